From an optimization exercise on the open Yosys and OpenROAD flow, aimed at small area, a short achievable clock period and few clock cycles per item; shortcuts taken in it are not production practice. RTL that was checked went through simulation tests only; none was proved equivalent to the original. The runs stand in the order in which they began. Some may have run side by side, so a run need not build on the results above it, and the first need not be the original design. Some runs may be left out. An edit can pass the tests and still lose a function that they never use. The RTL of runs 3, 6 and 8 was laid out without a check of its function.

==> flow/design.v <==
module fma32 (
    input  wire        clk,
    input  wire        rst,
    input  wire        in_valid,
    output wire        in_ready,
    input  wire [31:0] a,
    input  wire [31:0] b,
    input  wire [31:0] c,
    output reg         out_valid,
    output reg  [31:0] d
);
    assign in_ready = 1'b1;
    reg        v1;
    reg [31:0] a1, b1, c1;
    always @(posedge clk) begin
        if (rst) begin
            v1 <= 1'b0;
        end else begin
            v1 <= in_valid;
        end
        if (in_valid) begin
            a1 <= a;
            b1 <= b;
            c1 <= c;
        end
    end
    wire        sa = a1[31];
    wire        sb = b1[31];
    wire        sc = c1[31];
    wire [7:0]  ea = a1[30:23];
    wire [7:0]  eb = b1[30:23];
    wire [7:0]  ec = c1[30:23];
    wire [22:0] fa = a1[22:0];
    wire [22:0] fb = b1[22:0];
    wire [22:0] fc = c1[22:0];
    wire a_nan  = (ea == 8'hFF) && (fa != 23'd0);
    wire b_nan  = (eb == 8'hFF) && (fb != 23'd0);
    wire c_nan  = (ec == 8'hFF) && (fc != 23'd0);
    wire a_inf  = (ea == 8'hFF) && (fa == 23'd0);
    wire b_inf  = (eb == 8'hFF) && (fb == 23'd0);
    wire c_inf  = (ec == 8'hFF) && (fc == 23'd0);
    wire a_zero = (ea == 8'h00) && (fa == 23'd0);
    wire b_zero = (eb == 8'h00) && (fb == 23'd0);
    wire c_zero = (ec == 8'h00) && (fc == 23'd0);
    wire sp = sa ^ sb;                        
    wire [23:0] ma = {(ea != 8'd0), fa};
    wire [23:0] mb = {(eb != 8'd0), fb};
    wire [23:0] mc = {(ec != 8'd0), fc};
    wire [9:0]  xa = (ea == 8'd0) ? 10'd1 : {2'b00, ea};
    wire [9:0]  xb = (eb == 8'd0) ? 10'd1 : {2'b00, eb};
    wire [9:0]  xc = (ec == 8'd0) ? 10'd1 : {2'b00, ec};
    wire [47:0] prod = ma * mb;
    wire signed [11:0] sh_raw  = $signed({2'b00, xa}) + $signed({2'b00, xb})
                               - $signed({2'b00, xc}) - 12'sd98;
    wire               clamped = sh_raw[11];
    wire        [6:0]  sh      = clamped ? 7'd0
                               : (sh_raw > 12'sd80) ? 7'd80 : sh_raw[6:0];
    wire signed [11:0] base = clamped ? ($signed({2'b00, xc}) - 12'sd202)
                                      : ($signed({2'b00, xa}) + $signed({2'b00, xb}) - 12'sd300);
    wire [158:0] c_wide    = {mc, 135'd0} >> sh;         
    wire [78:0]  c_al      = {c_wide[158:81], |c_wide[80:0]};
    wire [78:0]  p_al      = {28'd0, prod, 3'd0};
    wire [80:0] c_s = sc ? -{2'b00, c_al} : {2'b00, c_al};
    wire [80:0] p_s = sp ? -{2'b00, p_al} : {2'b00, p_al};
    wire [80:0] sum = c_s + p_s;
    wire        rs  = sum[80];
    wire [80:0] sum_abs = rs ? -sum : sum;
    wire [78:0] mag = sum_abs[78:0];
    reg [6:0] lead;
    integer i;
    always @(*) begin
        lead = 7'd0;
        for (i = 0; i < 79; i = i + 1)
            if (mag[i]) lead = i[6:0];
    end
    wire signed [11:0] k     = -12'sd123 - base;
    wire signed [11:0] lead_s = {5'd0, lead};
    wire               subn  = lead_s < k;
    wire signed [11:0] top   = subn ? k : lead_s;
    wire [6:0]  lsh = (top <= 12'sd78) ? (7'd78 - top[6:0]) : 7'd0;
    wire [11:0] rsh_full = top - 12'sd78;
    wire [6:0]  rsh = (top <= 12'sd78) ? 7'd0
                    : (rsh_full > 12'sd80) ? 7'd80 : rsh_full[6:0];
    wire [78:0]  t_l  = mag << lsh;
    wire [158:0] t_rw = {t_l, 80'd0} >> rsh;
    wire [78:0]  t    = t_rw[158:80];
    wire         rst_sticky = |t_rw[79:0];
    wire [23:0] sig    = t[78:55];
    wire        guard  = t[54];
    wire        sticky = (|t[53:0]) | rst_sticky;
    wire        rnd_up = guard & (sticky | sig[0]);
    wire [24:0] sig_r  = {1'b0, sig} + {24'd0, rnd_up};
    wire signed [11:0] em1_s = base + lead_s + 12'sd123;
    wire [10:0] em1 = subn ? 11'd0 : em1_s[10:0];
    wire [33:0] pk = {em1, 23'd0} + {9'd0, sig_r};
    wire        ovf = pk[33:23] >= 11'd255;
    wire [31:0] fin_res = ovf ? {rs, 8'hFF, 23'd0} : {rs, pk[30:0]};
    wire prod_inf = a_inf | b_inf;
    wire invalid  = a_nan | b_nan | c_nan
                  | (a_inf & b_zero) | (b_inf & a_zero)
                  | (prod_inf & c_inf & (sp != sc));
    wire prod_zero = a_zero | b_zero;
    reg [31:0] result;
    always @(*) begin
        if (invalid)
            result = 32'h7FC00000;
        else if (prod_inf)
            result = {sp, 8'hFF, 23'd0};
        else if (c_inf)
            result = c1;
        else if (prod_zero)
            result = c_zero ? {sp & sc, 31'd0} : c1;
        else if (mag == 79'd0)
            result = 32'd0;
        else
            result = fin_res;
    end
    always @(posedge clk) begin
        if (rst) begin
            out_valid <= 1'b0;
        end else begin
            out_valid <= v1;
        end
        if (v1) begin
            d <= result;
        end
    end
endmodule
==> flow/run.sh <==
#!/bin/bash
# synth_recipe.tcl (not shown) runs the flow's synth.tcl, then flattens the netlist and writes it again
# the make line also repeats each setting of config.mk as NAME=value (left out here)
make -C /OpenROAD-flow-scripts/flow DESIGN_CONFIG=/design/flow/config.mk WORK_HOME=/design/flow/orfs CLKGATE_MAP_FILE= SYNTH_SCRIPT=/design/flow/synth_recipe.tcl finish
==> flow/config.mk <==
export PLATFORM = sky130hd
export DESIGN_NAME = fma32
export DESIGN_NICKNAME = fma32
export VERILOG_FILES = /design/flow/design.v
export SDC_FILE = /design/flow/constraint.sdc
export NUM_CORES = 4
export LEC_CHECK = 0
export CAP_MARGIN = 20
export CORE_MARGIN = 2
export CORE_UTILIZATION = 40
export SLEW_MARGIN = 20
==> flow/constraint.sdc <==
create_clock -name core_clock -period 28.0 [get_ports {clk}]
set_input_delay 5.6000 -clock core_clock [delete_from_list [all_inputs] [get_ports {clk}]]
set_output_delay 5.6000 -clock core_clock [all_outputs]
set_load 0.01 [all_outputs]
==> results of run 1 <==
[layout make-up]
| type | instances | area, µm² |
|---|---|---|
| fill | 15181 | 74250 |
| sequential | 130 | 3884 |
| inverter | 662 | 2485 |
| antenna | 20 | 50.05 |
| clock buffer | 17 | 425.4 |
| tap | 2044 | 2557 |
| clock inverter | 15 | 188.9 |
| timing repair buffer | 1972 | 15870 |
| multi-input combinational | 7151 | 54160 |
[flip-flops by register name (all words and copies together) (netlist names)]
name / cells
a1: 32
b1: 32
c1: 32
d: 32
out_valid: 1
v1: 1
[cells by family (layout without fill, tap and decap cells)]
logic type / Yosys count / after routing / share of synthesized area
AO/OA/AOI/OAI: 2688 / 2688 / 0.3097
AND/OR/NAND/NOR: 3218 / 3218 / 0.2556
adder cells (fa/ha/maj): 793 / 793 / 0.2196
buffers and inverters: 1282 / 2666 / 0.08431
multiplexers: 107 / 107 / 0.01894
flip-flops: 130 / 130 / 0.06280
other: 1 / 21 / 0.00006064
XOR/XNOR: 344 / 344 / 0.04896
[what timing repair did]
action	CTS	global route
hold endpoints to repair	0	0
resized for setup	6	216
pin swaps	0	53
setup endpoints to repair	31	31
setup buffers	0	36
[cell usage in the layout (no fill, tap or decap), drive strengths merged, types with 47 or more instances in the layout]
cell	n
or2	73
and3	88
a2111oi	52
and2	277
inv	670
a211oi	159
nand2b	61
a21o	117
fa	487
xor2	123
o21a	53
o21ai	511
a32oi	56
o211ai	151
buf	1842
a22oi	47
o22ai	99
nand3	291
mux2i	66
nor4	104
o2111ai	89
nand4	134
nor3	284
xnor2	221
or3	91
clkdlybuf4s50	130
o31ai	81
a221oi	82
a31oi	117
nor2	595
nand2	1038
ha	306
edfxtp	128
a21oi	524
[cell usage after synthesis (all sizes together) (56+ instances only)]
| cell | count | share of area |
|---|---|---|
| and2 | 277 | 0.028 |
| o21ai | 511 | 0.042 |
| buf | 207 | 0.019 |
| mux2i | 66 | 0.011 |
| o211ai | 151 | 0.019 |
| o2111ai | 89 | 0.013 |
| xnor2 | 221 | 0.032 |
| a21oi | 524 | 0.044 |
| ha | 306 | 0.062 |
| nor3 | 284 | 0.024 |
| a21o | 117 | 0.014 |
| a211oi | 159 | 0.020 |
| and3 | 88 | 0.0089 |
| xor2 | 123 | 0.017 |
| nand4 | 134 | 0.014 |
| o22ai | 99 | 0.011 |
| a31oi | 117 | 0.012 |
| or3 | 91 | 0.0093 |
| nand2 | 1038 | 0.063 |
| a32oi | 56 | 0.0086 |
| nand2b | 61 | 0.0062 |
| clkbuf | 413 | 0.025 |
| inv | 660 | 0.040 |
| nand3 | 291 | 0.024 |
| o31ai | 81 | 0.010 |
| edfxtp | 128 | 0.062 |
| fa | 487 | 0.16 |
| nor4 | 104 | 0.011 |
| a221oi | 82 | 0.013 |
| nor2 | 595 | 0.036 |
| or2 | 73 | 0.0074 |
[worst max path at each step]
stage / end / from / cells after the start
after global routing: d[1] / b1[23] / 115
after CTS: d[5] / a1[27] / 121
after detailed placement: d[2] / a1[27] / 116
final: d[14] / b1[23] / 110
after global placement: d[1] / b1[24] / 115
after floorplan: d[18] / b1[24] / 117
[metrics by stage]
stage | hold slack [ns] | instances
3_5_place_dp | 0.7880 | 11915
6_report | 0.8016 | 12011
5_1_grt | 0.8256 | 12000
3_3_place_gp | 0.7894 | 11914
2_1_floorplan | 0.5928 | 8563
4_1_cts | 0.8057 | 11947
[routing by layer]
metal  vias to the layer above  part of all wire  track usage
met1                     39106              0.34       0.5570
li1                      34125                 -            -
met4                        28              0.11       0.4156
met2                      6293              0.42       0.7395
met5                         -           0.00090     0.009383
met3                      2013              0.13       0.1824
==> results.cfg, run 1 <==
[detailed_routing]
wirelength_mm = 400.7
drt_iter0_markers = 11712
route.vias.total = 81565
wl_per_cell_um = 33.36
vias_per_cell = 6.791
dr.pass1.iters = 14
ant_nets = 0
drc = 0

[cts]
numCtsBuffers = 17
clk_latency_ns = 0.47
cts_tree = done
cts_buffer_depth = 2
htreeDepth = 4
clk_pin_slew_ns = 0.07
root_buffer = clkbuf_16
hold_buffers = 0
numClockSinks = 130

[worst_hold_path]
hold_start = v1
hold_path_end = d[30]
hp-class = register to register
hold_depth = 1

[floorplanning]
die_area_mm2 = 0.1578
rows = 144
core_mm2 = 0.1539
io_pins = 133
fp.dieW_um = 397.2
start_util = 0.4019
die_h_um = 397.2

[setup_path]
cpMostUsedCell = buf_4
slowest_stage = o22ai_2
r2r_setup_slack_ns = 0.80
critPathMaxStageDelay_ns = 1.06
worstPathArrival_ns = 27.38
cp-start-kind = register
crit_family = compound AO/OA/AOI/OAI gates
r2r-start = b1[23]
criticalPathCategory = register to register
endpoint_kind = register
reg2regPathDepth = 110
cp.required_ns = 28.17
path_buf_inv = 20
crit_fanout = 20
r2r_end = d[14]

[global_routing]
grt_pass1_vias = 78720
grtUsageTotal = 0.4939
antenna_found_initial = 38
overflow = 0
grt_pass1_wl_mm = 567.9
grt_start_max_net_pins = 77

[place]
placed_cell_area_mm2 = 0.07732
finalWeightedCongestion = 1.161
preCtsSetupSlack_ns = -0.4844
io_buffer_count = 131
dp_hpwl_mm = 321.5

[logic_synthesis]
synthesis.area_mm2 = 0.06184
yosysUniqueCellTypes = 138
syn_avg_cell_area_um2 = 7.222
synth_flop_cell = edfxtp_1
ys_seq_area_frac = 0.06280
async_flop_share = 0
yosys_warnings = 1
syn_inst = 8563
synthesis.nets = 9455
synth_edf_count = 128
ys_seq_elements = 130

[timing]
tns_ns = 0
fmax_mhz = 36.76
clock-skew-final_ns = 0.01904
fin_crit_ns = 27.20
setup_ws_ns = 0.7951
hold_violations = 0
drv_slew = 0
layout_worst_path_cycle_share = 0.9716
slew_headroom = 0.1015
setup_viol = 0
worst_pin_slew_ns = 1.348

[job]
drv_cap = 0

[finish]
syn_to_final_growth_pct = 28.75
layout-drive-gt1-share = 0.2342
stdcell_area_mm2 = 0.07962
fin_util = 0.5174
nNetsFinal = 10826

[run_status]
status = timing/DRC/antenna clean
Testbench counts, summed over its fixed seeds: cycles 24,016, items 24,000.
Power of run 1 is left out: the tool's default activity adds up to more than one toggle a clock period on the data nets, which glitch-free logic cannot reach.
==> run 2, diff against run 1 <==
==> flow/design.v (replaced) <==
module fma32 (
    input  wire        clk,
    input  wire        rst,
    input  wire        in_valid,
    output wire        in_ready,
    input  wire [31:0] a,
    input  wire [31:0] b,
    input  wire [31:0] c,
    output reg         out_valid,
    output reg  [31:0] d
);
    assign in_ready = 1'b1;
    reg        v0;
    reg [31:0] a0, b0, c0;
    always @(posedge clk) begin
        v0 <= in_valid & ~rst;
        a0 <= a;
        b0 <= b;
        c0 <= c;
    end
    wire        sa = a0[31];
    wire        sb = b0[31];
    wire        sc = c0[31];
    wire [7:0]  ea = a0[30:23];
    wire [7:0]  eb = b0[30:23];
    wire [7:0]  ec = c0[30:23];
    wire [22:0] fa = a0[22:0];
    wire [22:0] fb = b0[22:0];
    wire [22:0] fc = c0[22:0];
    wire ea_max = &ea, eb_max = &eb, ec_max = &ec;
    wire ea_nz  = |ea, eb_nz  = |eb, ec_nz  = |ec;
    wire fa_nz  = |fa, fb_nz  = |fb, fc_nz  = |fc;
    wire a_nan  = ea_max & fa_nz;
    wire b_nan  = eb_max & fb_nz;
    wire c_nan  = ec_max & fc_nz;
    wire a_inf  = ea_max & ~fa_nz;
    wire b_inf  = eb_max & ~fb_nz;
    wire c_inf  = ec_max & ~fc_nz;
    wire a_zero = ~ea_nz & ~fa_nz;
    wire b_zero = ~eb_nz & ~fb_nz;
    wire c_zero = ~ec_nz & ~fc_nz;
    wire sp = sa ^ sb;
    wire [23:0] ma = {ea_nz, fa};
    wire [23:0] mb = {eb_nz, fb};
    wire [23:0] mc = {ec_nz, fc};
    wire [7:0]  xa = {ea[7:1], ea[0] | ~ea_nz};
    wire [7:0]  xb = {eb[7:1], eb[0] | ~eb_nz};
    wire [7:0]  xc = {ec[7:1], ec[0] | ~ec_nz};
    wire [47:0] prod = ma * mb;
    wire [9:0]  xab     = {2'b00, xa} + {2'b00, xb};
    wire [10:0] sh_raw  = {1'b0, xab} - {3'b000, xc} - 11'd98;
    wire        a_or_b_zero = a_zero | b_zero;
    wire        clamped = sh_raw[10] | a_or_b_zero;
    wire [6:0]  sh      = clamped ? 7'd0
                        : (sh_raw[9:0] > 10'd80) ? 7'd80 : sh_raw[6:0];
    wire [8:0]  limit   = clamped ? ({1'b0, xc} - 9'd1) : (xab[8:0] - 9'd99);
    wire [103:0] cw     = {mc, 80'd0} >> sh;
    wire [78:0]  c_al   = {cw[103:26], |cw[25:0]};
    wire prod_inf = a_inf | b_inf;
    wire invalid  = a_nan | b_nan | c_nan
                  | (a_inf & b_zero) | (b_inf & a_zero)
                  | (prod_inf & c_inf & (sp != sc));
    reg        v1;
    reg [47:0] prod1;
    reg [78:0] c_al1;
    reg [8:0]  limit1;
    reg        sub1, sc1, sp1, nan1, inf1, infs1, zs1;
    always @(posedge clk) begin
        v1     <= v0 & ~rst;
        prod1  <= prod;
        c_al1  <= c_al;
        limit1 <= limit;
        sub1   <= sp ^ sc;
        sc1    <= sc;
        sp1    <= sp;
        nan1   <= invalid;
        inf1   <= prod_inf | c_inf;
        infs1  <= prod_inf ? sp : sc;
        zs1    <= a_or_b_zero & sp & sc;
    end
    wire [78:0] p_al = {28'd0, prod1, 3'd0};
    wire [79:0] t    = {1'b0, c_al1} + {1'b0, p_al ^ {79{sub1}}};
    wire        co   = t[79];
    wire        inc  = sub1 & co;
    wire        inv  = sub1 & ~co;
    wire [78:0] mag  = (t[78:0] + {78'd0, inc}) ^ {79{inv}};
    wire        rs   = sub1 ? (co ? sc1 : sp1) : sc1;
    wire [78:0] stop = (limit1 <= 9'd78) ? (79'd1 << (7'd78 - limit1[6:0])) : 79'd0;
    wire [78:0] lzin = mag | stop;
    reg [6:0] lz;
    integer i;
    always @(*) begin
        lz = 7'd0;
        for (i = 0; i < 79; i = i + 1)
            if (lzin[i]) lz = 7'd78 - i[6:0];
    end
    wire zero = ~|mag;
    reg        v2;
    reg [78:0] mag2;
    reg [6:0]  lz2;
    reg [8:0]  limit2;
    reg        rs2, nan2, inf2, infs2, zs2, zero2;
    always @(posedge clk) begin
        v2     <= v1 & ~rst;
        mag2   <= mag;
        lz2    <= lz;
        limit2 <= limit1;
        rs2    <= rs;
        nan2   <= nan1;
        inf2   <= inf1;
        infs2  <= infs1;
        zs2    <= zs1;
        zero2  <= zero;
    end
    wire [78:0] tn     = mag2 << lz2;
    wire [23:0] sig    = tn[78:55];
    wire        guard  = tn[54];
    wire        sticky = |tn[53:0];
    wire        rnd_up = guard & (sticky | sig[0]);
    wire [24:0] sig_r  = {1'b0, sig} + {24'd0, rnd_up};
    wire [8:0]  em1 = limit2 - {2'b00, lz2};
    wire [9:0]  ex  = {1'b0, em1} + {8'd0, sig_r[24:23]};
    wire        ovf = ex >= 10'd255;
    reg [31:0] result;
    always @(*) begin
        if (nan2)
            result = 32'h7FC00000;
        else if (inf2)
            result = {infs2, 8'hFF, 23'd0};
        else if (zero2)
            result = {zs2, 31'd0};
        else if (ovf)
            result = {rs2, 8'hFF, 23'd0};
        else
            result = {rs2, ex[7:0], sig_r[22:0]};
    end
    always @(posedge clk) begin
        out_valid <= v2 & ~rst;
        d         <= result;
    end
endmodule
==> run 2 against run 1 <==
Effect of this change: global-route usage is 24 points lower; final area shrank 35%; clock-buffer cell count grew 39; via count down 48%; first-iteration DRC count is 71% lower; register-to-register slack gained 18 ns; still clean on timing, DRC and antenna.
==> results.cfg, run 2 <==
[run_status]
status = timing/DRC/antenna clean

[global_routing]
grt_pass1_wl_mm = 239.5
grt_pass1_vias = 40747
overflow = 0
grt_start_max_net_pins = 86
antenna_found_initial = 1
grtUsageTotal = 0.2510

[cts]
hold_buffers = 0
root_buffer = clkbuf_16
post-cts-setup-buffers = 0
htreeDepth = 2
clk_pin_slew_ns = 0.07
numCtsBuffers = 47
cts_resized = 0
clk_latency_ns = 0.66
numClockSinks = 376
cts_buffer_depth = 3
cts_tree = done

[timing]
layout_worst_path_cycle_share = 0.3335
fmax_mhz = 107.1
grt_setup_unrepaired = no
worst_pin_slew_ns = 1.134
clock-skew-final_ns = 0.05120
fin_crit_ns = 9.338
slew_headroom = 0.2381
hold_violations = 0
drv_slew = 0
setup_viol = 0
tns_ns = 0

[place]
io_buffer_count = 131
placed_cell_area_mm2 = 0.05035
finalWeightedCongestion = 0.9749
dp_hpwl_mm = 121.4

[detailed_routing]
wirelength_mm = 155.4
drc = 0
drt_iter0_markers = 3357
route.vias.total = 42141
ant_nets = 0
dr.pass1.iters = 6
wl_per_cell_um = 21.16
vias_per_cell = 5.738

[floorplanning]
core_mm2 = 0.1181
die_area_mm2 = 0.1219
die_h_um = 349.1
start_util = 0.4034
fp.dieW_um = 349.1
rows = 126
io_pins = 133

[setup_path]
worstPathArrival_ns = 9.89
cp-start-kind = register
r2r_setup_slack_ns = 18.66
cp.required_ns = 28.55
r2r_end = lz2[6]
endpoint_kind = register
reg2regPathDepth = 24
path_buf_inv = 1
r2r-start = sub1
criticalPathCategory = register to register
crit_family = simple AND/OR/NAND/NOR gates
path_cells = buf_4 > xor2_1 > ha_1 > nand3_1 > or3_4 > a211o_1 > a21oi_2 > o2111a_1 > o2111ai_1 > a31oi_1 > ha_1 > ha_1 > o211ai_1 > nor4_1 > o2111a_1 > and3_1 > nand4_1 > nor3_1 > nand4_1 > or3_4 > xnor2_1 > o311ai_0 > nand4_1 > nor4_1
slowest_stage = o311ai_0
crit_fanout = 42
critPathMaxStageDelay_ns = 0.71

[finish]
syn_to_final_growth_pct = 9.207
fillers = 11698
nNetsFinal = 6642
stdcell_area_mm2 = 0.05202
layout-drive-gt1-share = 0.05889
largest_registers = c_al1 x79, mag2 x79, prod1 x48
final_common_cell = nand2_1
layout_common_cells = nand2_1, inv_1, fa_1
fin_util = 0.4405

[logic_synthesis]
synthesis.area_mm2 = 0.04763
yosysUniqueCellTypes = 113
ys_top_cells_by_count = nand2_1, inv_1, fa_1, nor2_1, dfxtp_1
syn_avg_cell_area_um2 = 8.199
syn_inst = 5809
ys_seq_area_frac = 0.1580
synth_area_leaders = fa_1, dfxtp_1, ha_1, nand2_1, inv_1
ys_seq_elements = 376
yosys.cell_count.top_type = nand2_1
synth_flop_cell = dfxtp_1
async_flop_share = 0
synth_edf_count = 0
synth_top_area_frac = 0.2047
synthesis.nets = 6681
yosys_warnings = 1
yosys.area.top_type = fa_1

[worst_hold_path]
hold_depth = 0
hold_path_end = zs2
hp-class = register to register
hold_start = zs1

[job]
drv_cap = 0
-- run 2: changes by cell type in the layout (fill, tap and decap cells not counted), moves of 102 or more --
cell and delta:
buf_4 -1688, dfxtp_1 +369, a21oi_1 -268, o21ai_0 -214, nand2_1 -188, nor3_1 -168, nand3_1 -153, nor2_1 -152
edfxtp_1 -128, o211ai_1 -102
-- run 2: through the flow --
step	setup WS [ns]	instances	hold WS (ns)
6_report	18.66	7344	0.3258
5_1_grt	17.83	7343	0.3401
4_1_cts	18.71	7342	0.3265
3_5_place_dp	18.73	7256	0.3121
3_3_place_gp	19.02	7256	0.3135
2_1_floorplan	20.03	5809	0.3096
-- run 2: how the worst max path moves through the flow --
stage,start,to,cells after the start
floorplan,sub1,lz2[1],30
global placement,sub1,lz2[1],28
detailed placement,sub1,lz2[6],24
CTS,sub1,lz2[6],24
global route,sub1,lz2[5],24
finish,sub1,lz2[6],24
-- run 2: final cells by class --
type / instances / area (µm²) / share of cell area
multi-input combinational: 4540 / 36750 / 0.7065
sequential: 376 / 7541 / 0.1450
inverter: 589 / 2211 / 0.04250
timing repair buffer: 216 / 1953 / 0.03755
tap: 1536 / 1922 / 0.03695
clock buffer: 56 / 1260 / 0.02422
clock inverter: 30 / 375.4 / 0.007216
antenna: 1 / 2.502 / 0.00004811
-- run 2: routing by layer --
layer,vias to the layer above,wire length [µm],GRT usage
li1,19658,-,-
met1,20684,68950,0.3428
met2,1503,69870,0.3997
met3,294,9489,0.03167
met4,2,7116,0.1063
met5,-,13,0
-- run 2: worst reg2reg max path, cell delays in order, from the launching register on --
cell and delay (ns):
dfxtp_4 0.69, buf_4 0.68, xor2_1 0.20, ha_1 0.46
nand3_1 0.15, or3_4 0.38, a211o_1 0.43, a21oi_2 0.28
o2111a_1 0.28, o2111ai_1 0.36, a31oi_1 0.31, ha_1 0.19
ha_1 0.18, o211ai_1 0.09, nor4_1 0.38, o2111a_1 0.47
and3_1 0.24, nand4_1 0.31, nor3_1 0.60, nand4_1 0.44
or3_4 0.49, xnor2_1 0.13, o311ai_0 0.71, nand4_1 0.40
nor4_1 0.39
-- run 2: kinds of logic (layout without fill, tap and decap cells) --
kind of cell             Yosys count  count (layout)  synth area share
AO/OA/AOI/OAI                   1074            1074            0.1524
XOR/XNOR                         349             349           0.06636
adder cells (fa/ha/maj)          773             773            0.2798
buffers and inverters            893             891           0.07114
flip-flops                       376             376            0.1580
multiplexers                     162             162           0.05180
other                              1               2        0.00007873
AND/OR/NAND/NOR                 2181            2181            0.2203
Testbench counts for the RTL of run 2, summed over its fixed seeds: cycles 24,032, items 24,000.
Power of run 2 is left out for the same reason.
==> run 3: too many edits to list; what changed since run 2 <==
flow/design.v: 141 -> 2408 lines; modules unchanged: 0
  fma32: edited, 141 -> 172 lines
  mul24: new, 1592 lines, shown in part
  cadd80: new, 644 lines, not shown
==> module fma32 as of run 3 <==
module fma32 (
    input  wire        clk,
    input  wire        rst,
    input  wire        in_valid,
    output wire        in_ready,
    input  wire [31:0] a,
    input  wire [31:0] b,
    input  wire [31:0] c,
    output reg         out_valid,
    output reg  [31:0] d
);
    assign in_ready = 1'b1;
    reg        v0;
    reg [31:0] a0, b0, c0;
    always @(posedge clk) begin
        v0 <= in_valid & ~rst;
        a0 <= a;
        b0 <= b;
        c0 <= c;
    end
    wire        sa = a0[31];
    wire        sb = b0[31];
    wire        sc = c0[31];
    wire [7:0]  ea = a0[30:23];
    wire [7:0]  eb = b0[30:23];
    wire [7:0]  ec = c0[30:23];
    wire [22:0] fa = a0[22:0];
    wire [22:0] fb = b0[22:0];
    wire [22:0] fc = c0[22:0];
    wire ea_max = &ea, eb_max = &eb, ec_max = &ec;
    wire ea_nz  = |ea, eb_nz  = |eb, ec_nz  = |ec;
    wire fa_nz  = |fa, fb_nz  = |fb, fc_nz  = |fc;
    wire a_nan  = ea_max & fa_nz;
    wire b_nan  = eb_max & fb_nz;
    wire c_nan  = ec_max & fc_nz;
    wire a_inf  = ea_max & ~fa_nz;
    wire b_inf  = eb_max & ~fb_nz;
    wire c_inf  = ec_max & ~fc_nz;
    wire a_zero = ~ea_nz & ~fa_nz;
    wire b_zero = ~eb_nz & ~fb_nz;
    wire sp  = sa ^ sb;
    wire sub = sp ^ sc;
    wire [23:0] ma = {ea_nz, fa};
    wire [23:0] mb = {eb_nz, fb};
    wire [23:0] mc = {ec_nz, fc};
    wire [7:0]  xa = {ea[7:1], ea[0] | ~ea_nz};
    wire [7:0]  xb = {eb[7:1], eb[0] | ~eb_nz};
    wire [7:0]  xc = {ec[7:1], ec[0] | ~ec_nz};
    wire [47:0] ps, pc;
    mul24 u_mul (.a(ma), .b(mb), .s(ps), .c(pc));
    wire [9:0]  xab     = {2'b00, xa} + {2'b00, xb};
    wire [10:0] sh_raw  = {3'b000, xa} + {3'b000, xb} + {3'b111, ~xc} - 11'd97;
    wire        a_or_b_zero = a_zero | b_zero;
    wire        clamped = sh_raw[10] | a_or_b_zero;
    wire        sh_big  = (sh_raw[9:0] > 10'd80);
    wire [6:0]  sh      = clamped ? 7'd0 : sh_big ? 7'd80 : sh_raw[6:0];
    wire [8:0]  limit   = clamped ? ({1'b0, xc} - 9'd1) : (xab[8:0] - 9'd99);
    reg [4:0] tz;
    integer k;
    always @(*) begin
        tz = 5'd24;
        for (k = 23; k >= 0; k = k - 1)
            if (mc[k]) tz = k[4:0];
    end
    wire [103:0] cw     = {mc, 80'd0} >> sh;
    wire         c_stk  = ~clamped & (ec_nz | fc_nz) & (sh_raw[9:0] >= {5'd0, tz} + 10'd55);
    wire [78:0]  c_al   = {cw[103:26], c_stk};
    wire [79:0]  cx     = {sub, c_al ^ {79{sub}}};
    wire [47:0]  cxm    = cx[50:3];
    wire [47:0]  fs     = ps ^ pc ^ cxm;
    wire [47:0]  fc3    = (ps & pc) | (ps & cxm) | (pc & cxm);
    wire [79:0]  row_a  = {cx[79:51], fs, cx[2:0]};
    wire [47:0]  row_b  = fc3;                  
    wire prod_inf = a_inf | b_inf;
    wire invalid  = a_nan | b_nan | c_nan
                  | (a_inf & b_zero) | (b_inf & a_zero)
                  | (prod_inf & c_inf & (sp != sc));
    reg        v1;
    reg [79:0] ra1;
    reg [47:0] rb1;
    reg [8:0]  limit1;
    reg        sub1, sc1, sp1, nan1, inf1, infs1, zs1;
    always @(posedge clk) begin
        v1     <= v0 & ~rst;
        ra1    <= row_a;
        rb1    <= row_b;
        limit1 <= limit;
        sub1   <= sub;
        sc1    <= sc;
        sp1    <= sp;
        nan1   <= invalid;
        inf1   <= prod_inf | c_inf;
        infs1  <= prod_inf ? sp : sc;
        zs1    <= a_or_b_zero & sp & sc;
    end
    wire [79:0] s0, s1;
    cadd80 u_add (.a(ra1), .b({28'd0, rb1, 4'd0}), .s0(s0), .s1(s1));
    wire        neg = sub1 & s1[79];
    wire [78:0] mag = neg ? ~s0[78:0] : (sub1 ? s1[78:0] : s0[78:0]);
    wire        rs  = neg ? sc1 : sp1;
    wire [78:0] stop = (limit1 <= 9'd78) ? (79'd1 << (7'd78 - limit1[6:0])) : 79'd0;
    wire [78:0] lzin = mag | stop;
    reg [6:0] lz;
    integer i;
    always @(*) begin
        lz = 7'd0;
        for (i = 0; i < 79; i = i + 1)
            if (lzin[i]) lz = 7'd78 - i[6:0];
    end
    wire zero = ~|mag;
    wire [2:0]  lzc = lz[6:4];
    reg  [39:0] m1;
    always @(*) begin
        case (lzc)
            3'd0:    m1 = mag[78:39];
            3'd1:    m1 = mag[62:23];
            3'd2:    m1 = mag[46:7];
            3'd3:    m1 = {mag[30:0], 9'd0};
            default: m1 = {mag[14:0], 25'd0};
        endcase
    end
    wire stk0 = |mag[6:0];
    wire stk1 = stk0 | (|mag[22:7]);
    wire stk2 = stk1 | (|mag[38:23]);
    wire stk  = (lzc == 3'd0) ? stk2 : (lzc == 3'd1) ? stk1 : (lzc == 3'd2) ? stk0 : 1'b0;
    wire [8:0]  em1 = limit1 - {2'b00, lz};
    reg        v2;
    reg [39:0] m2;
    reg        stk2r;
    reg [3:0]  lzf2;
    reg [8:0]  em12;
    reg        rs2, nan2, inf2, infs2, zs2, zero2;
    always @(posedge clk) begin
        v2     <= v1 & ~rst;
        m2     <= m1;
        stk2r  <= stk;
        lzf2   <= lz[3:0];
        em12   <= em1;
        rs2    <= rs;
        nan2   <= nan1;
        inf2   <= inf1;
        infs2  <= infs1;
        zs2    <= zs1;
        zero2  <= zero;
    end
    wire [39:0] tn     = m2 << lzf2;
    wire [23:0] sig    = tn[39:16];
    wire        guard  = tn[15];
    wire [14:0] smask  = ~({15{1'b1}} << (4'd15 - lzf2));
    wire        sticky = stk2r | (|(m2[14:0] & smask));
    wire        rnd_up = guard & (sticky | sig[0]);
    wire [24:0] sig_r  = {1'b0, sig} + {24'd0, rnd_up};
    wire [9:0]  ex  = {1'b0, em12} + {8'd0, sig_r[24:23]};
    wire        ovf = ex >= 10'd255;
    reg [31:0] result;
    always @(*) begin
        if (nan2)
            result = 32'h7FC00000;
        else if (inf2)
            result = {infs2, 8'hFF, 23'd0};
        else if (zero2)
            result = {zs2, 31'd0};
        else if (ovf)
            result = {rs2, 8'hFF, 23'd0};
        else
            result = {rs2, ex[7:0], sig_r[22:0]};
    end
    always @(posedge clk) begin
        out_valid <= v2 & ~rst;
        d         <= result;
    end
endmodule
==> module mul24 as of run 3, first 58 of 1592 lines <==
module mul24 (input wire [23:0] a, input wire [23:0] b, output wire [47:0] s, output wire [47:0] c);
    wire pp1 = a[0] & b[0];
    wire pp2 = a[1] & b[0];
    wire pp3 = a[2] & b[0];
    wire pp4 = a[3] & b[0];
    wire pp5 = a[4] & b[0];
    wire pp6 = a[5] & b[0];
    wire pp7 = a[6] & b[0];
    wire pp8 = a[7] & b[0];
    wire pp9 = a[8] & b[0];
    wire pp10 = a[9] & b[0];
    wire pp11 = a[10] & b[0];
    wire pp12 = a[11] & b[0];
    wire pp13 = a[12] & b[0];
    wire pp14 = a[13] & b[0];
    wire pp15 = a[14] & b[0];
    wire pp16 = a[15] & b[0];
    wire pp17 = a[16] & b[0];
    wire pp18 = a[17] & b[0];
    wire pp19 = a[18] & b[0];
    wire pp20 = a[19] & b[0];
    wire pp21 = a[20] & b[0];
    wire pp22 = a[21] & b[0];
    wire pp23 = a[22] & b[0];
    wire pp24 = a[23] & b[0];
    wire pp25 = a[0] & b[1];
    wire pp26 = a[1] & b[1];
    wire pp27 = a[2] & b[1];
    wire pp28 = a[3] & b[1];
    wire pp29 = a[4] & b[1];
    wire pp30 = a[5] & b[1];
    wire pp31 = a[6] & b[1];
    wire pp32 = a[7] & b[1];
    wire pp33 = a[8] & b[1];
    wire pp34 = a[9] & b[1];
    wire pp35 = a[10] & b[1];
    wire pp36 = a[11] & b[1];
    wire pp37 = a[12] & b[1];
    wire pp38 = a[13] & b[1];
    wire pp39 = a[14] & b[1];
    wire pp40 = a[15] & b[1];
    wire pp41 = a[16] & b[1];
    wire pp42 = a[17] & b[1];
    wire pp43 = a[18] & b[1];
    wire pp44 = a[19] & b[1];
    wire pp45 = a[20] & b[1];
    wire pp46 = a[21] & b[1];
    wire pp47 = a[22] & b[1];
    wire pp48 = a[23] & b[1];
    wire pp49 = a[0] & b[2];
    wire pp50 = a[1] & b[2];
    wire pp51 = a[2] & b[2];
    wire pp52 = a[3] & b[2];
    wire pp53 = a[4] & b[2];
    wire pp54 = a[5] & b[2];
    wire pp55 = a[6] & b[2];
    wire pp56 = a[7] & b[2];
    wire pp57 = a[8] & b[2];
==> run 3 against run 2 <==
Effect of this change: still clean; clock-buffer cell count is 3 lower; final cell count is 15% lower; die area is 14% lower; fmax is 11% higher; flip-flop and latch count is 42 lower; final area is 13% lower; critical path depth is 1 higher; non-clock buffer count is 18 higher; wire length is 0.59% higher; critical path type unchanged; highest routed layer unchanged.
==> results.cfg, run 3 <==
[run_status]
status = timing/DRC/antenna clean

[timing]
hold_violations = 0
worst_pin_slew_ns = 1.268
grt_setup_unrepaired = no
slew_headroom = 0.1519
clock-skew-final_ns = 0.03584
drv_slew = 0
layout_worst_path_cycle_share = 0.3001
fin_crit_ns = 8.403
setup_viol = 0
tns_ns = 0
fmax_mhz = 119.0

[setup_path]
r2r-start = a0[24]
r2r_setup_slack_ns = 19.60
endpoint_kind = register
crit_path_start = a0[24]
reg2regPathDepth = 25
worstPathArrival_ns = 8.90
crit_fanout = 25
endpoint = ra1[25]
cp.required_ns = 28.49
criticalPathCategory = register to register
cp-start-kind = register
r2r_end = ra1[25]

[logic_synthesis]
ys_top_cells_by_count = inv_1, fa_1, nand2_1, and2_1, dfxtp_1
synth_area_leaders = fa_1, dfxtp_1, and2_1, inv_1, nand2_1
synth_edf_count = 0
yosys_warnings = 1
synth_top_area_frac = 0.2645
synthesis.area_mm2 = 0.04110
yosys.area.top_type = fa_1
ys_seq_area_frac = 0.1627
syn_avg_cell_area_um2 = 8.472
synth_flop_cell = dfxtp_1
syn_inst = 4851
ys_seq_elements = 334
yosysUniqueCellTypes = 110
yosys.cell_count.top_type = inv_1
synthesis.nets = 5621
async_flop_share = 0

[detailed_routing]
wl_per_cell_um = 24.94
drt_iter0_markers = 3338
ant_nets = 0
wirelength_mm = 156.3
drc = 0
route.vias.total = 35939
dr.pass1.iters = 6
vias_per_cell = 5.733

[finish]
layout_common_cells = inv_1, fa_1, nand2_1
diodes = 0
regMostFlops = ra1
layout-drive-gt1-share = 0.06611
nNetsFinal = 5640
largest_reg_flops = 80
stdcell_count = 6269
fillers = 10256
largest_registers = ra1 x80, rb1 x47, m2 x40
fin_util = 0.4443
final_common_cell = inv_1
syn_to_final_growth_pct = 10.14

[job]
drv_cap = 0

[cts]
cts_resized = 0
clk_latency_ns = 0.63
cts_tree = done
numClockSinks = 334
cts_buffer_depth = 3
htreeDepth = 2
clk_pin_slew_ns = 0.06
root_buffer = clkbuf_16
numCtsBuffers = 42
post-cts-setup-buffers = 0
hold_buffers = 0

[floorplanning]
io_pins = 133
die_h_um = 324.5
rows = 117
start_util = 0.4034
fp.dieW_um = 324.5
core_mm2 = 0.1019
die_area_mm2 = 0.1053

[global_routing]
grt_start_max_net_pins = 62
grt_pass1_vias = 36203
overflow = 0
grt_pass1_wl_mm = 234.8
grtUsageTotal = 0.2937
antenna_found_initial = 1

[place]
placed_cells = 6194
io_buffer_count = 131
dp_hpwl_mm = 118.8
finalWeightedCongestion = 1.043

[worst_hold_path]
hold_depth = 0
hp-class = register to register
run 3: cell types whose count changed after synthesis, moves of 87 or more:
cell,before,now
nor2_1,430,245
ha_1,286,128
and2_1,233,457
nand2_1,848,459
o21ai_0,219,132
inv_1,584,754
run 3: how the worst min path moves through the flow:
stage	slack (ns)	startpoint	endpoint
after floorplan	0.31	inf1	inf2
after global placement	0.31	zs1	zs2
after detailed placement	0.31	nan1	nan2
after CTS	0.32	nan1	nan2
after global routing	0.34	infs1	infs2
final	0.32	nan1	nan2
run 3: through the flow:
stage               hold slack, ns  worst slack, ns  area [µm²]
global route                0.3362            18.94       45270
finish                      0.3213            19.60       45270
detailed placement          0.3128            19.76       43870
global placement            0.3128            19.72       43870
floorplan                   0.3096            22.06       41100
CTS                         0.3201            19.70       45260
run 3: kinds of logic after synthesis:
| family | count (synthesis) | share of synthesized area |
|---|---|---|
| multiplexers | 149 | 0.04618 |
| adder cells (fa/ha/maj) | 672 | 0.3037 |
| AND/OR/NAND/NOR | 1625 | 0.2045 |
| XOR/XNOR | 210 | 0.04530 |
| buffers and inverters | 1016 | 0.09541 |
| AO/OA/AOI/OAI | 844 | 0.1422 |
| flip-flops | 334 | 0.1627 |
| other | 1 | 0.00009124 |
run 3: critical path, stage by stage, from the launching register on:
cell,delay (ns)
dfxtp_1,0.41
nor4_1,0.10
nand2_1,0.07
buf_4,0.38
nand2b_1,0.16
ha_1,0.26
fa_1,0.41
a21oi_1,0.15
nor2_1,0.05
nor2_1,0.15
o21bai_1,0.08
a21oi_1,0.22
o21ai_0,0.16
ha_1,0.41
nor3b_1,0.59
nor2_1,0.07
o21ai_0,0.11
o311a_1,0.25
o2111a_1,0.64
nand3_1,0.88
mux2i_1,0.35
or3_1,0.47
o41ai_1,0.68
o21ai_0,0.43
xnor2_1,0.32
fa_1,0.45
run 3: metal layers:
metal	vias up	GRT usage	wire [µm]
met5	-	0	11
met4	2	0.1398	8602
met3	430	0.04775	11560
met2	1719	0.4779	72000
met1	17805	0.3811	64170
li1	15983	-	-
run 3: area by class of cell:
class / count / area [µm²] / share of cell area
flip-flops and latches: 334 / 6690 / 0.1478
inverters: 757 / 2841 / 0.06277
clock inverters: 22 / 220.2 / 0.004865
repair buffers: 234 / 2085 / 0.04605
clock buffers: 53 / 1164 / 0.02571
multi-input cells: 3501 / 30550 / 0.6750
well taps: 1368 / 1712 / 0.03781
Power of run 3 is not shown: the default activity estimate is doubtful for this run.
==> run 4: too many edits to list; what changed since run 3 <==
flow/design.v: 2408 -> 2506 lines; modules unchanged: 0
  fma32: edited, 172 -> 815 lines, not shown
  mul24c: new, 1687 lines, shown in part
  fa_cell: new, 4 lines
  removed: mul24, cadd80
==> module mul24c as of run 4, first 53 of 1687 lines <==
module mul24c (input wire [23:0] a, input wire [23:0] b, input wire [47:0] xn,
               output wire [47:0] sn, output wire [48:0] cn);
    wire pp1 = ~(a[0] & b[0]);
    wire pp2 = ~(a[1] & b[0]);
    wire pp3 = ~(a[2] & b[0]);
    wire pp4 = ~(a[3] & b[0]);
    wire pp5 = ~(a[4] & b[0]);
    wire pp6 = ~(a[5] & b[0]);
    wire pp7 = ~(a[6] & b[0]);
    wire pp8 = ~(a[7] & b[0]);
    wire pp9 = ~(a[8] & b[0]);
    wire pp10 = ~(a[9] & b[0]);
    wire pp11 = ~(a[10] & b[0]);
    wire pp12 = ~(a[11] & b[0]);
    wire pp13 = ~(a[12] & b[0]);
    wire pp14 = ~(a[13] & b[0]);
    wire pp15 = ~(a[14] & b[0]);
    wire pp16 = ~(a[15] & b[0]);
    wire pp17 = ~(a[16] & b[0]);
    wire pp18 = ~(a[17] & b[0]);
    wire pp19 = ~(a[18] & b[0]);
    wire pp20 = ~(a[19] & b[0]);
    wire pp21 = ~(a[20] & b[0]);
    wire pp22 = ~(a[21] & b[0]);
    wire pp23 = ~(a[22] & b[0]);
    wire pp24 = ~(a[23] & b[0]);
    wire pp25 = ~(a[0] & b[1]);
    wire pp26 = ~(a[1] & b[1]);
    wire pp27 = ~(a[2] & b[1]);
    wire pp28 = ~(a[3] & b[1]);
    wire pp29 = ~(a[4] & b[1]);
    wire pp30 = ~(a[5] & b[1]);
    wire pp31 = ~(a[6] & b[1]);
    wire pp32 = ~(a[7] & b[1]);
    wire pp33 = ~(a[8] & b[1]);
    wire pp34 = ~(a[9] & b[1]);
    wire pp35 = ~(a[10] & b[1]);
    wire pp36 = ~(a[11] & b[1]);
    wire pp37 = ~(a[12] & b[1]);
    wire pp38 = ~(a[13] & b[1]);
    wire pp39 = ~(a[14] & b[1]);
    wire pp40 = ~(a[15] & b[1]);
    wire pp41 = ~(a[16] & b[1]);
    wire pp42 = ~(a[17] & b[1]);
    wire pp43 = ~(a[18] & b[1]);
    wire pp44 = ~(a[19] & b[1]);
    wire pp45 = ~(a[20] & b[1]);
    wire pp46 = ~(a[21] & b[1]);
    wire pp47 = ~(a[22] & b[1]);
    wire pp48 = ~(a[23] & b[1]);
    wire pp49 = ~(a[0] & b[2]);
    wire pp50 = ~(a[1] & b[2]);
    wire pp51 = ~(a[2] & b[2]);
==> module fa_cell as of run 4 <==
module fa_cell (input wire a, input wire b, input wire ci, output wire s, output wire co);
    assign s  = a ^ b ^ ci;
    assign co = (a & b) | (a & ci) | (b & ci);
endmodule
--- a/flow/config.mk
+++ b/flow/config.mk
@@ -9,3 +9,6 @@
 export CORE_MARGIN = 2
-export CORE_UTILIZATION = 40
+export CORE_UTILIZATION = 55
+export GPL_TIMING_DRIVEN = 0
 export SLEW_MARGIN = 20
+export SYNTH_HIERARCHICAL = 1
+export SYNTH_MINIMUM_KEEP_SIZE = 0
==> run 4 against run 3 <==
Effect of this change: wire length grew 1.3%; final area shrank 2.7%; die area shrank 29%; core utilization grew 17 points; critical path depth grew 6; clock-buffer cell count is the same; final cell count shrank 8.6%; register-to-register slack lost 0.78 ns; setup slack lost 0.78 ns; critical endpoint is now em12[8].
==> results.cfg, run 4 <==
[run_status]
status = timing/DRC/antenna clean

[setup_path]
endpoint = em12[8]
reg2regPathDepth = 31
endpoint_kind = register
r2r_end = em12[8]
cp-start-kind = register
worstPathArrival_ns = 9.69
cp.required_ns = 28.51
crit_fanout = 10
crit_path_start = fcn1[0]
slowest_stage = nor4_1
critPathMaxStageDelay_ns = 0.86
criticalPathCategory = register to register
r2r-start = fcn1[0]
cpMostUsedCell = inv_1
r2r_setup_slack_ns = 18.82

[timing]
worst_pin_slew_ns = 1.225
slew_headroom = 0.1603
fin_crit_ns = 9.183
drv_slew = 0
layout_worst_path_cycle_share = 0.3280
hold_violations = 0
clock-skew-final_ns = 0.04831
grt_setup_unrepaired = no
setup_viol = 0
fmax_mhz = 108.9
tns_ns = 0

[detailed_routing]
wirelength_mm = 158.3
route.vias.total = 37484
wl_per_cell_um = 27.64
ant_nets = 0
drc = 0
dr.pass1.iters = 12
vias_per_cell = 6.544
drt_iter0_markers = 4989

[worst_hold_path]
hp-class = register to register

[floorplanning]
io_pins = 133
die_h_um = 273.8
start_util = 0.5583
rows = 98
core_mm2 = 0.07173
fp.dieW_um = 273.8
die_area_mm2 = 0.07499

[cts]
clk_latency_ns = 0.62
cts_tree = done
cts_buffer_depth = 3
root_buffer = clkbuf_16
clk_pin_slew_ns = 0.06
numCtsBuffers = 40
cts_resized = 0
post-cts-setup-buffers = 0
numClockSinks = 335
htreeDepth = 2
hold_buffers = 0

[global_routing]
grtUsageTotal = 0.4205
grt_start_max_net_pins = 14
overflow = 0
grt_pass1_wl_mm = 234.1
grt_pass1_vias = 36413
antenna_found_initial = 4

[logic_synthesis]
synthesis.nets = 5343
yosys_warnings = 7
syn_inst = 4572
synthesis.area_mm2 = 0.04005
syn_avg_cell_area_um2 = 8.759

[finish]
syn_to_final_growth_pct = 9.954
stdcell_area_mm2 = 0.04403
layout_common_cells = nand2_1, fa_1, dfxtp_1
layout-drive-gt1-share = 0.09734
fin_util = 0.6139
nNetsFinal = 5519
final_common_cell = nand2_1
largest_registers = fcn1 x48, fsn1 x48, m2 x40
stdcell_count = 5728

[job]
drv_cap = 0

[place]
finalWeightedCongestion = 1.091
io_buffer_count = 131
placed_cell_area_mm2 = 0.04261
placed_cells = 5656
dp_hpwl_mm = 129.5
run 4: changes by cell type in the layout (fill, tap and decap cells not counted), moves of 21 or more:
cell | before | now
nor3_1 | 72 | 100
buf_2 | 0 | 59
nor2_1 | 245 | 276
o211ai_1 | 51 | 28
nand2_1 | 459 | 841
clkbuf_1 | 5 | 113
and2_1 | 457 | 76
o21ai_0 | 131 | 159
a22oi_1 | 45 | 24
inv_1 | 753 | 249
buf_4 | 103 | 147
buf_6 | 0 | 34
run 4: worst min path at each step:
stage	start	endpoint	slack (ns)	cells after the start
after global routing	nan1	nan2	0.33	0
after global placement	infs1	infs2	0.31	0
final	nan1	nan2	0.33	0
after floorplan	inf1	inf2	0.31	0
after CTS	infs1	infs2	0.33	0
after detailed placement	infs1	infs2	0.32	0
run 4: stage by stage:
stage | worst slack, ns | hold WS [ns]
detailed placement | 19.24 | 0.3151
floorplan | 21.44 | 0.3096
global route | 18.62 | 0.3314
finish | 18.82 | 0.3285
CTS | 19.17 | 0.3291
global placement | 19.07 | 0.3101
run 4: final cells by class:
type	count	area, µm²
multi-input combinational	3620	30220
fill	6318	27700
sequential	335	6706
buffer	361	2228
timing repair buffer	134	1334
tap	950	1189
clock buffer	53	1110
inverter	256	960.9
clock inverter	18	286.5
antenna	1	2.502
run 4: critical path, delay by kind of cell (launching register included):
kind | cells | cell delay, ns
adders and majority gates | 4 | 0.98
buffers and inverters | 8 | 2.18
xor gates and xnor gates | 2 | 0.50
AOI/OAI and AO/OA | 10 | 2.70
and+or+nand+nor | 7 | 2.41
DFF | 1 | 0.31
run 4: per-layer routing:
metal	global-route usage	vias to the layer above	part of all wire
met5	0	-	0.00017
met1	0.5441	18026	0.38
li1	-	16052	-
met4	0.2796	4	0.084
met2	0.6168	2797	0.42
met3	0.1145	605	0.12
Testbench counts for the RTL of run 4, summed over its fixed seeds: cycles 24,032, items 24,000.
Power of run 4 is not shown: the default activity estimate is doubtful for this run.
==> run 5, diff against run 4 <==
--- a/flow/config.mk
+++ b/flow/config.mk
@@ -7,7 +7,6 @@
 export LEC_CHECK = 0
-export CAP_MARGIN = 20
+export CAP_MARGIN = 60
 export CORE_MARGIN = 2
 export CORE_UTILIZATION = 55
-export GPL_TIMING_DRIVEN = 0
-export SLEW_MARGIN = 20
+export SLEW_MARGIN = 60
 export SYNTH_HIERARCHICAL = 1
==> run 5 against run 4 <==
Effect of this change: still clean on timing, DRC and antenna; sequential share of layout area increased by 0.25 points; synthesized area unchanged; die area unchanged.
==> results.cfg, run 5 <==
[setup_path]
r2r_end = em12[8]
r2r_setup_slack_ns = 19.09
r2r-start = fsn1[1]
crit_family = simple AND/OR/NAND/NOR gates
critPathMaxStageDelay_ns = 0.80
crit_fanout = 30
endpoint_kind = register
path_buf_inv = 7
slowest_stage = or4_4
worstPathArrival_ns = 9.43
reg2regPathDepth = 32
cpMostUsedCell = inv_1
cp-start-kind = register
criticalPathCategory = register to register
cp.required_ns = 28.51

[cts]
root_buffer = clkbuf_16
clk_latency_ns = 0.60
cts_resized = 0
numCtsBuffers = 40
clk_pin_slew_ns = 0.06
numClockSinks = 335
post-cts-setup-buffers = 0
htreeDepth = 2
cts_tree = done
hold_buffers = 0
cts_buffer_depth = 3

[floorplanning]
die_h_um = 273.8
start_util = 0.5583
rows = 98
fp.dieW_um = 273.8
die_area_mm2 = 0.07499
core_mm2 = 0.07173
io_pins = 133

[detailed_routing]
wl_per_cell_um = 26.92
wl_met1_mm = 59.39
wirelength_mm = 147.8
wl_met2_mm = 62.81
drc = 0
vias_per_cell = 6.542
dr.pass1.iters = 9
ant_nets = 0
met3_length_mm = 17.24
routed.top_layer = met5
drt_iter0_markers = 4385
route.vias.total = 35908

[timing]
fmax_mhz = 112.2
setup_ws_ns = 19.09
setup_viol = 0
slew_headroom = 0.5621
drv_slew = 0
clock-skew-final_ns = 0.04102
fin_crit_ns = 8.911
tns_ns = 0
worst_pin_slew_ns = 0.6508
grt_setup_unrepaired = no
hold_violations = 0
layout_worst_path_cycle_share = 0.3182

[global_routing]
antenna_found_initial = 6
overflow = 0
grt_pass1_wl_mm = 221.8
grt_pass1_vias = 35280
grtUsageTotal = 0.3934
grt_start_max_net_pins = 45

[logic_synthesis]
synthesis.nets = 5343
syn_inst = 4572
syn_avg_cell_area_um2 = 8.759
synthesis.area_mm2 = 0.04005
yosys_warnings = 7

[worst_hold_path]
hp-class = register to register
hold_start = zs1
hold_depth = 0
hold_path_end = zs2

[job]
drv_cap = 0

[finish]
final_common_cell = nand2_1
nNetsFinal = 5279
fin_util = 0.6055
syn_to_final_growth_pct = 8.461
layout-drive-gt1-share = 0.1038
largest_registers = fcn1 x48, fsn1 x48, m2 x40
layout_common_cells = nand2_1, fa_1, dfxtp_1
stdcell_area_mm2 = 0.04343

[run_status]
status = timing/DRC/antenna clean

[place]
finalWeightedCongestion = 1.078
placed_cell_area_mm2 = 0.04180
dp_hpwl_mm = 112.3
io_buffer_count = 131
preCtsSetupSlack_ns = 19.67
==> run 5: final cells by class <==
| type | count | area [µm²] |
|---|---|---|
| clock inverter | 19 | 206.4 |
| tap | 950 | 1189 |
| fill | 6385 | 28300 |
| clock buffer | 53 | 1184 |
| inverter | 256 | 963.4 |
| timing repair buffer | 255 | 2290 |
| antenna | 1 | 2.502 |
| sequential | 335 | 6725 |
| multi-input combinational | 3620 | 30870 |
==> run 5: worst max path at each step <==
| stage | start | to | slack [ns] | cells after the start |
|---|---|---|---|---|
| after floorplan | b0[24] | fcn1[9] | 21.44 | 28 |
| after global placement | b0[29] | fcn1[20] | 19.32 | 27 |
| after detailed placement | fsn1[1] | em12[8] | 19.67 | 32 |
| after CTS | fsn1[1] | em12[8] | 19.61 | 32 |
| after global routing | fsn1[1] | em12[8] | 18.82 | 32 |
| final | fsn1[1] | em12[8] | 19.09 | 32 |
==> run 5: routing by layer <==
metal  global-route usage  vias up
li1                     -    15524
met1               0.5362    17563
met2               0.5847     2330
met3               0.1027      481
met4               0.1849       10
met5                    0        -
==> run 5: metrics by stage <==
step                hold WS [ns]  instances
floorplan                 0.3096       4572
global route              0.3302       5488
detailed placement        0.3121       5411
CTS                       0.3257       5483
finish                    0.3256       5489
global placement          0.3105       5395
Power of run 5 is not shown: the default activity estimate is doubtful for this run.
==> run 6, diff against run 5 <==
--- a/flow/design.v
+++ b/flow/design.v
@@ -768,3 +768,2 @@
     wire stk  = (lzc == 3'd0) ? stk2 : (lzc == 3'd1) ? stk1 : (lzc == 3'd2) ? stk0 : 1'b0;
-    wire [8:0]  em1 = limit1 - {2'b00, lz};
     reg        v2;
@@ -772,4 +771,4 @@
     reg        stk2r;
-    reg [3:0]  lzf2;
-    reg [8:0]  em12;
+    reg [6:0]  lz2;
+    reg [8:0]  limit2;
     reg        rs2, nan2, inf2, infs2, zs2, zero2;
@@ -779,4 +778,4 @@
         stk2r  <= stk;
-        lzf2   <= lz[3:0];
-        em12   <= em1;
+        lz2    <= lz;
+        limit2 <= limit1;
         rs2    <= rs;
@@ -788,2 +787,3 @@
     end
+    wire [3:0]  lzf2   = lz2[3:0];
     wire [39:0] tn     = m2 << lzf2;
@@ -795,3 +795,4 @@
     wire [24:0] sig_r  = {1'b0, sig} + {24'd0, rnd_up};
-    wire [9:0]  ex  = {1'b0, em12} + {8'd0, sig_r[24:23]};
+    wire [8:0]  em1 = limit2 - {2'b00, lz2};
+    wire [9:0]  ex  = {1'b0, em1} + {8'd0, sig_r[24:23]};
     wire        ovf = ex >= 10'd255;
==> flow/flow/run.sh (new file) <==
#!/bin/bash
set -euo pipefail
bash standard.sh SETUP_SLACK_MARGIN=21 finish > standard_flow.log 2>&1
==> flow/standard.sh (new file) <==
#!/bin/bash
# synth_recipe.tcl (not shown) runs the flow's synth.tcl, then flattens the netlist and writes it again
# the make line also repeats each setting of config.mk as NAME=value (left out here)
make -C /OpenROAD-flow-scripts/flow DESIGN_CONFIG=/design/flow/config.mk WORK_HOME=/design/flow/orfs CLKGATE_MAP_FILE= SYNTH_SCRIPT=/design/flow/synth_recipe.tcl "${@:-finish}"
--- a/flow/config.mk
+++ b/flow/config.mk
@@ -7,6 +7,6 @@
 export LEC_CHECK = 0
-export CAP_MARGIN = 60
+export CAP_MARGIN = 20
 export CORE_MARGIN = 2
 export CORE_UTILIZATION = 55
-export SLEW_MARGIN = 60
+export SLEW_MARGIN = 20
 export SYNTH_HIERARCHICAL = 1
removed: flow/run.sh
==> run 6 against run 5 <==
Effect of this change: wire length grew 0.56%; via count shrank 0.34%; global-route usage grew 0.38 points; core utilization shrank 0.16 points; setup slack gained 2.0 ns; flip-flop and latch count grew 3; final area shrank 0.94%; die area shrank 1.3%; fmax grew 29%; sequential share of layout area grew 0.28 points; clock skew shrank 0.0074 ns; final cell count shrank 0.78%.
==> results.cfg, run 6 <==
[run_status]
status = timing/DRC/antenna clean

[floorplanning]
io_pins = 133
die_h_um = 272.0
rows = 98
start_util = 0.5545
core_mm2 = 0.07124
fp.dieW_um = 272.0
die_area_mm2 = 0.07398

[finish]
final_common_cell = nand2_1
diodes = 0
syn_to_final_growth_pct = 8.917
layout_common_cells = nand2_1, fa_1, dfxtp_1
fillers = 6305
nNetsFinal = 5233
largest_registers = fcn1 x48, fsn1 x48, m2 x40
layout-drive-gt1-share = 0.09408

[setup_path]
reg2regPathDepth = 27
cp.required_ns = 28.48
crit_fanout = 25
worstPathArrival_ns = 7.36
criticalPathCategory = register to register
r2r_setup_slack_ns = 21.12
r2r_end = fcn1[12]
cp-start-kind = register
endpoint_kind = register
r2r-start = b0[25]

[worst_hold_path]
hold_path_end = infs2
hold_start = infs1
hold_depth = 0
hp-class = register to register

[global_routing]
antenna_found_initial = 0
grt_start_max_net_pins = 63
overflow = 0
grtUsageTotal = 0.3972
grt_pass1_wl_mm = 222.1
grt_pass1_vias = 34877

[timing]
layout_worst_path_cycle_share = 0.2458
grt_setup_unrepaired = no
fmax_mhz = 145.3
slew_headroom = 0.2325
hold_violations = 0
fin_crit_ns = 6.881
drv_slew = 0
setup_viol = 0
clock-skew-final_ns = 0.03362
tns_ns = 0
worst_pin_slew_ns = 1.143
setup_ws_ns = 21.12

[detailed_routing]
drt_iter0_markers = 4668
vias_per_cell = 6.571
dr.pass1.iters = 6
route.vias.total = 35786
drc = 0
wl_per_cell_um = 27.29
ant_nets = 0
wirelength_mm = 148.6

[cts]
cts_buffer_depth = 3
cts_tree = done
hold_buffers = 0
numClockSinks = 338
clk_latency_ns = 0.61
numCtsBuffers = 42
clk_pin_slew_ns = 0.06
htreeDepth = 2
root_buffer = clkbuf_16

[logic_synthesis]
synthesis.nets = 5281
syn_inst = 4510
syn_avg_cell_area_um2 = 8.759
yosys_warnings = 7
synthesis.area_mm2 = 0.03950

[place]
dp_hpwl_mm = 112.7
io_buffer_count = 131
finalWeightedCongestion = 1.036
preCtsSetupSlack_ns = 19.81

[job]
drv_cap = 0
run 6: metal layers:
layer	part of all wire	GRT usage
met1	0.41	0.5483
met2	0.43	0.5934
met3	0.11	0.09883
met4	0.050	0.1739
met5	0	0
run 6: metrics by stage:
| step | hold WS, ns | util | std cells | instance area (µm²) |
|---|---|---|---|---|
| floorplan | 0.3096 | - | 4510 | 39500 |
| global placement | 0.3109 | 0.5721 | 5347 | 40750 |
| detailed placement | 0.3136 | 0.5721 | 5347 | 40750 |
| CTS | 0.3274 | 0.5950 | 5434 | 42390 |
| global route | 0.3315 | 0.6039 | 5446 | 43020 |
| finish | 0.3265 | 0.6039 | 5446 | 43020 |
run 6: worst max-delay path: stages, from the launching register on:
cell,delay (ns)
dfxtp_1,0.35
nor4_2,0.39
nand2_1,0.15
buf_12,0.18
nand2b_1,0.11
ha_1,0.21
fa_1,0.45
inv_1,0.08
ha_1,0.12
inv_1,0.04
ha_1,0.21
fa_1,0.43
a21o_1,0.18
a21oi_1,0.27
o21bai_1,0.12
a21oi_2,0.23
nand4_1,0.12
o31a_1,0.20
and2_4,0.25
nor2_4,0.24
buf_4,0.20
mux2i_1,0.31
o21a_2,0.26
mux2i_4,0.14
a21oi_1,0.27
o22ai_1,0.16
xnor2_2,0.53
fa_1,0.51
run 6: timing repair:
item                                    CTS  global route
pin swaps                                 5            16
setup buffers                             9            10
cloned                                    0             2
endpoints found under the setup margin  185           156
gates resized for setup                  74           119
run 6: how the worst max path moves through the flow:
stage | startpoint | end | cells past startpoint
floorplan | lz2[0] | d[12] | 23
global placement | a0[24] | fcn1[10] | 24
detailed placement | a0[24] | fcn1[6] | 24
CTS | b0[25] | fcn1[43] | 26
global route | a0[26] | fcn1[20] | 28
finish | b0[25] | fcn1[12] | 27
run 6: layout make-up:
class	instances	area, µm²	area share
Multi-Input combinational cell	3554	30290	0.7041
Sequential cell	338	6780	0.1576
Timing Repair Buffer	262	2318	0.05389
Tap cell	950	1189	0.02763
Clock buffer	52	1159	0.02693
Inverter	264	998.5	0.02321
Clock inverter	26	286.5	0.006660
Power of run 6 is not shown: the default activity estimate is doubtful for this run.
==> run 7, diff against run 6 <==
--- a/flow/design.v
+++ b/flow/design.v
@@ -768,2 +768,3 @@
     wire stk  = (lzc == 3'd0) ? stk2 : (lzc == 3'd1) ? stk1 : (lzc == 3'd2) ? stk0 : 1'b0;
+    wire [8:0]  em1 = limit1 - {2'b00, lz};
     reg        v2;
@@ -771,4 +772,4 @@
     reg        stk2r;
-    reg [6:0]  lz2;
-    reg [8:0]  limit2;
+    reg [3:0]  lzf2;
+    reg [8:0]  em12;
     reg        rs2, nan2, inf2, infs2, zs2, zero2;
@@ -778,4 +779,4 @@
         stk2r  <= stk;
-        lz2    <= lz;
-        limit2 <= limit1;
+        lzf2   <= lz[3:0];
+        em12   <= em1;
         rs2    <= rs;
@@ -787,3 +788,2 @@
     end
-    wire [3:0]  lzf2   = lz2[3:0];
     wire [39:0] tn     = m2 << lzf2;
@@ -795,4 +795,3 @@
     wire [24:0] sig_r  = {1'b0, sig} + {24'd0, rnd_up};
-    wire [8:0]  em1 = limit2 - {2'b00, lz2};
-    wire [9:0]  ex  = {1'b0, em1} + {8'd0, sig_r[24:23]};
+    wire [9:0]  ex  = {1'b0, em12} + {8'd0, sig_r[24:23]};
     wire        ovf = ex >= 10'd255;
==> run 7 against run 6 <==
Effect of this change: still clean; core utilization rose by 1.8 points; worst hold slack worse by 0.0017 ns; setup slack gained 0.012 ns; global-route usage up 0.16 points; critical path type unchanged; critical endpoint is now em12[8].
==> results.cfg, run 7 <==
[finish]
final_common_cell = nand2_1
layout-drive-gt1-share = 0.1289
fin_util = 0.6220
nNetsFinal = 5343
syn_to_final_growth_pct = 11.41
fillers = 6324
largest_registers = fcn1 x48, fsn1 x48, m2 x40
layout_common_cells = nand2_1, fa_1, dfxtp_1

[setup_path]
crit_family = compound AO/OA/AOI/OAI gates
worstPathArrival_ns = 7.33
path_buf_inv = 10
slowest_stage = or4_4
cp.required_ns = 28.46
endpoint_kind = register
crit_fanout = 31
crit_path_start = fsn1[1]
r2r-start = fsn1[1]
critPathMaxStageDelay_ns = 0.60
criticalPathCategory = register to register
cp-start-kind = register

[timing]
grt_setup_unrepaired = yes
layout_worst_path_cycle_share = 0.2453
tns_ns = 0
worst_pin_slew_ns = 1.178
fmax_mhz = 145.6
fin_crit_ns = 6.869
setup_viol = 0
slew_headroom = 0.2074
hold_violations = 0
drv_slew = 0
clock-skew-final_ns = 0.04578

[cts]
root_buffer = clkbuf_16
clk_pin_slew_ns = 0.06
numClockSinks = 335
htreeDepth = 2
cts_tree = done
hold_buffers = 0
clk_latency_ns = 0.61
numCtsBuffers = 40
cts_buffer_depth = 3

[detailed_routing]
ant_nets = 0
wl_per_cell_um = 27.28
drt_iter0_markers = 5108
wirelength_mm = 151.5
route.vias.total = 36730
drc = 0
dr.pass1.iters = 6
vias_per_cell = 6.616

[floorplanning]
core_mm2 = 0.07173
start_util = 0.5583
rows = 98
die_h_um = 273.8
fp.dieW_um = 273.8
die_area_mm2 = 0.07499
io_pins = 133

[logic_synthesis]
syn_avg_cell_area_um2 = 8.759
syn_inst = 4572
synthesis.nets = 5343
synthesis.area_mm2 = 0.04005
yosys_warnings = 7

[global_routing]
use_met2 = 0.5902
grt_start_max_net_pins = 45
grt_use_met1 = 0.5469
antenna_found_initial = 7
overflow = 0
gr-max-usage-layer = met2
grt_pass1_vias = 35776
grt_use_met3 = 0.09851
grtUsageTotal = 0.3988
grt_pass1_wl_mm = 225.0

[place]
dp_hpwl_mm = 112.1
io_buffer_count = 131
finalWeightedCongestion = 1.078

[worst_hold_path]
hold_start = inf1
hp-class = register to register

[job]
drv_cap = 0

[run_status]
status = timing/DRC/antenna clean
run 7: cell type report:
cell class,count,area [µm²],share of cell area
timing repair buffer,315,2860,0.06411
antenna,1,2.502,0.00005609
inverter,256,979.7,0.02196
tap,950,1189,0.02664
multi-input combinational,3624,31430,0.7045
clock buffer,54,1154,0.02586
sequential,335,6716,0.1505
clock inverter,17,284.0,0.006366
run 7: metrics by stage:
stage / std cells / setup slack, ns / cell area, µm² / hold WS (ns)
floorplan: 4572 / 21.44 / 40050 / 0.3096
global placement: 5395 / 19.32 / 41130 / 0.3105
detailed placement: 5395 / 19.31 / 41130 / 0.3121
CTS: 5501 / 21.00 / 43510 / 0.3258
global route: 5551 / 20.87 / 44610 / 0.3340
finish: 5552 / 21.13 / 44610 / 0.3247
run 7: routing by layer:
| metal | up-vias | wire, µm |
|---|---|---|
| li1 | 15680 | - |
| met1 | 17859 | 59570 |
| met2 | 2615 | 64610 |
| met3 | 570 | 18530 |
| met4 | 6 | 8693 |
| met5 | - | 50 |
run 7: timing repair:
item / in CTS / in global routing
gates resized for setup: 179 / 140
setup buffers: 30 / 45
endpoints found under the setup margin: 181 / 105
gates cloned: 5 / 5
pin swaps: 25 / 51
run 7: final timing paths:
path | end | slack [ns] | cells past startpoint
hold reg to reg | inf2 | 0.32 | 0
hold / removal | inf2 | 0.32 | 0
setup reg to reg | em12[8] | 21.13 | 33
setup / recovery | em12[8] | 21.13 | 33
run 7: worst register-to-register path: cells and delay by family, from the launching register on:
| family | cells | cell delay (ns) |
|---|---|---|
| buf+inv | 10 | 1.37 |
| flops | 1 | 0.31 |
| simple gates | 6 | 1.68 |
| compound gates | 11 | 2.03 |
| xor+xnor | 2 | 0.49 |
| fa+ha+maj | 4 | 0.84 |
Testbench counts for the RTL of run 7, summed over its fixed seeds: cycles 24,032, items 24,000.
Power of run 7 is not shown: the default activity estimate is doubtful for this run.
==> run 8, diff against run 7 <==
--- a/flow/design.v
+++ b/flow/design.v
@@ -768,3 +768,2 @@
     wire stk  = (lzc == 3'd0) ? stk2 : (lzc == 3'd1) ? stk1 : (lzc == 3'd2) ? stk0 : 1'b0;
-    wire [8:0]  em1 = limit1 - {2'b00, lz};
     reg        v2;
@@ -772,4 +771,4 @@
     reg        stk2r;
-    reg [3:0]  lzf2;
-    reg [8:0]  em12;
+    reg [6:0]  lz2;
+    reg [8:0]  limit2;
     reg        rs2, nan2, inf2, infs2, zs2, zero2;
@@ -779,4 +778,4 @@
         stk2r  <= stk;
-        lzf2   <= lz[3:0];
-        em12   <= em1;
+        lz2    <= lz;
+        limit2 <= limit1;
         rs2    <= rs;
@@ -788,2 +787,3 @@
     end
+    wire [3:0]  lzf2   = lz2[3:0];
     wire [39:0] tn     = m2 << lzf2;
@@ -795,3 +795,4 @@
     wire [24:0] sig_r  = {1'b0, sig} + {24'd0, rnd_up};
-    wire [9:0]  ex  = {1'b0, em12} + {8'd0, sig_r[24:23]};
+    wire [8:0]  em1 = limit2 - {2'b00, lz2};
+    wire [9:0]  ex  = {1'b0, em1} + {8'd0, sig_r[24:23]};
     wire        ovf = ex >= 10'd255;
==> flow/flow/run.sh (replaced) <==
#!/bin/bash
# Layout: the standard flow (standard.sh: unchanged synthesis and steps),
# with two settings passed to ORFS:
#  - timing repair asked to leave 21.2 ns of setup slack at the design's
#    28 ns clock, i.e. to optimise the paths towards 6.8 ns;
#  - every port still gets its buffer, but a buf_1 instead of the 10 um2
#    clkdlybuf4s50_1 that buffer_ports picks by default.
# The SDC, clock period and I/O constraints are the standard flow's, untouched.
set -euo pipefail
bash standard.sh SETUP_SLACK_MARGIN=21.2 \
  "BUFFER_PORTS_ARGS=-buffer_cell sky130_fd_sc_hd__buf_1" \
  finish > standard_flow.log 2>&1
--- a/flow/config.mk
+++ b/flow/config.mk
@@ -9,3 +9,3 @@
 export CORE_MARGIN = 2
-export CORE_UTILIZATION = 55
+export CORE_UTILIZATION = 60
 export SLEW_MARGIN = 20
==> run 8 against run 7 <==
Effect of this change: still clean; non-clock buffer count shrank 40; register-to-register slack gained 0.11 ns; worst hold slack improved by 0.0022 ns; core utilization is 2.6 points higher; global-route usage grew 2.0 points; die area down 9.4%; clock skew shrank 0.014 ns; fmax rose by 1.7%; critical endpoint is now lz2[0]; largest cell class unchanged; highest routed layer is now met4.
==> results.cfg, run 8 <==
[job]
drv_cap = 0

[setup_path]
crit_family = compound AO/OA/AOI/OAI gates
cp-start-kind = register
critPathMaxStageDelay_ns = 0.84
criticalPathCategory = register to register
crit_path_start = fsn1[16]
path_cells = inv_1 > ha_1 > and4_1 > and4_1 > nand3_1 > a21oi_1 > nor4_1 > buf_4 > nor2_4 > buf_4 > a21oi_1 > xnor2_1 > a211oi_1 > a221o_1 > a2111oi_0 > o2111ai_1 > a2bb2oi_1
slowest_stage = a2111oi_0
worstPathArrival_ns = 7.25
path_buf_inv = 3
r2r-start = fsn1[16]
endpoint_kind = register
crit_fanout = 19
r2r_setup_slack_ns = 21.24
cp.required_ns = 28.49

[finish]
fin_util = 0.6476
largest_registers = fcn1 x48, fsn1 x48, m2 x40
layout-drive-gt1-share = 0.1009
syn_to_final_growth_pct = 7.399
final_common_cell = nand2_1
diodes = 0
layout_common_cells = nand2_1, fa_1, dfxtp_1
stdcell_count = 5372
nNetsFinal = 5248

[cts]
hold_buffers = 0
htreeDepth = 2
cts_tree = done
numClockSinks = 338
numCtsBuffers = 41
root_buffer = clkbuf_16
clk_pin_slew_ns = 0.06
clk_latency_ns = 0.60
cts_buffer_depth = 3

[timing]
clock-skew-final_ns = 0.03224
setup_viol = 0
hold_violations = 0
slew_headroom = 0.1951
fin_crit_ns = 6.755
layout_worst_path_cycle_share = 0.2413
fmax_mhz = 148.0
tns_ns = 0
worst_pin_slew_ns = 1.199
grt_setup_unrepaired = no
drv_slew = 0

[detailed_routing]
ant_nets = 0
wirelength_mm = 145.0
wl_per_cell_um = 27.00
route.vias.total = 36194
vias_per_cell = 6.738
dr.pass1.iters = 8
drc = 0
drt_iter0_markers = 5243

[global_routing]
grtUsageTotal = 0.4190
overflow = 0
grt_start_max_net_pins = 52
grt_pass1_wl_mm = 214.4
grt_pass1_vias = 34405
antenna_found_initial = 0

[floorplanning]
fp.dieW_um = 260.6
io_pins = 133
start_util = 0.6030
die_h_um = 260.6
rows = 94
die_area_mm2 = 0.06790
core_mm2 = 0.06551

[run_status]
status = timing/DRC/antenna clean

[logic_synthesis]
yosys_warnings = 7
synthesis.nets = 5281
syn_inst = 4510
syn_avg_cell_area_um2 = 8.759
synthesis.area_mm2 = 0.03950

[place]
placed_cells = 5253
dp_hpwl_mm = 108.8
finalWeightedCongestion = 1.090
io_buffer_count = 131

[worst_hold_path]
hp-class = register to register
hold_start = zs1
## run 8: routing by layer
| metal | GRT usage | up-vias | wire, µm |
|---|---|---|---|
| li1 | - | 15381 | - |
| met1 | 0.5819 | 17602 | 56770 |
| met2 | 0.6051 | 2675 | 61260 |
| met3 | 0.1172 | 536 | 18530 |
| met4 | 0.2002 | 0 | 8498 |
| met5 | 0 | - | 0 |
## run 8: cell type report
cell class              instances  area [µm²]
multi-input cells            3557       30400
clock inverters                24       350.3
repair buffers                275        1677
flip-flops and latches        338        6790
clock buffers                  50        1121
fillers                      5623       23090
well taps                     864        1081
inverters                     264        1002
## run 8: worst register-to-register path, stage by stage, from the launching register on
cell and delay [ns]:
dfxtp_1 0.37, inv_1 0.06, ha_1 0.49, and4_1 0.53
and4_1 0.43, nand3_1 0.14, a21oi_1 0.46, nor4_1 0.11
buf_4 0.23, nor2_4 0.37, buf_4 0.37, a21oi_1 0.13
xnor2_1 0.71, a211oi_1 0.18, a221o_1 0.38, a2111oi_0 0.84
o2111ai_1 0.56, a2bb2oi_1 0.31
## run 8: path summary, 6_finish.rpt
kind | cells past startpoint | to
worst max-delay path | 17 | lz2[0]
worst min-delay path | 0 | zs2
worst max register to register | 17 | lz2[0]
worst min register to register | 0 | zs2
## run 8: per-stage QoR
stage               hold slack (ns)  area [µm²]  setup WS, ns
floorplan                    0.3096       39500         21.59
global placement             0.3121       39750         20.08
finish                       0.3270       42420         21.24
global route                 0.3317       42420         21.11
detailed placement           0.3128       39750         19.92
CTS                          0.3271       41670         21.13
## run 8: what timing repair did
action / 4_1_cts / 5_1_grt
setup endpoints to repair: 151 / 164
setup buffers: 12 / 24
endpoints found under the hold margin: 0 / 0
pin swaps: 10 / 29
resized for setup: 81 / 108
cloned: 0 / 9
Power of run 8 is not shown: the default activity estimate is doubtful for this run.
==> run 9, diff against run 8 <==
--- a/flow/design.v
+++ b/flow/design.v
@@ -14,7 +14,11 @@
     reg [31:0] a0, b0, c0;
+    reg        ean0, ebn0, ecn0;        
     always @(posedge clk) begin
-        v0 <= in_valid & ~rst;
-        a0 <= a;
-        b0 <= b;
-        c0 <= c;
+        v0   <= in_valid & ~rst;
+        a0   <= a;
+        b0   <= b;
+        c0   <= c;
+        ean0 <= |a[30:23];
+        ebn0 <= |b[30:23];
+        ecn0 <= |c[30:23];
     end
@@ -30,3 +34,3 @@
     wire ea_max = &ea, eb_max = &eb, ec_max = &ec;
-    wire ea_nz  = |ea, eb_nz  = |eb, ec_nz  = |ec;
+    wire ea_nz  = ean0, eb_nz  = ebn0, ec_nz  = ecn0;
     wire fa_nz  = |fa, fb_nz  = |fb, fc_nz  = |fc;
==> flow/flow/run.sh (replaced) <==
#!/bin/bash
# Layout: the standard flow (standard.sh: unchanged synthesis and steps),
# with two settings passed to ORFS:
#  - timing repair asked to leave 21.3 ns of setup slack at the design's
#    28 ns clock, i.e. to optimise the paths towards 6.7 ns;
#  - every port still gets its buffer, but a buf_1 instead of the 10 um2
#    clkdlybuf4s50_1 that buffer_ports picks by default.
# The SDC, clock period and I/O constraints are the standard flow's, untouched.
set -euo pipefail
bash standard.sh SETUP_SLACK_MARGIN=21.3 \
  "BUFFER_PORTS_ARGS=-buffer_cell sky130_fd_sc_hd__buf_1" \
  finish > standard_flow.log 2>&1
--- a/flow/config.mk
+++ b/flow/config.mk
@@ -7,2 +7,3 @@
 export LEC_CHECK = 0
+export ABC_AREA = 1
 export CAP_MARGIN = 20
==> run 9 against run 8 <==
Effect of this change: still clean on timing, DRC and antenna; sequential share of layout area up 0.34 points; critical path depth rose by 64; final area decreased by 1.2%; die area is 5.1% lower; core utilization is 3.2 points higher; synthesized cell count is 7.5% higher; clock skew is 0.0051 ns lower; non-clock buffer count grew 29; worst hold slack better by 0.018 ns; clock-buffer cell count up 2; register-to-register slack hardly changed; critical endpoint unchanged; largest cell class unchanged; highest routed layer is now met5.
==> results.cfg, run 9 <==
[cts]
clk_pin_slew_ns = 0.07
cts_buffer_depth = 3
cts_tree = done
clk_latency_ns = 0.60
hold_buffers = 0
root_buffer = clkbuf_16
numCtsBuffers = 41
htreeDepth = 2
numClockSinks = 341

[finish]
diodes = 0
syn_to_final_growth_pct = 11.95
stdcell_count = 5760
nNetsFinal = 5664
largest_registers = fcn1 x48, fsn1 x48, m2 x40
layout_common_cells = nand2_1, inv_1, fa_1
final_common_cell = nand2_1
layout-drive-gt1-share = 0.1223

[global_routing]
grt_start_max_net_pins = 53
grtUsageTotal = 0.3990
grt_pass1_wl_mm = 193.4
antenna_found_initial = 1
grt_pass1_vias = 33094
overflow = 0

[setup_path]
cp-start-kind = register
cp.required_ns = 28.49
endpoint_kind = register
worstPathArrival_ns = 7.23
crit_fanout = 12
criticalPathCategory = register to register
slowest_stage = dfxtp_1
cpMostUsedCell = nand2_1
critPathMaxStageDelay_ns = 0.31

[place]
io_buffer_count = 131
finalWeightedCongestion = 1.059
dp_hpwl_mm = 96.75
placed_cells = 5578
preCtsSetupSlack_ns = 19.02

[detailed_routing]
wl_met1_mm = 50.49
met3_length_mm = 15.76
routed.top_layer = met5
ant_nets = 0
wl_met2_mm = 58.35
wl_per_cell_um = 22.82
wirelength_mm = 131.4
vias_per_cell = 5.949
route.vias.total = 34269
drc = 0
dr.pass1.iters = 7
drt_iter0_markers = 3714

[logic_synthesis]
yosys_warnings = 7
syn_inst = 4848
synthesis.area_mm2 = 0.03745
synthesis.nets = 5619
syn_avg_cell_area_um2 = 7.725

[floorplanning]
die_area_mm2 = 0.06443
rows = 91
start_util = 0.6069
core_mm2 = 0.06171
io_pins = 133
fp.dieW_um = 253.8
die_h_um = 253.8

[timing]
hold_violations = 0
grt_setup_unrepaired = yes
setup_viol = 0
fin_crit_ns = 6.743
slew_headroom = 0.1999
layout_worst_path_cycle_share = 0.2408
tns_ns = 0
drv_slew = 0
clock-skew-final_ns = 0.02713
fmax_mhz = 148.3
setup_ws_ns = 21.26
worst_pin_slew_ns = 1.188

[job]
drv_cap = 0

[run_status]
status = timing/DRC/antenna clean

[worst_hold_path]
hp-class = register to register
[run 9: area by class of cell]
type                    instances  area [µm²]
clock buffers                  52        1129
clock inverters                21       277.8
fillers                      5238       19780
inverters                     684        2623
multi-input cells            3515       27910
flip-flops and latches        341        6855
well taps                     837        1047
repair buffers                304        2043
repair inverters                6       40.04
[run 9: routing by layer]
metal  vias up  GRT usage
li1      15140          -
met4         4     0.1818
met5         -   0.006178
met1     16345     0.5262
met2      2309     0.6130
met3       471     0.1094
[run 9: worst paths after layout]
path	start	endpoint	slack, ns	cells past startpoint
setup / recovery	fsn1[43]	lz2[0]	21.26	81
hold / removal	infs1	infs2	0.34	0
setup reg to reg	fsn1[43]	lz2[0]	21.26	81
hold reg to reg	infs1	infs2	0.34	0
[run 9: stage by stage]
stage | hold slack, ns | cell area (µm²) | util
after detailed placement | 0.3246 | 37630 | 0.6098
after CTS | 0.3476 | 40050 | 0.6490
after global routing | 0.3558 | 41930 | 0.6794
after global placement | 0.3147 | 37620 | 0.6097
after floorplan | 0.3096 | 37450 | -
final | 0.3447 | 41930 | 0.6794
[run 9: timing repair]
action	4_1_cts	5_1_grt
gates cloned	10	5
endpoints found under the hold margin	0	0
pin swaps	17	84
setup buffers	25	68
endpoints found under the setup margin	197	174
gates resized for setup	158	331
[run 9: critical path: cells and delay by family, from the launching register on]
| kind | cells | cell delay, ns |
|---|---|---|
| buffers and inverters | 6 | 0.86 |
| AOI/OAI and AO/OA | 5 | 0.79 |
| and+or+nand+nor | 68 | 4.13 |
| DFF | 1 | 0.31 |
| xor gates and xnor gates | 1 | 0.24 |
| adders and majority gates | 1 | 0.28 |
Testbench counts for the RTL of run 9, summed over its fixed seeds: cycles 24,032, items 24,000.
Power of run 9 is not shown: the default activity estimate is doubtful for this run.
==> run 10, diff against run 9 <==
--- a/flow/config.mk
+++ b/flow/config.mk
@@ -7,3 +7,2 @@
 export LEC_CHECK = 0
-export ABC_AREA = 1
 export CAP_MARGIN = 20
==> run 10 against run 9 <==
Effect of this change: critical path type is now register to output port; flip-flop and latch count did not move; synthesized cell count shrank 6.7%; non-clock buffer count decreased by 36; register-to-register slack improved by 0.17 ns; first-iteration DRC count increased by 33%; still clean; clock skew up 0.025 ns; sequential share of layout area decreased by 0.34 points; final area rose by 2.1%; via count rose by 6.0%; die area is 6.2% higher; fmax grew 1.1%; setup slack improved by 0.074 ns.
==> results.cfg, run 10 <==
[setup_path]
endpoint = d[22]
endpoint_kind = output port
criticalPathCategory = register to output port
worstPathArrival_ns = 1.07
cp.required_ns = 22.40
cp.depth = 1
r2r_setup_slack_ns = 21.43
cp-start-kind = register
critPathMaxStageDelay_ns = 0.31
r2r_end = fsn1[3]
r2r-start = ean0
crit_family = flip-flops
slowest_stage = dfxtp_1
reg2regPathDepth = 24
crit_fanout = 1
crit_path_start = d[22]
path_cells = buf_1
path_buf_inv = 1

[run_status]
status = timing/DRC/antenna clean

[job]
drv_cap = 0

[global_routing]
grt_pass1_wl_mm = 225.9
grt_start_max_net_pins = 57
grtUsageTotal = 0.4472
antenna_found_initial = 10
grt_pass1_vias = 35380
overflow = 0

[timing]
fin_crit_ns = 6.669
clock-skew-final_ns = 0.05256
layout_worst_path_cycle_share = 0.2382
fmax_mhz = 150.0
slew_headroom = 0.1704
setup_viol = 0
grt_setup_unrepaired = yes
tns_ns = 0
hold_violations = 0
drv_slew = 0
worst_pin_slew_ns = 1.244

[finish]
syn_to_final_growth_pct = 7.500
layout_common_cells = nand2_1, fa_1, dfxtp_1
layout-drive-gt1-share = 0.1038
largest_registers = fcn1 x48, fsn1 x48, m2 x40
nNetsFinal = 5248
final_common_cell = nand2_1

[detailed_routing]
ant_nets = 0
drc = 0
vias_per_cell = 6.753
wl_per_cell_um = 28.59
wirelength_mm = 153.8
drt_iter0_markers = 4955
dr.pass1.iters = 7
route.vias.total = 36320

[cts]
numClockSinks = 341
numCtsBuffers = 42
root_buffer = clkbuf_16
htreeDepth = 2
clk_latency_ns = 0.64
clk_pin_slew_ns = 0.06
cts_buffer_depth = 3
hold_buffers = 0
cts_tree = done

[logic_synthesis]
syn_inst = 4525
yosys_warnings = 7
syn_avg_cell_area_um2 = 8.797
synthesis.area_mm2 = 0.03981
synthesis.nets = 5296

[floorplanning]
die_area_mm2 = 0.06842
io_pins = 133
start_util = 0.6055
core_mm2 = 0.06575
rows = 94
fp.dieW_um = 261.6
die_h_um = 261.6

[worst_hold_path]
hp-class = register to register

[place]
dp_hpwl_mm = 112.8
io_buffer_count = 131
finalWeightedCongestion = 1.180
-- run 10: cell type report --
class,count,area [µm²]
sequential,341,6850
multi-input combinational,3569,30600
fill,5524,22950
clock buffer,53,1172
antenna,4,10.01
clock inverter,24,454.2
tap,864,1081
inverter,255,957.2
timing repair buffer,268,1667
-- run 10: worst min path at each step --
| stage | slack (ns) | to | cells after the start | startpoint |
|---|---|---|---|---|
| after global placement | 0.31 | infs2 | 0 | infs1 |
| after detailed placement | 0.31 | inf2 | 0 | inf1 |
| after CTS | 0.33 | inf2 | 0 | inf1 |
| after floorplan | 0.31 | inf2 | 0 | inf1 |
| final | 0.33 | inf2 | 0 | inf1 |
| after global routing | 0.33 | inf2 | 0 | inf1 |
-- run 10: stage by stage --
step | area [µm²] | setup slack (ns) | util | cells | hold slack [ns]
2_1_floorplan | 39810 | 21.63 | - | 4525 | 0.3096
3_3_place_gp | 40200 | 20.37 | 0.6115 | 5276 | 0.3113
3_5_place_dp | 40210 | 20.38 | 0.6116 | 5277 | 0.3121
4_1_cts | 42190 | 21.20 | 0.6417 | 5357 | 0.3266
5_1_grt | 42780 | 21.24 | 0.6507 | 5374 | 0.3284
6_report | 42790 | 21.33 | 0.6509 | 5378 | 0.3272
-- run 10: what timing repair did --
item                       CTS  global route
gates cloned                 0             3
setup buffers                3            13
setup endpoints to repair  142           165
resized for setup           89            92
pin swaps                    3            17
-- run 10: routing by layer --
layer  wire (µm)  vias to the layer above  track usage  share of wire
li1            -                    15393            -              -
met1       55810                    17483       0.5591           0.36
met2       67150                     2759       0.6771           0.44
met3       19510                      673       0.1428           0.13
met4       11200                       12       0.2734          0.073
met5         110                        -            0        0.00072
Power of run 10 is not shown: the default activity estimate is doubtful for this run.
==> run 11, diff against run 10 <==
--- a/flow/design.v
+++ b/flow/design.v
@@ -747,13 +747,15 @@
     wire        rs  = neg ? sc1 : sp1;
-    wire [78:0] stop = (limit1 <= 9'd78) ? (79'd1 << (7'd78 - limit1[6:0])) : 79'd0;
-    wire [78:0] lzin = mag | stop;
-    reg [6:0] lz;
+    reg [6:0] lzm;
     integer i;
     always @(*) begin
-        lz = 7'd0;
+        lzm = 7'd0;
         for (i = 0; i < 79; i = i + 1)
-            if (lzin[i]) lz = 7'd78 - i[6:0];
+            if (mag[i]) lzm = 7'd78 - i[6:0];
     end
-    wire zero = ~|mag;
-    wire [2:0]  lzc = lz[6:4];
+    wire [2:0] kz  = lzm[6:4];
+    wire [2:0] kl  = (|limit1[8:7]) ? 3'd7 : limit1[6:4];
+    wire       klt = kz < kl;
+    wire       kgt = kz > kl;
+    wire [2:0] kc  = klt ? kz : kl;
+    wire [2:0]  lzc = kc;
     reg  [39:0] m1;
@@ -775,5 +777,7 @@
     reg        stk2r;
-    reg [6:0]  lz2;
+    reg [2:0]  kc2;
+    reg [3:0]  lzm2;
+    reg        klt2, kgt2;
     reg [8:0]  limit2;
-    reg        rs2, nan2, inf2, infs2, zs2, zero2;
+    reg        rs2, nan2, inf2, infs2, zs2;
     always @(posedge clk) begin
@@ -782,3 +786,6 @@
         stk2r  <= stk;
-        lz2    <= lz;
+        kc2    <= kc;
+        lzm2   <= lzm[3:0];
+        klt2   <= klt;
+        kgt2   <= kgt;
         limit2 <= limit1;
@@ -789,5 +796,5 @@
         zs2    <= zs1;
-        zero2  <= zero;
     end
-    wire [3:0]  lzf2   = lz2[3:0];
+    wire [3:0]  lzl    = limit2[3:0];
+    wire [3:0]  lzf2   = klt2 ? lzm2 : kgt2 ? lzl : ((lzm2 < lzl) ? lzm2 : lzl);
     wire [39:0] tn     = m2 << lzf2;
@@ -799,5 +806,6 @@
     wire [24:0] sig_r  = {1'b0, sig} + {24'd0, rnd_up};
-    wire [8:0]  em1 = limit2 - {2'b00, lz2};
+    wire [8:0]  em1 = limit2 - {2'b00, kc2, lzf2};
     wire [9:0]  ex  = {1'b0, em1} + {8'd0, sig_r[24:23]};
     wire        ovf = ex >= 10'd255;
+    wire zero2 = ~(|m2) & ~stk2r;
     reg [31:0] result;
==> run 11 against run 10 <==
Effect of this change: still clean; synthesized cell count is 5.6% lower; critical path depth stayed put; via count is 7.1% lower; clock-buffer cell count is 1 lower; largest cell class unchanged.
==> results.cfg, run 11 <==
[run_status]
status = timing/DRC/antenna clean

[floorplanning]
io_pins = 133
fp.dieW_um = 259.4
die_area_mm2 = 0.06730
rows = 93
core_mm2 = 0.06446
die_h_um = 259.4
start_util = 0.6072

[logic_synthesis]
yosys_warnings = 7
syn_avg_cell_area_um2 = 9.160
syn_inst = 4273
synthesis.nets = 5052
synthesis.area_mm2 = 0.03914

[setup_path]
crit_fanout = 1
cp.required_ns = 22.40
crit_family = flip-flops
path_buf_inv = 1
cp-start-kind = register
path_cells = buf_1
slowest_stage = dfxtp_1
criticalPathCategory = register to output port
worstPathArrival_ns = 1.05
r2r_setup_slack_ns = 21.37
critPathMaxStageDelay_ns = 0.33
endpoint_kind = output port

[timing]
setup_viol = 0
slew_headroom = 0.2531
worst_pin_slew_ns = 1.110
grt_setup_unrepaired = yes
tns_ns = 0
drv_slew = 0
layout_worst_path_cycle_share = 0.2376
fin_crit_ns = 6.653
clock-skew-final_ns = 0.01862
hold_violations = 0
fmax_mhz = 150.3

[global_routing]
antenna_found_initial = 0
grt_pass1_wl_mm = 198.3
grt_use_met3 = 0.09686
grtUsageTotal = 0.3847
overflow = 0
grt_pass1_vias = 33225
use_met2 = 0.5679
grt_start_max_net_pins = 45
gr-max-usage-layer = met2
grt_use_met1 = 0.5411

[cts]
cts_tree = done
clk_latency_ns = 0.58
numClockSinks = 342
root_buffer = clkbuf_16
clk_pin_slew_ns = 0.06
cts_buffer_depth = 3
numCtsBuffers = 40
htreeDepth = 2

[detailed_routing]
vias_per_cell = 6.481
wirelength_mm = 131.9
route.vias.total = 33753
dr.pass1.iters = 8
drc = 0
wl_per_cell_um = 25.33
drt_iter0_markers = 4316
ant_nets = 0

[place]
dp_hpwl_mm = 94.09
finalWeightedCongestion = 1.022
io_buffer_count = 131
placed_cells = 5012

[finish]
syn_to_final_growth_pct = 10.47
final_common_cell = nand2_1
diodes = 0
stdcell_count = 5208
layout_common_cells = nand2_1, fa_1, dfxtp_1
nNetsFinal = 5105
largest_registers = fcn1 x48, fsn1 x48, m2 x40
fillers = 5377
layout-drive-gt1-share = 0.1404

[worst_hold_path]
hp-class = register to register

[job]
drv_cap = 0
## run 11: per-layer routing
layer | share of wire | up-vias
met2 | 0.44 | 2151
met1 | 0.40 | 16562
li1 | - | 14621
met3 | 0.12 | 419
met5 | 0 | -
met4 | 0.049 | 0
## run 11: timing repair
action	CTS	global route
gates cloned	6	9
resized for setup	165	128
hold buffers	0	0
endpoints found under the setup margin	169	159
setup buffers	44	68
pin swaps	28	39
## run 11: worst register-to-register path: stages (launching register included)
cell,delay (ns)
dfxtp_1,0.31
inv_1,0.04
ha_1,0.45
and3_1,0.26
a211oi_2,0.30
a311oi_4,0.11
nand4bb_4,0.25
a221o_2,0.46
a21oi_4,0.33
buf_12,0.20
buf_4,0.13
mux2i_1,0.20
xnor2_1,0.27
nor4_2,0.41
nand4_1,0.25
buf_4,0.22
a31oi_4,0.21
nand2b_1,0.14
ha_1,0.14
inv_1,0.04
a21oi_1,0.11
nor2_1,0.06
or2_4,0.28
a31o_4,0.29
nand2_8,0.16
clkinv_8,0.16
a211oi_1,0.53
o21a_1,0.25
## run 11: stage by stage
stage	util	area (µm²)	hold WS, ns	setup slack (ns)
final	0.6708	43240	0.3262	21.35
after detailed placement	0.6101	39330	0.3144	20.12
after floorplan	-	39140	0.3096	21.59
after global placement	0.6101	39330	0.3112	20.04
after CTS	0.6515	42000	0.3282	21.21
after global routing	0.6708	43240	0.3353	21.15
## run 11: area by class of cell
class | count | area, µm² | share of cell area
clock buffer | 52 | 1116 | 0.02581
clock inverter | 17 | 246.5 | 0.005700
inverter | 257 | 1006 | 0.02326
multi-input combinational | 3347 | 30610 | 0.7078
sequential | 342 | 6860 | 0.1587
tap | 855 | 1070 | 0.02474
timing repair buffer | 338 | 2336 | 0.05402
## run 11: path summary, 6_finish.rpt
path	startpoint	endpoint	cells past startpoint
setup / recovery	d[26]	d[26]	1
hold / removal	limit1[0]	limit2[0]	0
setup reg to reg	fsn1[41]	m2[2]	27
hold reg to reg	limit1[0]	limit2[0]	0
Testbench counts for the RTL of run 11, summed over its fixed seeds: cycles 24,032, items 24,000.
Power of run 11 is not shown: the default activity estimate is doubtful for this run.
==> run 12, diff against run 11 <==
--- a/flow/config.mk
+++ b/flow/config.mk
@@ -9,3 +9,3 @@
 export CORE_MARGIN = 2
-export CORE_UTILIZATION = 60
+export CORE_UTILIZATION = 66
 export SLEW_MARGIN = 20
==> run 12 against run 11 <==
Effect of this change: still clean; clock-buffer cell count grew 5; first-iteration DRC count shrank 2.0%; flip-flop and latch count is the same; fmax shrank 0.34%; via count grew 1.9%; global-route usage grew 3.1 points; critical path depth is the same; sequential share of layout area grew 0.13 points; final area shrank 0.91%; highest routed layer is now met5.
==> results.cfg, run 12 <==
[timing]
clock-skew-final_ns = 0.03580
hold_violations = 0
setup_viol = 0
grt_setup_unrepaired = yes
tns_ns = 0
slew_headroom = 0.2116
fmax_mhz = 149.8
layout_worst_path_cycle_share = 0.2384
worst_pin_slew_ns = 1.174
fin_crit_ns = 6.675
drv_slew = 0

[detailed_routing]
dr.pass1.iters = 8
ant_nets = 0
route.vias.total = 34381
drt_iter0_markers = 4230
wirelength_mm = 130.2
drc = 0
wl_per_cell_um = 25.48
vias_per_cell = 6.729

[floorplanning]
start_util = 0.6657
fp.dieW_um = 247.5
rows = 89
core_mm2 = 0.05880
io_pins = 133
die_area_mm2 = 0.06127
die_h_um = 247.5

[global_routing]
antenna_found_initial = 3
grt_pass1_wl_mm = 193.8
grt_pass1_vias = 33103
grt_start_max_net_pins = 47
overflow = 0
grtUsageTotal = 0.4162

[worst_hold_path]
hp-class = register to register

[setup_path]
crit_fanout = 1
critPathMaxStageDelay_ns = 0.32
crit_family = flip-flops
slowest_stage = dfxtp_1
cp-start-kind = register
criticalPathCategory = register to output port
endpoint_kind = output port
cp.required_ns = 22.40
path_buf_inv = 1
path_cells = buf_1
worstPathArrival_ns = 1.08

[finish]
multi_input_area_mm2 = 0.03054
layout_common_cells = nand2_1, fa_1, dfxtp_1
syn_to_final_growth_pct = 9.468
seq_area_mm2 = 0.006855
nNetsFinal = 5085
layout-drive-gt1-share = 0.1315
largest_registers = fcn1 x48, fsn1 x48, m2 x40
fillers = 4442
final_common_cell = nand2_1

[logic_synthesis]
synthesis.area_mm2 = 0.03914
syn_inst = 4273
synthesis.nets = 5052
syn_avg_cell_area_um2 = 9.160
yosys_warnings = 7

[cts]
cts_buffer_depth = 3
numClockSinks = 342
numCtsBuffers = 41
clk_pin_slew_ns = 0.06
htreeDepth = 2
root_buffer = clkbuf_16
clk_latency_ns = 0.59
cts_tree = done

[place]
io_buffer_count = 131
dp_hpwl_mm = 92.51
finalWeightedCongestion = 1.060

[run_status]
status = timing/DRC/antenna clean

[job]
drv_cap = 0
==> run 12: cell count changes in the layout (fill, tap and decap cells not counted), moves of 4 or more <==
cell | before | now
dfxtp_2 | 5 | 1
bufinv_16 | 5 | 1
dfxtp_1 | 335 | 339
mux2i_2 | 24 | 19
ha_2 | 13 | 9
mux2i_1 | 109 | 115
ha_1 | 121 | 125
o21ai_0 | 145 | 152
o21ai_1 | 15 | 10
buf_4 | 179 | 164
nor2_4 | 7 | 3
xor2_2 | 12 | 8
==> run 12: worst paths after layout <==
path,startpoint,end,slack (ns),depth (start not counted)
setup / recovery,d[13],d[13],21.32,1
hold / removal,zs1,zs2,0.33,0
setup reg to reg,fsn1[41],m2[37],21.43,25
hold reg to reg,zs1,zs2,0.33,0
==> run 12: layer usage <==
metal	part of all wire	routed length (µm)	GRT usage	vias to the layer above
met4	0.056	7308	0.1909	4
met3	0.13	17330	0.1159	524
met5	0.00055	71	0.009539	-
met1	0.37	48680	0.5618	16654
met2	0.44	56790	0.6246	2599
li1	-	-	-	14600
==> run 12: final cells by class <==
| cell class | instances | area share |
|---|---|---|
| multi-input cells | 3346 | 0.7126 |
| diodes | 1 | 0.00005840 |
| inverters | 257 | 0.02342 |
| clock buffers | 57 | 0.02748 |
| flip-flops and latches | 342 | 0.1600 |
| clock inverters | 15 | 0.003621 |
| well taps | 773 | 0.02257 |
| repair buffers | 318 | 0.05022 |
==> run 12: repair_timing <==
item                                   in CTS  in global routing
setup endpoints to repair                 166                143
pin swaps                                  25                 32
setup buffers                              40                 54
hold buffers                                0                  0
resized for setup                         140                114
cloned                                      8                  4
endpoints found under the hold margin       0                  0
==> run 12: per-stage QoR <==
step | worst slack, ns | cell area [µm²] | std cells | hold slack [ns] | utilization
global route | 21.12 | 42850 | 5108 | 0.3330 | 0.7287
floorplan | 21.59 | 39140 | 4273 | 0.3096 | -
finish | 21.32 | 42850 | 5109 | 0.3268 | 0.7288
global placement | 19.48 | 39210 | 4929 | 0.3117 | 0.6669
detailed placement | 20.18 | 39230 | 4930 | 0.3128 | 0.6671
CTS | 21.22 | 41780 | 5050 | 0.3281 | 0.7106
Power of run 12 is not shown: the default activity estimate is doubtful for this run.
==> run 13, diff against run 12 <==
--- a/flow/design.v
+++ b/flow/design.v
@@ -12,24 +12,41 @@
     assign in_ready = 1'b1;
+    wire [7:0]  ea_in = a[30:23];
+    wire [7:0]  eb_in = b[30:23];
+    wire [7:0]  ec_in = c[30:23];
+    wire        ean_in = |ea_in;
+    wire        ebn_in = |eb_in;
+    wire        ecn_in = |ec_in;
+    wire [7:0]  xa_in = {ea_in[7:1], ea_in[0] | ~ean_in};
+    wire [7:0]  xb_in = {eb_in[7:1], eb_in[0] | ~ebn_in};
+    wire [7:0]  nxc_in = ~{ec_in[7:1], ec_in[0] | ~ecn_in};
     reg        v0;
-    reg [31:0] a0, b0, c0;
+    reg [31:0] c0;
+    reg        sa0, sb0;
+    reg [22:0] fa0, fb0;
     reg        ean0, ebn0, ecn0;        
+    reg        eam0, ebm0;              
+    reg [7:0]  es0, ecy0;               
     always @(posedge clk) begin
         v0   <= in_valid & ~rst;
-        a0   <= a;
-        b0   <= b;
         c0   <= c;
-        ean0 <= |a[30:23];
-        ebn0 <= |b[30:23];
-        ecn0 <= |c[30:23];
+        sa0  <= a[31];
+        sb0  <= b[31];
+        fa0  <= a[22:0];
+        fb0  <= b[22:0];
+        ean0 <= ean_in;
+        ebn0 <= ebn_in;
+        ecn0 <= ecn_in;
+        eam0 <= &ea_in;
+        ebm0 <= &eb_in;
+        es0  <= xa_in ^ xb_in ^ nxc_in;
+        ecy0 <= (xa_in & xb_in) | (xa_in & nxc_in) | (xb_in & nxc_in);
     end
-    wire        sa = a0[31];
-    wire        sb = b0[31];
+    wire        sa = sa0;
+    wire        sb = sb0;
     wire        sc = c0[31];
-    wire [7:0]  ea = a0[30:23];
-    wire [7:0]  eb = b0[30:23];
     wire [7:0]  ec = c0[30:23];
-    wire [22:0] fa = a0[22:0];
-    wire [22:0] fb = b0[22:0];
+    wire [22:0] fa = fa0;
+    wire [22:0] fb = fb0;
     wire [22:0] fc = c0[22:0];
-    wire ea_max = &ea, eb_max = &eb, ec_max = &ec;
+    wire ea_max = eam0, eb_max = ebm0, ec_max = &ec;
     wire ea_nz  = ean0, eb_nz  = ebn0, ec_nz  = ecn0;
@@ -49,7 +66,4 @@
     wire [23:0] mc = {ec_nz, fc};
-    wire [7:0]  xa = {ea[7:1], ea[0] | ~ea_nz};
-    wire [7:0]  xb = {eb[7:1], eb[0] | ~eb_nz};
     wire [7:0]  xc = {ec[7:1], ec[0] | ~ec_nz};
-    wire [9:0]  xab     = {2'b00, xa} + {2'b00, xb};
-    wire [10:0] sh_raw  = {3'b000, xa} + {3'b000, xb} + {3'b111, ~xc} - 11'd97;
+    wire [10:0] sh_raw  = {3'b000, es0} + {2'b00, ecy0, 1'b0} + 11'd1695;
     wire        a_or_b_zero = a_zero | b_zero;
@@ -58,3 +72,3 @@
     wire [6:0]  sh      = clamped ? 7'd0 : sh_big ? 7'd80 : sh_raw[6:0];
-    wire [8:0]  limit   = clamped ? ({1'b0, xc} - 9'd1) : (xab[8:0] - 9'd99);
+    wire [8:0]  limit   = (clamped ? 9'd0 : sh_raw[8:0]) + {1'b0, xc} - 9'd1;
     reg [4:0] tz;
--- a/flow/config.mk
+++ b/flow/config.mk
@@ -9,3 +9,3 @@
 export CORE_MARGIN = 2
-export CORE_UTILIZATION = 66
+export CORE_UTILIZATION = 60
 export SLEW_MARGIN = 20
==> run 13 against run 12 <==
Effect of this change: still clean; core utilization shrank 7.5 points; clock-buffer cell count shrank 9; synthesized cell count shrank 1.4%; worst hold slack lost 0.0057 ns; register-to-register slack gained 0.08 ns; global-route usage shrank 4.1 points; largest cell class unchanged; die area grew 8.5%; synthesized area shrank 1.2%; via count shrank 5.3%; critical path type unchanged.
==> results.cfg, run 13 <==
[cts]
root_buffer = clkbuf_16
numCtsBuffers = 40
htreeDepth = 2
numClockSinks = 344
cts_tree = done
clk_latency_ns = 0.61
cts_buffer_depth = 3
clk_pin_slew_ns = 0.06

[global_routing]
grt_pass1_vias = 31979
grtUsageTotal = 0.3750
grt_pass1_wl_mm = 191.4
overflow = 0
grt_start_max_net_pins = 66
antenna_found_initial = 1

[detailed_routing]
dr.pass1.iters = 6
wirelength_mm = 126.7
ant_nets = 0
route.vias.total = 32572
vias_per_cell = 6.372
wl_per_cell_um = 24.78
drt_iter0_markers = 3701
drc = 0

[floorplanning]
die_h_um = 257.8
core_mm2 = 0.06412
start_util = 0.6030
die_area_mm2 = 0.06648
io_pins = 133
fp.dieW_um = 257.8
rows = 93

[timing]
drv_slew = 0
tns_ns = 0
layout_worst_path_cycle_share = 0.2382
grt_setup_unrepaired = yes
setup_viol = 0
slew_headroom = 0.2554
hold_violations = 0
clock-skew-final_ns = 0.02543
fmax_mhz = 150.0
fin_crit_ns = 6.669
worst_pin_slew_ns = 1.109

[finish]
diodes = 0
fin_util = 0.6540
syn_to_final_growth_pct = 8.460
layout_common_cells = nand2_1, fa_1, dfxtp_1
layout-drive-gt1-share = 0.1254
final_common_cell = nand2_1
largest_registers = fcn1 x48, fsn1 x48, m2 x40
nNetsFinal = 5004

[setup_path]
endpoint_kind = output port
critPathMaxStageDelay_ns = 0.31
cp-start-kind = register
slowest_stage = dfxtp_1
cp.required_ns = 22.40
worstPathArrival_ns = 1.07
path_cells = buf_1
crit_fanout = 1
path_buf_inv = 1
criticalPathCategory = register to output port
crit_family = flip-flops

[logic_synthesis]
synthesis.nets = 4992
synthesis.area_mm2 = 0.03866
yosys_warnings = 7
syn_avg_cell_area_um2 = 9.174
syn_inst = 4214

[run_status]
status = timing/DRC/antenna clean

[place]
finalWeightedCongestion = 1.004
io_buffer_count = 131
dp_hpwl_mm = 91.92

[worst_hold_path]
hp-class = register to register

[job]
drv_cap = 0
## run 13: routing by layer
metal	global-route usage	wire [µm]	vias up
met5	0	0	-
met3	0.08147	13270	347
met4	0.1474	5749	0
met1	0.5221	51850	16014
li1	-	-	14206
met2	0.5745	55820	2005
## run 13: stage by stage
step,std cells,cell area [µm²],setup slack (ns),hold slack (ns)
floorplan,4214,38670,21.30,0.3096
global placement,4953,38800,19.70,0.3125
detailed placement,4953,38800,19.58,0.3128
CTS,5059,40870,21.30,0.3276
global route,5112,41930,21.20,0.3339
finish,5112,41930,21.33,0.3210
## run 13: cell type report
type	count	area (µm²)
clock buffer	48	1081
clock inverter	25	311.5
fill	5420	22190
inverter	300	1154
multi-input combinational	3245	29490
sequential	344	6893
tap	855	1070
timing repair buffer	295	1928
## run 13: timing repair
item,in CTS,in global routing
cloned,4,6
pin swaps,16,45
hold buffers,0,0
endpoints found under the setup margin,83,79
setup buffers,29,46
gates resized for setup,86,146
## run 13: worst paths after layout
| kind | start | end | slack, ns | cells after the start |
|---|---|---|---|---|
| worst min register to register | inf1 | inf2 | 0.32 | 0 |
| worst max register to register | limit2[1] | d[22] | 21.51 | 30 |
| worst max-delay path | d[12] | d[12] | 21.33 | 1 |
| worst min-delay path | inf1 | inf2 | 0.32 | 0 |
Testbench counts for the RTL of run 13, summed over its fixed seeds: cycles 24,032, items 24,000.
Power of run 13 is not shown: the default activity estimate is doubtful for this run.
==> run 14, diff against run 13 <==
--- a/flow/config.mk
+++ b/flow/config.mk
@@ -9,3 +9,3 @@
 export CORE_MARGIN = 2
-export CORE_UTILIZATION = 60
+export CORE_UTILIZATION = 66
 export SLEW_MARGIN = 20
==> run 14 against run 13 <==
Effect of this change: final cell count decreased by 1.1%; worst hold slack better by 0.0048 ns; critical endpoint is now m2[18]; via count grew 1.8%; synthesized cell count unchanged; critical path type is now register to register; clock skew rose by 0.0032 ns; register-to-register slack worse by 0.30 ns; flip-flop and latch count is the same; setup slack lost 0.12 ns; global-route usage grew 2.0 points; core utilization rose by 7.6 points; sequential share of layout area down 0.10 points; first-iteration DRC count increased by 14%.
==> results.cfg, run 14 <==
[logic_synthesis]
syn_inst = 4214
synthesis.area_mm2 = 0.03866
synthesis.nets = 4992
yosys_warnings = 7
syn_avg_cell_area_um2 = 9.174

[cts]
cts_tree = done
cts_buffer_depth = 3
numClockSinks = 344
htreeDepth = 2
numCtsBuffers = 39
hold_buffers = 0
clk_latency_ns = 0.58
clk_pin_slew_ns = 0.07
root_buffer = clkbuf_16

[timing]
fin_crit_ns = 6.789
worst_pin_slew_ns = 1.312
setup_viol = 0
slew_headroom = 0.1189
fmax_mhz = 147.3
clock-skew-final_ns = 0.02863
grt_setup_unrepaired = no
layout_worst_path_cycle_share = 0.2425
drv_slew = 0
hold_violations = 0
tns_ns = 0

[worst_hold_path]
hold_path_end = infs2
hp-class = register to register
hold_depth = 0
hold_start = infs1

[detailed_routing]
drt_iter0_markers = 4216
ant_nets = 0
routed.top_layer = met5
wl_met2_mm = 54.51
drc = 0
wirelength_mm = 124.1
vias_per_cell = 6.561
route.vias.total = 33172
dr.pass1.iters = 8
wl_met1_mm = 48.50
met3_length_mm = 15.65
wl_per_cell_um = 24.55

[global_routing]
grt_pass1_wl_mm = 183.5
grtUsageTotal = 0.3950
grt_start_max_net_pins = 56
grt_pass1_vias = 31792
overflow = 0
antenna_found_initial = 2

[floorplanning]
die_h_um = 246.0
io_pins = 133
core_mm2 = 0.05781
fp.dieW_um = 246.0
die_area_mm2 = 0.06053
start_util = 0.6688
rows = 88

[setup_path]
r2r-start = fsn1[42]
crit_fanout = 18
r2r_end = m2[18]
criticalPathCategory = register to register
reg2regPathDepth = 30
cp.required_ns = 28.48
slowest_stage = a221o_2
r2r_setup_slack_ns = 21.21
endpoint_kind = register
worstPathArrival_ns = 7.27
critPathMaxStageDelay_ns = 0.44
cp-start-kind = register

[run_status]
status = timing/DRC/antenna clean

[place]
placed_cell_area_mm2 = 0.03867
dp_hpwl_mm = 87.80
io_buffer_count = 131
finalWeightedCongestion = 1.027

[finish]
stdcell_area_mm2 = 0.04219
nNetsFinal = 5037
layout-drive-gt1-share = 0.1320
layout_common_cells = nand2_1, fa_1, dfxtp_1
final_common_cell = nand2_1
largest_registers = fcn1 x48, fsn1 x48, m2 x40
syn_to_final_growth_pct = 9.146

[job]
drv_cap = 0
==> run 14: how the worst max path moves through the flow <==
stage / startpoint / to / slack [ns] / cells after the start
3_5_place_dp: fsn1[38] / m2[3] / 19.52 / 28
6_report: fsn1[42] / m2[18] / 21.21 / 30
2_1_floorplan: limit2[1] / d[10] / 21.30 / 32
5_1_grt: fcn1[0] / m2[18] / 21.12 / 32
4_1_cts: fcn1[0] / m2[3] / 21.30 / 30
3_3_place_gp: fsn1[38] / m2[7] / 19.61 / 28
==> run 14: repair_timing <==
item / in CTS / in global routing
resized for setup: 78 / 157
endpoints found under the setup margin: 82 / 99
pin swaps: 11 / 55
gates cloned: 2 / 15
setup buffers: 19 / 87
==> run 14: final cells by class <==
type	instances	area [µm²]
multi-input combinational	3244	29520
fill	4396	15610
sequential	344	6893
timing repair buffer	330	2323
inverter	300	1151
clock buffer	54	1092
tap	765	957.2
clock inverter	17	251.5
antenna	2	5.005
==> run 14: metrics by stage <==
stage | worst slack [ns] | utilization | std cells | hold WS, ns
floorplan | 21.30 | - | 4214 | 0.3096
global placement | 19.61 | 0.6689 | 4860 | 0.3116
detailed placement | 19.52 | 0.6689 | 4860 | 0.3121
CTS | 21.30 | 0.7016 | 4952 | 0.3260
global route | 21.12 | 0.7298 | 5054 | 0.3388
finish | 21.21 | 0.7299 | 5056 | 0.3258
==> run 14: routing by layer <==
| layer | vias up | GRT usage |
|---|---|---|
| met5 | - | 0 |
| met4 | 2 | 0.1380 |
| met3 | 426 | 0.08954 |
| met2 | 2345 | 0.6019 |
| met1 | 16111 | 0.5566 |
| li1 | 14288 | - |
==> run 14: worst max-delay path, delay by kind of cell (launching register included) <==
family                   cells  cell delay, ns
AND/OR/NAND/NOR              6            1.23
adder cells (fa/ha/maj)      2            0.49
XOR/XNOR                     1            0.34
AO/OA/AOI/OAI               11            2.58
buffers and inverters        9            1.35
flip-flops                   1            0.32
multiplexers                 1            0.37
Power of run 14 is not shown: the default activity estimate is doubtful for this run.

-- port drivers added, routing unchanged --
How much do the figures lean on ideal ports? The routed layouts below were timed once more, with nothing changed but the port constraints. Step 1: set_driving_cell puts a clkbuf_16 on clk and a buf_2 on each other input, an assumption about the parent block. Step 2, shift: input delay + t, output delay - t, t = (earliest + latest rising clock arrival at the registers) / 2. This alone moves slack from input paths to output paths. Slacks: ideal ports / drivers / drivers and shift; pairs: ideal ports / drivers.
| run | t (ns) | setup slack, ns | hold WS [ns] | slew at the worst register clock pin (ns) | pins driven straight from the clock port |
|---|---|---|---|---|---|
| run 1 | 0.528 | 0.795 / 0.795 / 0.795 | 0.802 / 0.802 / 0.802 | 0.07 / 0.07 | 1 |
| run 2 | 0.701 | 18.662 / 18.662 / 18.662 | 0.326 / 0.326 / 0.326 | 0.07 / 0.07 | 1 |
| run 3 | 0.690 | 19.597 / 19.597 / 19.597 | 0.321 / 0.321 / 0.321 | 0.08 / 0.08 | 1 |
| run 4 | 0.658 | 18.817 / 18.817 / 18.817 | 0.329 / 0.329 / 0.329 | 0.07 / 0.07 | 1 |
| run 5 | 0.645 | 19.089 / 19.089 / 19.089 | 0.326 / 0.326 / 0.326 | 0.07 / 0.07 | 1 |
| run 6 | 0.663 | 21.119 / 21.119 / 21.119 | 0.326 / 0.326 / 0.326 | 0.07 / 0.07 | 1 |
| run 7 | 0.652 | 21.131 / 21.131 / 21.131 | 0.325 / 0.325 / 0.325 | 0.07 / 0.07 | 1 |
| run 8 | 0.649 | 21.245 / 21.245 / 21.245 | 0.327 / 0.327 / 0.327 | 0.07 / 0.07 | 1 |
| run 9 | 0.651 | 21.257 / 21.257 / 21.257 | 0.345 / 0.345 / 0.345 | 0.07 / 0.07 | 1 |
| run 10 | 0.686 | 21.331 / 21.262 / 21.432 | 0.327 / 0.327 / 0.327 | 0.07 / 0.07 | 1 |
| run 11 | 0.635 | 21.347 / 21.279 / 21.372 | 0.326 / 0.326 / 0.326 | 0.07 / 0.07 | 1 |
| run 12 | 0.644 | 21.325 / 21.253 / 21.426 | 0.327 / 0.327 / 0.327 | 0.07 / 0.07 | 1 |
| run 13 | 0.663 | 21.331 / 21.264 / 21.144 | 0.321 / 0.321 / 0.321 | 0.08 / 0.08 | 1 |
| run 14 | 0.635 | 21.211 / 21.211 / 21.088 | 0.326 / 0.326 / 0.326 | 0.07 / 0.07 | 1 |
After both steps setup and hold are still met in every run listed. For run 13, which loses most, drivers alone change the setup slack by -0.067 ns; drivers and shift together by -0.187 ns.
